Background: an optimization exercise with open tools, aiming at small area, a short achievable clock period and few clock cycles. Do not read the settings as production practice. RTL that was checked went through simulation tests only; none was proved equivalent to the original. Runs are listed by start time; runs that overlapped did not see each other's results, and the first one shown may already differ from the original design. Not every run is shown, and edits may drop behaviour that the tests do not exercise. The RTL of runs 3 to 5 and 8 was laid out without a check of its function.

<file path="flow/design.v">
module bq_round (
    input  wire               sign,
    input  wire [47:0]        man,
    input  wire               stk,
    input  wire signed [11:0] be,
    output reg  [31:0]        res
);
    reg  [47:0] m;
    reg         s;
    reg  [11:0] rsh;
    reg  [23:0] keep;
    reg         guard, sticky, up;
    reg  [24:0] rnd;
    reg  signed [11:0] e;
    always @* begin
        m = man;
        s = stk;
        e = be;
        if (be < 12'sd1) begin
            rsh = 12'sd1 - be;
            if (rsh > 12'd48) begin
                s = s | (|m);
                m = 48'd0;
            end else begin
                s = s | (|(m & ((48'd1 << rsh[5:0]) - 48'd1)));
                m = m >> rsh[5:0];
            end
            e = 12'sd0;
        end else begin
            rsh = 12'd0;
        end
        keep   = m[47:24];
        guard  = m[23];
        sticky = (|m[22:0]) | s;
        up     = guard & (sticky | keep[0]);
        rnd    = {1'b0, keep} + {24'd0, up};
        if (e == 12'sd0) begin
            if (rnd[23])
                res = {sign, 8'd1, rnd[22:0]};
            else if (rnd[22:0] != 23'd0)
                res = 32'd0;                        
            else
                res = {sign, 31'd0};                
        end else begin
            if (rnd[24])
                e = e + 12'sd1;
            if (e > 12'sd254)
                res = {sign, 8'hFF, 23'd0};         
            else
                res = {sign, e[7:0], rnd[24] ? rnd[23:1] : rnd[22:0]};
        end
    end
endmodule
module bq_fmul (
    input  wire [31:0] a,
    input  wire [31:0] b,
    output wire [31:0] y
);
    localparam [31:0] QNAN = 32'h7FC0_0000;
    wire [7:0]  ea = a[30:23], eb = b[30:23];
    wire        a_nan  = (ea == 8'hFF) && (a[22:0] != 23'd0);
    wire        b_nan  = (eb == 8'hFF) && (b[22:0] != 23'd0);
    wire        a_inf  = (ea == 8'hFF) && (a[22:0] == 23'd0);
    wire        b_inf  = (eb == 8'hFF) && (b[22:0] == 23'd0);
    wire        a_zero = (a[30:0] == 31'd0);
    wire        b_zero = (b[30:0] == 31'd0);
    wire        sign   = a[31] ^ b[31];
    wire [23:0] ma = {(ea != 8'd0), a[22:0]};
    wire [23:0] mb = {(eb != 8'd0), b[22:0]};
    wire [9:0]  xa = (ea == 8'd0) ? 10'd1 : {2'b00, ea};
    wire [9:0]  xb = (eb == 8'd0) ? 10'd1 : {2'b00, eb};
    wire [47:0] p  = ma * mb;
    reg [5:0] lead;
    integer   i;
    always @* begin
        lead = 6'd0;
        for (i = 0; i < 48; i = i + 1)
            if (p[i]) lead = i[5:0];
    end
    wire [47:0]        man = p << (6'd47 - lead);
    wire signed [11:0] be  = $signed({6'd0, lead}) + $signed({2'b00, xa}) + $signed({2'b00, xb}) - 12'sd173;
    wire [31:0]        r;
    bq_round u_round (.sign(sign), .man(man), .stk(1'b0), .be(be), .res(r));
    assign y = (a_nan | b_nan | (a_inf & b_zero) | (b_inf & a_zero)) ? QNAN :
               (a_inf | b_inf)   ? {sign, 8'hFF, 23'd0} :
               (a_zero | b_zero) ? {sign, 31'd0} :
               r;
endmodule
module bq_fadd (
    input  wire [31:0] a,
    input  wire [31:0] b,
    input  wire        sub,
    output wire [31:0] y
);
    localparam [31:0] QNAN = 32'h7FC0_0000;
    wire        sa = a[31];
    wire        sb = b[31] ^ sub;
    wire [7:0]  ea = a[30:23], eb = b[30:23];
    wire        a_nan = (ea == 8'hFF) && (a[22:0] != 23'd0);
    wire        b_nan = (eb == 8'hFF) && (b[22:0] != 23'd0);
    wire        a_inf = (ea == 8'hFF) && (a[22:0] == 23'd0);
    wire        b_inf = (eb == 8'hFF) && (b[22:0] == 23'd0);
    wire [23:0] ma = {(ea != 8'd0), a[22:0]};
    wire [23:0] mb = {(eb != 8'd0), b[22:0]};
    wire [7:0]  xa = (ea == 8'd0) ? 8'd1 : ea;
    wire [7:0]  xb = (eb == 8'd0) ? 8'd1 : eb;
    wire        swap = (a[30:0] < b[30:0]);
    wire        s_big = swap ? sb : sa;
    wire [23:0] m_big = swap ? mb : ma;
    wire [23:0] m_sml = swap ? ma : mb;
    wire [7:0]  x_big = swap ? xb : xa;
    wire [7:0]  x_sml = swap ? xa : xb;
    wire [7:0]  d     = x_big - x_sml;
    wire [4:0]  dsh  = (d > 8'd31) ? 5'd31 : d[4:0];
    wire [53:0] wide = {m_sml, 3'b000, 27'd0} >> dsh;
    wire [26:0] sml  = {wide[53:28], wide[27] | (|wide[26:0])};
    wire [26:0] big  = {m_big, 3'b000};
    wire        eff_sub = (sa ^ sb);
    wire [27:0] sum  = eff_sub ? ({1'b0, big} - {1'b0, sml})
                               : ({1'b0, big} + {1'b0, sml});
    reg [4:0] lead;
    integer   i;
    always @* begin
        lead = 5'd0;
        for (i = 0; i < 28; i = i + 1)
            if (sum[i]) lead = i[4:0];
    end
    wire [47:0]        man = {sum, 20'd0} << (5'd27 - lead);
    wire signed [11:0] be  = $signed({7'd0, lead}) + $signed({4'd0, x_big}) - 12'sd26;
    wire [31:0]        r;
    bq_round u_round (.sign(s_big), .man(man), .stk(1'b0), .be(be), .res(r));
    wire zero = (sum == 28'd0);
    assign y = (a_nan | b_nan | (a_inf & b_inf & (sa != sb))) ? QNAN :
               a_inf ? {sa, 8'hFF, 23'd0} :
               b_inf ? {sb, 8'hFF, 23'd0} :
               zero  ? {sa & sb, 31'd0} :
               r;
endmodule
module biquad (
    input  wire        clk,
    input  wire        rst,         
    input  wire        in_valid,
    output wire        in_ready,
    input  wire [31:0] in_x,
    input  wire [31:0] in_b0,
    input  wire [31:0] in_b1,
    input  wire [31:0] in_b2,
    input  wire [31:0] in_a1,
    input  wire [31:0] in_a2,
    output reg         out_valid,
    output reg  [31:0] out_y
);
    localparam [3:0] IDLE = 4'd0,
                     OP1 = 4'd1, OP2 = 4'd2, OP3 = 4'd3, OP4 = 4'd4,
                     OP5 = 4'd5, OP6 = 4'd6, OP7 = 4'd7, OP8 = 4'd8,
                     OP9 = 4'd9;
    reg  [3:0]  state;
    reg  [31:0] x, b0, b1, b2, a1, a2;
    reg  [31:0] s1, s2;            
    reg  [31:0] y, t, u;           
    assign in_ready = (state == IDLE);
    reg  [31:0] mul_a, mul_b, add_a, add_b;
    reg         add_sub;
    wire [31:0] mul_y, add_y;
    bq_fmul u_mul (.a(mul_a), .b(mul_b), .y(mul_y));
    bq_fadd u_add (.a(add_a), .b(add_b), .sub(add_sub), .y(add_y));
    always @* begin
        mul_a = b0;  mul_b = x;
        add_a = y;   add_b = s1;  add_sub = 1'b0;
        case (state)
            OP1: begin mul_a = b0; mul_b = x; end
            OP2: begin add_a = y;  add_b = s1; add_sub = 1'b0; end
            OP3: begin mul_a = b1; mul_b = x; end
            OP4: begin mul_a = a1; mul_b = y; end
            OP5: begin add_a = t;  add_b = u;  add_sub = 1'b1; end
            OP6: begin add_a = t;  add_b = s2; add_sub = 1'b0; end
            OP7: begin mul_a = b2; mul_b = x; end
            OP8: begin mul_a = a2; mul_b = y; end
            OP9: begin add_a = t;  add_b = u;  add_sub = 1'b1; end
            default: ;
        endcase
    end
    always @(posedge clk) begin
        if (rst) begin
            state     <= IDLE;
            s1        <= 32'd0;
            s2        <= 32'd0;
            out_valid <= 1'b0;
        end else begin
            out_valid <= 1'b0;
            case (state)
                IDLE: if (in_valid) begin
                    x  <= in_x;
                    b0 <= in_b0; b1 <= in_b1; b2 <= in_b2;
                    a1 <= in_a1; a2 <= in_a2;
                    state <= OP1;
                end
                OP1: begin y  <= mul_y; state <= OP2; end
                OP2: begin y  <= add_y; state <= OP3; end
                OP3: begin t  <= mul_y; state <= OP4; end
                OP4: begin u  <= mul_y; state <= OP5; end
                OP5: begin t  <= add_y; state <= OP6; end
                OP6: begin s1 <= add_y; state <= OP7; end
                OP7: begin t  <= mul_y; state <= OP8; end
                OP8: begin u  <= mul_y; state <= OP9; end
                OP9: begin
                    s2        <= add_y;
                    out_y     <= y;
                    out_valid <= 1'b1;
                    state     <= IDLE;
                end
                default: state <= IDLE;
            endcase
        end
    end
endmodule
</file>
<file path="flow/run.sh">
#!/bin/bash
# synth_recipe.tcl (not shown) runs the flow's synth.tcl, then flattens the netlist and writes it again
# the make line also repeats each setting of config.mk as NAME=value (left out here)
make -C /OpenROAD-flow-scripts/flow DESIGN_CONFIG=/design/flow/config.mk WORK_HOME=/design/flow/orfs CLKGATE_MAP_FILE= SYNTH_SCRIPT=/design/flow/synth_recipe.tcl finish
</file>
<file path="flow/config.mk">
export PLATFORM = sky130hd
export DESIGN_NAME = biquad
export DESIGN_NICKNAME = biquad
export VERILOG_FILES = /design/flow/design.v
export SDC_FILE = /design/flow/constraint.sdc
export NUM_CORES = 4
export LEC_CHECK = 0
export CAP_MARGIN = 20
export CORE_MARGIN = 2
export CORE_UTILIZATION = 40
export PLACE_DENSITY = 0.6
export SLEW_MARGIN = 20
</file>
<file path="flow/constraint.sdc">
create_clock -name core_clock -period 20.0 [get_ports {clk}]
set_input_delay 4.0000 -clock core_clock [delete_from_list [all_inputs] [get_ports {clk}]]
set_output_delay 4.0000 -clock core_clock [all_outputs]
set_load 0.01 [all_outputs]
</file>
==> results of run 1 <==
==> kinds of logic after synthesis <==
group                    Yosys count
adder cells (fa/ha/maj)          781
flip-flops                       389
AND/OR/NAND/NOR                 2782
AO/OA/AOI/OAI                   2268
buffers and inverters           1228
XOR/XNOR                         185
multiplexers                     294
==> placed cells by master (no fill, tap or decap), types with 62 or more instances in the layout <==
cell and count:
nor2_1 852, nand2_1 851, inv_1 726, fa_1 486, a21oi_1 423, buf_4 399, o21ai_0 360, edfxtp_1 320
ha_1 289, nand3_1 236, clkdlybuf4s50_1 228, nor3_1 196, mux2i_1 178, a211oi_1 118, xnor2_1 114, a22oi_1 105
o211ai_1 102, o22ai_1 98, nand4_1 91, mux2_2 78, a31oi_1 76, a22o_1 75, a21o_1 73, and2_1 72
dfxtp_1 67, nor4_1 64, and3_1 62
==> registers in the layout (all words and copies together), names as in the netlist <==
register	cells
b2	32
y	32
out_y	32
out_valid	1
s2	32
t	32
x	32
state	4
a1	32
a2	32
u	32
s1	32
b0	32
b1	32
==> layer usage <==
layer  vias up  part of all wire (%)
li1      29200                     -
met5         -                 0.034
met1     33400                    43
met2      4457                    40
met4        16                   4.0
met3       723                    12
==> area by class of cell <==
class | count | area (sq um)
timing repair buffer | 641 | 5500
sequential | 389 | 11000
clock buffer | 45 | 1060
tap | 2058 | 2570
clock inverter | 31 | 363
fill | 15600 | 85000
antenna | 8 | 20.0
multi-input combinational | 6311 | 47900
inverter | 738 | 2780
==> Yosys cell counts (29+ instances only) <==
master,count
o21bai_1,36
nor3_1,206
o32ai_1,31
a31oi_1,79
nand2b_1,57
dfxtp_1,69
nand4_1,91
mux2_2,78
or3_1,51
a211o_1,29
o21ai_1,30
a21o_1,73
clkbuf_1,367
or2_2,47
o211ai_1,102
nand3_1,237
and2_1,73
a211oi_1,123
a32oi_1,34
a22oi_1,106
buf_1,59
a2111oi_0,34
a221oi_1,50
and3_1,63
o31ai_1,60
nand2_1,858
o221ai_1,48
inv_1,728
buf_2,50
edfxtp_1,320
nor2_1,868
a22o_1,75
o21a_1,63
o22ai_1,100
a21oi_1,435
fa_1,487
ha_1,293
mux2i_1,190
nor4_1,69
a221o_1,32
xnor2_1,123
o21ai_0,372
xor2_1,59
==> stage by stage <==
step           hold slack [ns]  std cells  setup TNS, ns  cell area, sq um  utilization [%]
6_report                 0.460      10200              0             71200             45.6
5_1_grt                  0.486      10200         -0.204             71200             45.6
4_1_cts                  0.456      10200              0             70600             45.2
3_5_place_dp             0.441      10100         -42.99             69100             44.3
3_3_place_gp             0.437      10100         -11.46             69100             44.3
2_1_floorplan            0.417       7927              0             63000                -
==> worst paths after layout <==
path         endpoint     start  cells after the start
max              y[1]  state[2]                     78
min            s2[31]    s2[31]                      2
max reg2reg      y[1]  state[2]                     78
min reg2reg    s2[31]    s2[31]                      2
==> timing repair <==
| item | in CTS | in global routing |
|---|---|---|
| gates cloned | 0 | 2 |
| pin swaps | 1 | 9 |
| setup buffers | 1 | 19 |
| hold buffers | 0 | 0 |
| setup endpoints to repair | 138 | 160 |
| resized for setup | 15 | 100 |
==> critical path, delay by kind of cell (launching register included) <==
family | cells | cell delay [ns]
simple gates | 23 | 5.52
compound gates | 34 | 7.85
flops | 1 | 0.43
mux | 2 | 0.65
xor+xnor | 4 | 0.76
fa+ha+maj | 8 | 2.57
buf+inv | 7 | 1.09
==> out/results.tsv, run 1 <==
stage	metric	value	unit
outcome	status	timing/DRC/antenna clean	
floorplanning	die_h	401	um
grt	top_usage_layer	met1	
grt	met3_usage	9.35	%
yosys	synthXorXnorAreaFrac	2.62	%
route	via_count	67700	
cells_and_area	fin_nets	9097	
grt	antenna_found_initial	17	
floorplanning	coreArea	156000	sq um
route	drtIter0Drc	9954	
yosys	syn_area	63000	sq um
placed_design	io_buffer_count	228	
yosys	muxShareOfSynthArea	5.33	%
yosys	synthTopCellsByArea	fa_1, edfxtp_1, ha_1, nor2_1, nand2_1	
sta	final.period_utilization	96.0	%
worst_setup_path	rrSetupSlack	0.80	ns
grt	grt_pass1_wl	459	mm
route	wire_per_inst	30.9	um
hold_path	hp-class	flip-flop to flip-flop	
floorplanning	start_util	40.3	%
clock_network	cts.path.max_buffers	3	
floorplanning	fp-row-count	145	
clock_network	clock_latency	0.64	ns
yosys	async_flop_share	0	%
grt	met2_usage	53.4	%
yosys	synth_comb_area_leader	compound AO/OA/AOI/OAI gates	
floorplanning	dieWidth	401	um
yosys	synth_nets	8902	
cells_and_area	synthToLayoutAreaGrowth	13.1	%
worst_setup_path	critPathRequiredTime	20.34	ns
grt	grtUsageMet1	56.1	%
yosys	synth_seq_cells	389	
yosys	seq_area_frac_synth	17.5	%
sta	tightest_slew	1.21	ns
yosys	yosys.area_share.simple	20.4	%
grt	grt_max_degree	76	
worst_setup_path	worstPathMaxFanout	33	
cells_and_area	layout-drive-gt1-share	10.6	%
clock_network	cts_root_buffer	clkbuf_16	
route	routed_wl	316	mm
placed_design	dp_hpwl	249	mm
job	maxCapViolCount	0	
clock_network	path_clk_slew	0.06	ns
yosys	yosysTopAreaCell	fa_1	
yosys	synth-adder-area-share	21.3	%
clock_network	numClockSinks	389	
floorplanning	num_io_pins	229	
sta	fmax	52.1	MHz
sta	worst_slack	0.798	ns
worst_setup_path	end_kind	flip-flop	
worst_setup_path	worst_path_largest_cell_delay	0.51	ns
sta	fin_worst_skew	0.0645	ns
yosys	synthCells	7927	
worst_setup_path	crit_path_frequent_cell	a21oi_1	
yosys	synth_edf_count	320	
sta	drv_slew	0	
route	drt-pass1-iter-count	7	
worst_setup_path	path_class	flip-flop to flip-flop	
grt	track_usage	37.9	%
yosys	synth-compound-area-share	25.3	%
sta	setup_viol	0	
clock_network	cts_made_buffers	41	
sta	hold_viol_final	0	
placed_design	place_ws	-0.863	ns
clock_network	htreeDepth	2	
yosys	synth_flop_cell	edfxtp_1	
sta	layout_min_cycle_time	19.20	ns
grt	grt_pass1_vias	63800	
grt	grt_remaining_overflow	0	
yosys	synth_area_per_cell	7.94	sq um
yosys	ys_warn_count	4	
placed_design	gp_congestion	1.04	
route	vias_per_cell	6.63	
sta	slew_headroom	18.7	%
yosys	yosysTopAreaCellShare	15.5	%
route	drc_errors	0	
clock_network	tritoncts	built	
worst_setup_path	cp.arrival	19.55	ns
route	ant_nets	0	
floorplanning	die-area	161000	sq um
worst_setup_path	cp_slowest_cell	a2111oi_0	
worst_setup_path	startpoint_type	flip-flop	
yosys	yosys.cell_types.count	126	
Testbench counts, summed over its fixed seeds: cycles 120,008.
Power of run 1 is left out: the tool's default activity adds up to more than one toggle a clock period on the data nets, which glitch-free logic cannot reach.
==> inputs of run 2 (changes only) <==
==> flow/design.v (replaced) <==
module bq_round (
    input  wire               sign,
    input  wire [47:0]        p,
    input  wire [4:0]         sh,
    input  wire signed [10:0] be,
    input  wire [1:0]         cls,
    output wire [31:0]        res
);
    wire [47:0] n     = p << sh;
    wire        hi    = n[47];
    wire [23:0] keep  = hi ? n[47:24] : n[46:23];
    wire        guard = hi ? n[23] : n[22];
    wire        stk   = hi ? (|n[22:0]) : (|n[21:0]);
    wire        up    = guard & (stk | keep[0]);
    wire [24:0] rnd   = {1'b0, keep} + {24'd0, up};
    wire signed [10:0] e1 = be + $signed({10'd0, hi});
    wire signed [10:0] e2 = e1 + $signed({10'd0, rnd[24]});
    wire [22:0] frac = rnd[24] ? rnd[23:1] : rnd[22:0];
    reg [31:0] r;
    always @* begin
        if (e1 >= 11'sd1) begin
            if (e2 > 11'sd254) r = {sign, 8'hFF, 23'd0};
            else               r = {sign, e2[7:0], frac};
        end else if (e1 == 11'sd0) begin
            r = (&keep) ? {sign, 8'd1, 23'd0} : 32'd0;
        end else if (e1 > -11'sd23) begin
            r = 32'd0;
        end else if (e1 == -11'sd23) begin
            r = ((keep == 24'h800000) && !guard && !stk) ? {sign, 31'd0} : 32'd0;
        end else begin
            r = {sign, 31'd0};
        end
    end
    assign res = (cls == 2'd1) ? 32'h7FC0_0000 :
                 (cls == 2'd2) ? {sign, 8'hFF, 23'd0} :
                 (cls == 2'd3) ? {sign, 31'd0} :
                 r;
endmodule
module bq_fmul (
    input  wire        clk,
    input  wire [31:0] a,
    input  wire [31:0] b,
    output wire [31:0] y
);
    wire [7:0]  ea = a[30:23], eb = b[30:23];
    wire        a_max = &ea, b_max = &eb;
    wire        a_den = ~(|ea), b_den = ~(|eb);
    wire        a_nan  = a_max & (|a[22:0]);
    wire        b_nan  = b_max & (|b[22:0]);
    wire        a_inf  = a_max & ~(|a[22:0]);
    wire        b_inf  = b_max & ~(|b[22:0]);
    wire        a_zero = a_den & ~(|a[22:0]);
    wire        b_zero = b_den & ~(|b[22:0]);
    wire [23:0] ma = {~a_den, a[22:0]};
    wire [23:0] mb = {~b_den, b[22:0]};
    wire [47:0] p  = ma * mb;
    reg [4:0] lza, lzb;
    integer   i;
    always @* begin
        lza = 5'd0;
        lzb = 5'd0;
        for (i = 0; i < 23; i = i + 1) begin
            if (a[i]) lza = 5'd23 - i[4:0];
            if (b[i]) lzb = 5'd23 - i[4:0];
        end
    end
    wire [4:0] sh = a_den ? lza : (b_den ? lzb : 5'd0);
    wire [8:0] xsum = {1'b0, ea | {7'd0, a_den}} + {1'b0, eb | {7'd0, b_den}};
    wire signed [10:0] be = $signed({2'b00, xsum}) - 11'sd127 - $signed({6'd0, sh});
    wire [1:0] cls = (a_nan | b_nan | (a_inf & b_zero) | (b_inf & a_zero)) ? 2'd1 :
                     (a_inf | b_inf) ? 2'd2 :
                     (a_zero | b_zero | (a_den & b_den)) ? 2'd3 : 2'd0;
    reg [47:0]        p_r;
    reg [4:0]         sh_r;
    reg signed [10:0] be_r;
    reg [1:0]         cls_r;
    reg               s_r;
    always @(posedge clk) begin
        p_r   <= p;
        sh_r  <= sh;
        be_r  <= be;
        cls_r <= cls;
        s_r   <= a[31] ^ b[31];
    end
    bq_round u_round (.sign(s_r), .p(p_r), .sh(sh_r), .be(be_r), .cls(cls_r), .res(y));
endmodule
module bq_fadd (
    input  wire [31:0] a,
    input  wire [31:0] b,
    output wire [31:0] y
);
    localparam [31:0] QNAN = 32'h7FC0_0000;
    wire        sa = a[31], sb = b[31];
    wire [7:0]  ea = a[30:23], eb = b[30:23];
    wire        a_max = &ea, b_max = &eb;
    wire        a_nan = a_max & (|a[22:0]);
    wire        b_nan = b_max & (|b[22:0]);
    wire        a_inf = a_max & ~(|a[22:0]);
    wire        b_inf = b_max & ~(|b[22:0]);
    wire [23:0] ma = {(|ea), a[22:0]};
    wire [23:0] mb = {(|eb), b[22:0]};
    wire [7:0]  xa = {ea[7:1], ea[0] | ~(|ea)};
    wire [7:0]  xb = {eb[7:1], eb[0] | ~(|eb)};
    wire        swap  = (a[30:0] < b[30:0]);
    wire [7:0]  dab   = xa - xb;
    wire [7:0]  dba   = xb - xa;
    wire [7:0]  d     = swap ? dba : dab;
    wire        s_big = swap ? sb : sa;
    wire [23:0] m_big = swap ? mb : ma;
    wire [23:0] m_sml = swap ? ma : mb;
    wire [7:0]  x_big = swap ? xb : xa;
    wire [4:0]  sh   = (d > 8'd26) ? 5'd27 : d[4:0];
    wire [50:0] wide = {m_sml, 27'd0} >> sh;
    wire [26:0] al   = {wide[50:25], |wide[24:0]};
    wire [26:0] big  = {m_big, 3'b000};
    wire        eff_sub = sa ^ sb;
    wire [27:0] sum  = eff_sub ? ({1'b0, big} - {1'b0, al})
                               : ({1'b0, big} + {1'b0, al});
    reg [4:0] lz;
    integer   i;
    always @* begin
        lz = 5'd27;
        for (i = 0; i < 27; i = i + 1)
            if (sum[i]) lz = 5'd26 - i[4:0];
    end
    wire [26:0] nl = sum[26:0] << lz;
    wire        carry = sum[27];
    wire [23:0] keep  = carry ? sum[27:4] : nl[26:3];
    wire        guard = carry ? sum[3]    : nl[2];
    wire        stk   = carry ? (|sum[2:0]) : (|nl[1:0]);
    wire        up    = guard & (stk | keep[0]);
    wire [24:0] rnd   = {1'b0, keep} + {24'd0, up};
    wire signed [9:0] e1 = carry ? ($signed({2'b00, x_big}) + 10'sd1)
                                 : ($signed({2'b00, x_big}) - $signed({5'd0, lz}));
    wire signed [9:0] e2 = e1 + $signed({9'd0, rnd[24]});
    wire [22:0] frac = rnd[24] ? rnd[23:1] : rnd[22:0];
    wire zero = ~(|sum);
    wire [31:0] r = (e1 < 10'sd1)   ? 32'd0 :
                    (e2 > 10'sd254) ? {s_big, 8'hFF, 23'd0} :
                                      {s_big, e2[7:0], frac};
    assign y = (a_nan | b_nan | (a_inf & b_inf & (sa != sb))) ? QNAN :
               a_inf ? {sa, 8'hFF, 23'd0} :
               b_inf ? {sb, 8'hFF, 23'd0} :
               zero  ? {sa & sb, 31'd0} :
               r;
endmodule
module biquad (
    input  wire        clk,
    input  wire        rst,         
    input  wire        in_valid,
    output wire        in_ready,
    input  wire [31:0] in_x,
    input  wire [31:0] in_b0,
    input  wire [31:0] in_b1,
    input  wire [31:0] in_b2,
    input  wire [31:0] in_a1,
    input  wire [31:0] in_a2,
    output reg         out_valid,
    output wire [31:0] out_y
);
    localparam [3:0] IDLE = 4'd0, R3 = 4'd1, R4 = 4'd2,
                     S0 = 4'd3, S1 = 4'd4, S2 = 4'd5, S3 = 4'd6, S4 = 4'd7,
                     D3 = 4'd8, D4 = 4'd9, D0 = 4'd10;
    reg  [3:0]  state;
    reg  [31:0] ca, br;            
    reg  [31:0] ar;                
    reg  [31:0] sa, sb;            
    reg  [31:0] mr;                
    wire [31:0] mul_y, add_y;
    assign in_ready = (state == S1);
    assign out_y    = br;
    bq_fmul u_mul (.clk(clk), .a(ca), .b(br), .y(mul_y));
    reg [31:0] add_a, add_b;
    always @* begin
        case (state)
            S1, D0:  begin add_a = sb; add_b = {~sa[31], sa[30:0]}; end
            S3, D3:  begin add_a = sa; add_b = {~mr[31], mr[30:0]}; end
            S4, D4:  begin add_a = ar; add_b = sa; end
            default: begin add_a = ar; add_b = mr; end       
        endcase
    end
    bq_fadd u_add (.a(add_a), .b(add_b), .y(add_y));
    always @(posedge clk) begin
        mr <= mul_y;
        if (rst) begin
            state     <= IDLE;
            ar        <= 32'd0;
            sa        <= 32'd0;
            sb        <= 32'd0;
            out_valid <= 1'b0;
        end else begin
            out_valid <= (state == S1);
            case (state)
                IDLE: if (in_valid) begin
                    br <= in_x; ca <= in_b0; state <= R3;
                end
                R3: begin ca <= in_b1; state <= R4; end
                R4: begin ca <= in_b2; state <= S0; end
                S0: begin
                    ar <= add_y; br <= add_y; ca <= in_a1; state <= S1;
                end
                S1: begin
                    ar <= add_y; sa <= mr; ca <= in_a2; state <= S2;
                end
                S2: begin
                    sb <= mr;
                    if (in_valid) begin
                        br <= in_x; ca <= in_b0; state <= S3;
                    end else begin
                        state <= D3;
                    end
                end
                S3: begin ar <= add_y; sa <= ar; ca <= in_b1; state <= S4; end
                S4: begin ar <= add_y; sa <= mr; ca <= in_b2; state <= S0; end
                D3: begin ar <= add_y; sa <= ar; state <= D4; end
                D4: begin ar <= add_y; sa <= mr; state <= D0; end
                D0: begin sb <= add_y; sa <= 32'd0; state <= IDLE; end
                default: state <= IDLE;
            endcase
        end
    end
endmodule
==> run 2 against run 1 <==
Clock-buffer cell count decreased by 2. Setup slack improved by 0.71 ns. Die area decreased by 25%. Cell count decreased by 27%. Clock skew decreased by 0.043 ns. Maximum frequency increased by 3.8%. Sequential share of layout area decreased by 4.0 points. Utilization decreased by 1.0 points. Non-clock buffer count decreased by 252. Register-to-register slack improved by 0.71 ns. Still clean on timing, DRC and antenna.
==> out/results.tsv, run 2 <==
stage	metric	value	unit
grt	antenna_found_initial	7	
sta	layout_min_cycle_time	18.49	ns
yosys	yosysTopAreaCellShare	20.9	%
sta	setup_viol	0	
route	via_count	45800	
cells_and_area	layout-drive-gt1-share	6.62	%
yosys	ys_warn_count	4	
placed_design	dp_hpwl	142	mm
worst_setup_path	worstPathMaxFanout	36	
worst_setup_path	cp_slowest_cell	dfxtp_2	
sta	rsz0062_at_grt	false	
yosys	synthTopCellsByArea	fa_1, dfxtp_1, ha_1, nand2_1, inv_1	
yosys	yosys.cell_types.count	108	
sta	fin_worst_skew	0.0211	ns
yosys	yosys.area_share.simple	21.6	%
sta	drv_slew	0	
cells_and_area	layout_common_cells	nand2_1, inv_1, nor2_1	
yosys	synth_flop_cell	dfxtp_1	
yosys	async_flop_share	0	%
grt	grt_pass1_vias	44000	
cells_and_area	fin_nets	6915	
route	drt-pass1-iter-count	7	
worst_setup_path	startpoint_type	flip-flop	
floorplanning	die_h	346	um
floorplanning	dieWidth	346	um
clock_network	cts_hold_buf	0	
yosys	muxShareOfSynthArea	6.80	%
sta	final.period_utilization	92.5	%
worst_setup_path	critPathBufInv	8	
sta	hold_viol_final	0	
yosys	synth_edf_count	64	
floorplanning	start_util	40.3	%
outcome	status	timing/DRC/antenna clean	
route	drc_errors	0	
clock_network	htreeDepth	1	
yosys	synth_nets	6902	
grt	grt_remaining_overflow	0	
yosys	synthXorXnorAreaFrac	2.77	%
clock_network	clock_latency	0.60	ns
route	ant_nets	0	
route	drtIter0Drc	5318	
yosys	synth-compound-area-share	18.8	%
yosys	synthTopCellsByCount	nand2_1, inv_1, nor2_1	
route	wire_per_inst	24.7	um
cells_and_area	synthToLayoutAreaGrowth	10.5	%
worst_setup_path	end_kind	flip-flop	
worst_setup_path	cp.arrival	18.81	ns
cells_and_area	final_common_cell	nand2_1	
job	maxCapViolCount	0	
floorplanning	coreArea	116000	sq um
yosys	seq_area_frac_synth	12.7	%
yosys	syn_area	46800	sq um
yosys	yosysTopAreaCell	fa_1	
route	vias_per_cell	6.11	
clock_network	path_clk_slew	0.06	ns
grt	track_usage	30.2	%
sta	tightest_slew	1.27	ns
worst_setup_path	worst_path_largest_cell_delay	0.73	ns
clock_network	tritoncts	built	
floorplanning	die-area	120000	sq um
worst_setup_path	path_class	flip-flop to flip-flop	
clock_network	cts_made_buffers	30	
worst_setup_path	critPathRequiredTime	20.31	ns
sta	setup_tns	0	ns
floorplanning	num_io_pins	229	
yosys	synth_seq_cells	264	
yosys	synthCells	5927	
worst_setup_path	path_delay_family	compound AO/OA/AOI/OAI gates	
floorplanning	fp-row-count	125	
clock_network	numClockSinks	264	
cells_and_area	n_fill_cell	11800	
cells_and_area	regMostFlops	u_mul.p_r	
grt	grt_pass1_wl	280	mm
clock_network	cts.path.max_buffers	3	
placed_design	gp_congestion	1.01	
cells_and_area	largest_reg_flops	48	
grt	grt_max_degree	66	
placed_design	io_buffer_count	228	
worst_setup_path	crit_path_frequent_cell	a21oi_1	
route	routed_wl	185	mm
yosys	synth_most_common_cell	nand2_1	
sta	fmax	54.1	MHz
yosys	synth-adder-area-share	28.7	%
sta	slew_headroom	15.1	%
hold_path	hp-class	flip-flop to flip-flop	
yosys	synth_comb_area_leader	adder cells	
clock_network	cts_root_buffer	clkbuf_16	
yosys	synth_area_per_cell	7.89	sq um
clock_network	cts_setup_buffers	0	
[run 2: cell count changes after synthesis, sizes merged, moves of 60 or more]
| cell | previous run | this run |
|---|---|---|
| inv | 734 | 643 |
| edfxtp | 320 | 64 |
| nand2 | 860 | 739 |
| nor2 | 869 | 579 |
| dfxtp | 69 | 200 |
| nor3 | 210 | 125 |
| o21ai | 403 | 202 |
| o211ai | 105 | 45 |
| a21oi | 440 | 269 |
| and2 | 77 | 244 |
| o22ai | 101 | 26 |
| a22o | 75 | 13 |
| nand3 | 237 | 104 |
[run 2: cell type report]
class / instances / area, sq um / share of cell area (%)
Antenna cell: 1 / 2.50 / 0.00484
Clock buffer: 43 / 901 / 1.74
Clock inverter: 12 / 91.3 / 0.177
Inverter: 644 / 2420 / 4.67
Multi-Input combinational cell: 4611 / 37000 / 71.5
Sequential cell: 264 / 5930 / 11.5
Tap cell: 1524 / 1910 / 3.69
Timing Repair Buffer: 389 / 3490 / 6.75
[run 2: what timing repair did]
action                                 CTS  global route
endpoints found under the hold margin    0             0
setup endpoints to repair                0            92
resized for setup                        0             4
[run 2: per-stage QoR]
stage / setup slack [ns] / instances / hold WS [ns] / cell area [sq um] / util [%]
after floorplan: 4.32 / 5927 / 0.424 / 46800 / -
after global placement: 2.00 / 7432 / 0.436 / 50700 / 43.7
after detailed placement: 1.58 / 7432 / 0.440 / 50700 / 43.7
after CTS: 1.49 / 7487 / 0.448 / 51700 / 44.6
after global routing: 0.00331 / 7487 / 0.454 / 51700 / 44.6
final: 1.51 / 7488 / 0.446 / 51700 / 44.6
[run 2: layer usage]
layer	GRT usage (%)	share of wire, %	vias up
li1	-	-	20400
met3	6.90	11	373
met2	44.1	42	2359
met1	44.3	44	22700
met5	0	0	-
met4	7.95	3.2	0
[run 2: cells by family (layout without fill, tap and decap cells)]
kind of cell | after synthesis | after routing
flops | 264 | 264
simple gates | 2145 | 2145
mux | 272 | 272
xor+xnor | 148 | 148
other cells | 0 | 1
buf+inv | 1052 | 1088
compound gates | 1265 | 1265
fa+ha+maj | 781 | 781
[run 2: worst reg2reg max path, delay by kind of cell (launching register included)]
kind	cells	cell delay, ns
AO/OA/AOI/OAI	31	8.12
AND/OR/NAND/NOR	20	5.88
adder cells (fa/ha/maj)	5	1.63
buffers and inverters	8	1.53
flip-flops	1	0.73
XOR/XNOR	2	0.35
[run 2: worst paths after layout]
kind | startpoint | to | slack [ns] | depth (start not counted)
min | ca[31] | u_mul.s_r | 0.45 | 1
min reg2reg | ca[31] | u_mul.s_r | 0.45 | 1
max | state[0] | br[10] | 1.51 | 66
max reg2reg | state[0] | br[10] | 1.51 | 66
Testbench counts for the RTL of run 2, summed over its fixed seeds: cycles 60,008.
Power of run 2 is left out for the same reason.
==> inputs of run 3 (changes only) <==
==> flow/design.v (replaced) <==
module bq_add #(parameter W = 28) (
    input  wire [W-1:0] a,
    input  wire [W-1:0] b,
    input  wire         ci,
    output wire [W-1:0] s,
    output wire         co
);
    localparam L = $clog2(W);
    wire [W-1:0] p = a ^ b;
    wire [W-1:0] g [0:L];
    wire [W-1:0] q [0:L];
    assign g[0] = (a & b) | {{(W-1){1'b0}}, p[0] & ci};
    assign q[0] = p;
    genvar l, i;
    generate
        for (l = 0; l < L; l = l + 1) begin : lv
            for (i = 0; i < W; i = i + 1) begin : bt
                if ((i >> l) & 1) begin : cm
                    localparam integer J = ((i >> l) << l) - 1;
                    assign g[l+1][i] = g[l][i] | (q[l][i] & g[l][J]);
                    assign q[l+1][i] = q[l][i] & q[l][J];
                end else begin : ps
                    assign g[l+1][i] = g[l][i];
                    assign q[l+1][i] = q[l][i];
                end
            end
        end
    endgenerate
    assign s  = p ^ {g[L][W-2:0], ci};
    assign co = g[L][W-1];
endmodule
module bq_inc #(parameter W = 24) (
    input  wire [W-1:0] a,
    output wire [W-1:0] s,
    output wire         co
);
    localparam L = $clog2(W);
    wire [W-1:0] q [0:L];
    assign q[0] = a;
    genvar l, i;
    generate
        for (l = 0; l < L; l = l + 1) begin : lv
            for (i = 0; i < W; i = i + 1) begin : bt
                if ((i >> l) & 1) begin : cm
                    localparam integer J = ((i >> l) << l) - 1;
                    assign q[l+1][i] = q[l][i] & q[l][J];
                end else begin : ps
                    assign q[l+1][i] = q[l][i];
                end
            end
        end
    endgenerate
    assign s  = a ^ {q[L][W-2:0], 1'b1};
    assign co = q[L][W-1];
endmodule
module bq_lzc32 (
    input  wire [31:0] x,
    output wire [5:0]  n
);
    wire [15:0] v1; wire [15:0] c1;
    wire [7:0]  v2; wire [15:0] c2;
    wire [3:0]  v3; wire [11:0] c3;
    wire [1:0]  v4; wire [7:0]  c4;
    genvar i;
    generate
        for (i = 0; i < 16; i = i + 1) begin : l1
            assign v1[i] = x[2*i+1] | x[2*i];
            assign c1[i] = ~x[2*i+1];
        end
        for (i = 0; i < 8; i = i + 1) begin : l2
            assign v2[i] = v1[2*i+1] | v1[2*i];
            assign c2[2*i+1:2*i] = v1[2*i+1] ? {1'b0, c1[2*i+1]} : {1'b1, c1[2*i]};
        end
        for (i = 0; i < 4; i = i + 1) begin : l3
            assign v3[i] = v2[2*i+1] | v2[2*i];
            assign c3[3*i+2:3*i] = v2[2*i+1] ? {1'b0, c2[4*i+3:4*i+2]} : {1'b1, c2[4*i+1:4*i]};
        end
        for (i = 0; i < 2; i = i + 1) begin : l4
            assign v4[i] = v3[2*i+1] | v3[2*i];
            assign c4[4*i+3:4*i] = v3[2*i+1] ? {1'b0, c3[6*i+5:6*i+3]} : {1'b1, c3[6*i+2:6*i]};
        end
    endgenerate
    assign n = v4[1] ? {2'b00, c4[7:4]} :
               v4[0] ? {2'b01, c4[3:0]} : 6'd32;
endmodule
module bq_round (
    input  wire               sign,
    input  wire [47:0]        p,
    input  wire [4:0]         sh,
    input  wire signed [10:0] be,
    input  wire [1:0]         cls,
    output wire [31:0]        res
);
    wire [47:0] n     = p << sh;
    wire        hi    = n[47];
    wire [23:0] keep  = hi ? n[47:24] : n[46:23];
    wire        guard = hi ? n[23] : n[22];
    reg  [22:0] in_hi, in_lo;
    integer     k;
    always @* begin
        for (k = 0; k < 23; k = k + 1) begin
            in_hi[k] = ({1'b0, sh} < 6'd23 - k[5:0]);
            in_lo[k] = ({1'b0, sh} < 6'd22 - k[5:0]);
        end
    end
    wire        stk   = hi ? (|(p[22:0] & in_hi)) : (|(p[22:0] & in_lo));
    wire        up    = guard & (stk | keep[0]);
    wire [23:0] kinc;
    wire        kco;
    bq_inc #(.W(24)) u_inc (.a(keep), .s(kinc), .co(kco));
    wire        rc    = up & kco;
    wire [22:0] frac  = up ? kinc[22:0] : keep[22:0];
    wire signed [10:0] e1 = be + $signed({10'd0, hi});
    wire signed [10:0] e2 = e1 + $signed({10'd0, rc});
    reg [31:0] r;
    always @* begin
        if (e1 >= 11'sd1) begin
            if (e2 > 11'sd254) r = {sign, 8'hFF, 23'd0};
            else               r = {sign, e2[7:0], frac};
        end else if (e1 == 11'sd0) begin
            r = (&keep) ? {sign, 8'd1, 23'd0} : 32'd0;
        end else if (e1 > -11'sd23) begin
            r = 32'd0;
        end else if (e1 == -11'sd23) begin
            r = ((keep == 24'h800000) && !guard && !stk) ? {sign, 31'd0} : 32'd0;
        end else begin
            r = {sign, 31'd0};
        end
    end
    assign res = (cls == 2'd1) ? 32'h7FC0_0000 :
                 (cls == 2'd2) ? {sign, 8'hFF, 23'd0} :
                 (cls == 2'd3) ? {sign, 31'd0} :
                 r;
endmodule
module bq_fmul (
    input  wire        clk,
    input  wire [31:0] a,
    input  wire [31:0] b,
    output wire [31:0] y
);
    wire [7:0]  ea = a[30:23], eb = b[30:23];
    wire        a_max = &ea, b_max = &eb;
    wire        a_den = ~(|ea), b_den = ~(|eb);
    wire        a_nan  = a_max & (|a[22:0]);
    wire        b_nan  = b_max & (|b[22:0]);
    wire        a_inf  = a_max & ~(|a[22:0]);
    wire        b_inf  = b_max & ~(|b[22:0]);
    wire        a_zero = a_den & ~(|a[22:0]);
    wire        b_zero = b_den & ~(|b[22:0]);
    wire [23:0] ma = {~a_den, a[22:0]};
    wire [23:0] mb = {~b_den, b[22:0]};
    wire [47:0] r0 [0:23];
    wire [47:0] r1 [0:15];
    wire [47:0] r2 [0:10];
    wire [47:0] r3 [0:7];
    wire [47:0] r4 [0:5];
    wire [47:0] r5 [0:3];
    wire [47:0] r6 [0:2];
    wire [47:0] r7 [0:1];
    genvar i;
    generate
        for (i = 0; i < 24; i = i + 1) begin : pp
            assign r0[i] = {24'd0, ma & {24{mb[i]}}} << i;
        end
        for (i = 0; i < 8; i = i + 1) begin : c1
            assign r1[2*i]   = r0[3*i] ^ r0[3*i+1] ^ r0[3*i+2];
            assign r1[2*i+1] = ((r0[3*i] & r0[3*i+1]) | (r0[3*i] & r0[3*i+2]) | (r0[3*i+1] & r0[3*i+2])) << 1;
        end
        for (i = 0; i < 5; i = i + 1) begin : c2
            assign r2[2*i]   = r1[3*i] ^ r1[3*i+1] ^ r1[3*i+2];
            assign r2[2*i+1] = ((r1[3*i] & r1[3*i+1]) | (r1[3*i] & r1[3*i+2]) | (r1[3*i+1] & r1[3*i+2])) << 1;
        end
        assign r2[10] = r1[15];
        for (i = 0; i < 3; i = i + 1) begin : c3
            assign r3[2*i]   = r2[3*i] ^ r2[3*i+1] ^ r2[3*i+2];
            assign r3[2*i+1] = ((r2[3*i] & r2[3*i+1]) | (r2[3*i] & r2[3*i+2]) | (r2[3*i+1] & r2[3*i+2])) << 1;
        end
        assign r3[6] = r2[9];
        assign r3[7] = r2[10];
        for (i = 0; i < 2; i = i + 1) begin : c4
            assign r4[2*i]   = r3[3*i] ^ r3[3*i+1] ^ r3[3*i+2];
            assign r4[2*i+1] = ((r3[3*i] & r3[3*i+1]) | (r3[3*i] & r3[3*i+2]) | (r3[3*i+1] & r3[3*i+2])) << 1;
        end
        assign r4[4] = r3[6];
        assign r4[5] = r3[7];
        for (i = 0; i < 2; i = i + 1) begin : c5
            assign r5[2*i]   = r4[3*i] ^ r4[3*i+1] ^ r4[3*i+2];
            assign r5[2*i+1] = ((r4[3*i] & r4[3*i+1]) | (r4[3*i] & r4[3*i+2]) | (r4[3*i+1] & r4[3*i+2])) << 1;
        end
        assign r6[0] = r5[0] ^ r5[1] ^ r5[2];
        assign r6[1] = ((r5[0] & r5[1]) | (r5[0] & r5[2]) | (r5[1] & r5[2])) << 1;
        assign r6[2] = r5[3];
        assign r7[0] = r6[0] ^ r6[1] ^ r6[2];
        assign r7[1] = ((r6[0] & r6[1]) | (r6[0] & r6[2]) | (r6[1] & r6[2])) << 1;
    endgenerate
    wire [47:0] p;
    wire        p_co;
    bq_add #(.W(48)) u_cpa (.a(r7[0]), .b(r7[1]), .ci(1'b0), .s(p), .co(p_co));
    wire [5:0] lza, lzb;
    bq_lzc32 u_lza (.x({ma, 8'hFF}), .n(lza));
    bq_lzc32 u_lzb (.x({mb, 8'hFF}), .n(lzb));
    wire [4:0] sh = a_den ? lza[4:0] : (b_den ? lzb[4:0] : 5'd0);
    wire [8:0] xsum = {1'b0, ea | {7'd0, a_den}} + {1'b0, eb | {7'd0, b_den}};
    wire signed [10:0] be = $signed({2'b00, xsum}) - 11'sd127 - $signed({6'd0, sh});
    wire [1:0] cls = (a_nan | b_nan | (a_inf & b_zero) | (b_inf & a_zero)) ? 2'd1 :
                     (a_inf | b_inf) ? 2'd2 :
                     (a_zero | b_zero | (a_den & b_den)) ? 2'd3 : 2'd0;
    reg [47:0]        p_r;
    reg [4:0]         sh_r;
    reg signed [10:0] be_r;
    reg [1:0]         cls_r;
    reg               s_r;
    always @(posedge clk) begin
        p_r   <= p;
        sh_r  <= sh;
        be_r  <= be;
        cls_r <= cls;
        s_r   <= a[31] ^ b[31];
    end
    bq_round u_round (.sign(s_r), .p(p_r), .sh(sh_r), .be(be_r), .cls(cls_r), .res(y));
endmodule
module bq_fadd (
    input  wire [31:0] a,
    input  wire [31:0] b,
    output wire [31:0] y
);
    localparam [31:0] QNAN = 32'h7FC0_0000;
    wire        sa = a[31], sb = b[31];
    wire [7:0]  ea = a[30:23], eb = b[30:23];
    wire        a_max = &ea, b_max = &eb;
    wire        a_nan = a_max & (|a[22:0]);
    wire        b_nan = b_max & (|b[22:0]);
    wire        a_inf = a_max & ~(|a[22:0]);
    wire        b_inf = b_max & ~(|b[22:0]);
    wire [23:0] ma = {(|ea), a[22:0]};
    wire [23:0] mb = {(|eb), b[22:0]};
    wire [7:0]  xa = {ea[7:1], ea[0] | ~(|ea)};
    wire [7:0]  xb = {eb[7:1], eb[0] | ~(|eb)};
    wire        eff_sub = sa ^ sb;
    wire [7:0]  dab, dba;
    wire        a_ge, b_ge;
    bq_add #(.W(8)) u_dab (.a(xa), .b(~xb), .ci(1'b1), .s(dab), .co(a_ge));
    bq_add #(.W(8)) u_dba (.a(xb), .b(~xa), .ci(1'b1), .s(dba), .co(b_ge));
    wire        d0 = a_ge & b_ge;                         
    wire        d1 = (a_ge & (dab == 8'd1)) | (b_ge & (dba == 8'd1));
    wire        near = eff_sub & (d0 | d1);
    wire        f_s    = a_ge ? sa : sb;
    wire [23:0] f_big  = a_ge ? ma : mb;
    wire [23:0] f_sml  = a_ge ? mb : ma;
    wire [7:0]  f_x    = a_ge ? xa : xb;
    wire [7:0]  f_d    = a_ge ? dab : dba;
    wire [4:0]  f_sh   = (f_d > 8'd26) ? 5'd27 : f_d[4:0];
    wire [25:0] f_sft  = {f_sml, 2'b00} >> f_sh;
    wire [5:0]  f_tz;
    bq_lzc32 u_tz (.x({f_sml[0], f_sml[1], f_sml[2], f_sml[3], f_sml[4], f_sml[5],
                       f_sml[6], f_sml[7], f_sml[8], f_sml[9], f_sml[10], f_sml[11],
                       f_sml[12], f_sml[13], f_sml[14], f_sml[15], f_sml[16], f_sml[17],
                       f_sml[18], f_sml[19], f_sml[20], f_sml[21], f_sml[22], f_sml[23],
                       8'hFF}), .n(f_tz));
    wire        f_stk0 = ({1'b0, f_tz} + 7'd2 < {2'b00, f_sh});
    wire [26:0] f_al   = {f_sft, f_stk0};
    wire [26:0] f_sum;
    wire        f_co;
    bq_add #(.W(27)) u_fsum (.a({f_big, 3'b000}), .b(f_al ^ {27{eff_sub}}), .ci(eff_sub),
                             .s(f_sum), .co(f_co));
    wire        f_c  = f_co & ~eff_sub;                   
    wire        f_n  = f_sum[26];
    wire [23:0] f_keep = f_c ? {1'b1, f_sum[26:4]} : f_n ? f_sum[26:3] : f_sum[25:2];
    wire        f_g    = f_c ? f_sum[3] : f_n ? f_sum[2] : f_sum[1];
    wire        f_st   = f_c ? (|f_sum[2:0]) : f_n ? (|f_sum[1:0]) : f_sum[0];
    wire        f_up   = f_g & (f_st | f_keep[0]);
    wire [23:0] f_inc;
    wire        f_ico;
    bq_inc #(.W(24)) u_finc (.a(f_keep), .s(f_inc), .co(f_ico));
    wire [22:0] f_frac = f_up ? f_inc[22:0] : f_keep[22:0];
    wire [8:0]  f_e1   = f_c ? ({1'b0, f_x} + 9'd1) : f_n ? {1'b0, f_x} : ({1'b0, f_x} - 9'd1);
    wire [8:0]  f_e2   = f_e1 + {8'd0, f_up & f_ico};
    wire        f_tiny = ~f_c & ~f_n & (~f_sum[25] | (f_x == 8'd1));
    wire        f_ovf  = (f_e2 > 9'd254);
    wire [31:0] f_r    = f_tiny ? 32'd0 :
                         f_ovf  ? {f_s, 8'hFF, 23'd0} : {f_s, f_e2[7:0], f_frac};
    wire [24:0] n_ab, n_ba, n_d1;
    wire        n_ab_co, n_ba_co, n_d1_co;
    bq_add #(.W(25)) u_nab (.a({ma, 1'b0}), .b(~{mb, 1'b0}), .ci(1'b1), .s(n_ab), .co(n_ab_co));
    bq_add #(.W(25)) u_nba (.a({mb, 1'b0}), .b(~{ma, 1'b0}), .ci(1'b1), .s(n_ba), .co(n_ba_co));
    bq_add #(.W(25)) u_nd1 (.a({f_big, 1'b0}), .b(~{1'b0, f_sml}), .ci(1'b1), .s(n_d1), .co(n_d1_co));
    wire [24:0] n_dv = d0 ? (n_ab_co ? n_ab : n_ba) : n_d1;
    wire        n_s  = d0 ? (n_ab_co ? sa : sb) : f_s;
    wire [5:0]  n_lz6;
    bq_lzc32 u_nlz (.x({n_dv, 7'd0}), .n(n_lz6));
    wire [4:0]  n_lz = n_lz6[4:0];
    wire        n_zero = n_lz6[5];
    wire [24:0] n_nl = n_dv << n_lz;
    wire        n_up = n_dv[24] & n_dv[0] & n_dv[1];
    wire [23:0] n_inc;
    wire        n_ico;
    bq_inc #(.W(24)) u_ninc (.a(n_dv[24:1]), .s(n_inc), .co(n_ico));
    wire [22:0] n_frac = n_up ? n_inc[22:0] : n_nl[23:1];
    wire [8:0]  n_e1 = {1'b0, f_x} - {4'd0, n_lz};
    wire [8:0]  n_e2 = n_e1 + {8'd0, n_up & n_ico};
    wire        n_tiny = n_e1[8] | (n_e1 == 9'd0);
    wire [31:0] n_r  = (n_zero | n_tiny) ? 32'd0 : {n_s, n_e2[7:0], n_frac};
    wire zero_far = ~f_c & ~(|f_sum);
    assign y = (a_nan | b_nan | (a_inf & b_inf & (sa != sb))) ? QNAN :
               a_inf ? {sa, 8'hFF, 23'd0} :
               b_inf ? {sb, 8'hFF, 23'd0} :
               near  ? n_r :
               zero_far ? {sa & sb, 31'd0} :
               f_r;
endmodule
module biquad (
    input  wire        clk,
    input  wire        rst,         
    input  wire        in_valid,
    output reg         in_ready,
    input  wire [31:0] in_x,
    input  wire [31:0] in_b0,
    input  wire [31:0] in_b1,
    input  wire [31:0] in_b2,
    input  wire [31:0] in_a1,
    input  wire [31:0] in_a2,
    output reg         out_valid,
    output wire [31:0] out_y
);
    localparam [3:0] IDLE = 4'd0, R3 = 4'd1, R4 = 4'd2,
                     S0 = 4'd3, S1 = 4'd4, S2 = 4'd5, S3 = 4'd6, S4 = 4'd7,
                     D3 = 4'd8, D4 = 4'd9, D0 = 4'd10;
    reg  [3:0]  state, nxt;
    reg  [31:0] ca, br;            
    reg  [31:0] ar;                
    reg  [31:0] sa, sb;            
    reg  [31:0] mr;                
    wire [31:0] mul_y, add_y;
    reg a_sb, a_sa;                
    reg b_sa, b_neg;               
    assign out_y = br;
    bq_fmul u_mul (.clk(clk), .a(ca), .b(br), .y(mul_y));
    wire [31:0] add_a = a_sb ? sb : (a_sa ? sa : ar);
    wire [31:0] add_b0 = b_sa ? sa : mr;
    wire [31:0] add_b = {add_b0[31] ^ b_neg, add_b0[30:0]};
    bq_fadd u_add (.a(add_a), .b(add_b), .y(add_y));
    always @* begin
        case (state)
            IDLE:    nxt = in_valid ? R3 : IDLE;
            R3:      nxt = R4;
            R4:      nxt = S0;
            S0:      nxt = S1;
            S1:      nxt = S2;
            S2:      nxt = in_valid ? S3 : D3;
            S3:      nxt = S4;
            S4:      nxt = S0;
            D3:      nxt = D4;
            D4:      nxt = D0;
            D0:      nxt = IDLE;
            default: nxt = IDLE;
        endcase
        if (rst) nxt = IDLE;
    end
    always @(posedge clk) begin
        mr        <= mul_y;
        state     <= nxt;
        in_ready  <= (nxt == S1);
        out_valid <= ~rst & (state == S1);
        a_sb      <= (nxt == S1) | (nxt == D0);
        a_sa      <= (nxt == S3) | (nxt == D3);
        b_sa      <= (nxt == S1) | (nxt == D0) | (nxt == S4) | (nxt == D4);
        b_neg     <= (nxt == S1) | (nxt == D0) | (nxt == S3) | (nxt == D3);
        if (rst) begin
            ar <= 32'd0;
            sa <= 32'd0;
            sb <= 32'd0;
        end else begin
            case (state)
                IDLE: if (in_valid) begin br <= in_x; ca <= in_b0; end
                R3: ca <= in_b1;
                R4: ca <= in_b2;
                S0: begin ar <= add_y; br <= add_y; ca <= in_a1; end
                S1: begin ar <= add_y; sa <= mr; ca <= in_a2; end
                S2: begin
                    sb <= mr;
                    if (in_valid) begin br <= in_x; ca <= in_b0; end
                end
                S3: begin ar <= add_y; sa <= ar; ca <= in_b1; end
                S4: begin ar <= add_y; sa <= mr; ca <= in_b2; end
                D3: begin ar <= add_y; sa <= ar; end
                D4: begin ar <= add_y; sa <= mr; end
                D0: begin sb <= add_y; sa <= 32'd0; end
                default: ;
            endcase
        end
    end
endmodule
--- a/flow/config.mk
+++ b/flow/config.mk
@@ -9,4 +9,5 @@
 export CORE_MARGIN = 2
 export CORE_UTILIZATION = 40
 export PLACE_DENSITY = 0.6
+export SETUP_SLACK_MARGIN = 5
 export SLEW_MARGIN = 20
==> run 3 against run 2 <==
Utilization up 0.42 points. Hold slack better by 0.011 ns. Cell area up 2.4%. First-iteration DRC count down 2.3%. Flip-flop and latch count up 5. Setup slack better by 4.4 ns.
==> out/results.tsv, run 3 <==
stage	metric	value	unit
clock_network	htreeDepth	2	
cells_and_area	layout_common_cells	nand2_1, inv_1, fa_1	
cells_and_area	largest_reg_flops	48	
hold_path	hold-path-endpoint	u_mul.s_r	
floorplanning	coreArea	118000	sq um
yosys	synthCells	5901	
yosys	synth_flop_cell	dfxtp_1	
sta	tightest_slew	1.20	ns
outcome	status	timing/DRC/antenna clean	
clock_network	tritoncts	built	
sta	drv_slew	0	
cells_and_area	final_common_cell	nand2_1	
yosys	synth_seq_cells	269	
yosys	yosysTopAreaCellShare	21.9	%
placed_design	gp_congestion	0.976	
route	ant_nets	0	
sta	setup_tns	0	ns
route	routed_wl	190	mm
sta	rsz0062_at_grt	false	
cells_and_area	regMostFlops	u_mul.p_r	
route	drt-pass1-iter-count	8	
worst_setup_path	rrSetupSlack	5.87	ns
sta	fmax	70.8	MHz
worst_setup_path	cp.arrival	14.46	ns
yosys	ys_warn_count	8	
worst_setup_path	worst_path_largest_cell_delay	0.59	ns
yosys	syn_area	47400	sq um
yosys	yosysTopAreaCell	fa_1	
floorplanning	start_util	40.3	%
sta	layout_min_cycle_time	14.13	ns
worst_setup_path	rr_endpoint	br[11]	
route	drtIter0Drc	5198	
yosys	synth_edf_count	64	
cells_and_area	synthToLayoutAreaGrowth	11.7	%
cells_and_area	layout-drive-gt1-share	6.94	%
yosys	synthTopCellsByArea	fa_1, dfxtp_1, ha_1, and2_1, nand2_1	
yosys	synth_most_common_cell	nand2_1	
hold_path	hp-class	flip-flop to flip-flop	
sta	slew_headroom	19.7	%
job	maxCapViolCount	0	
sta	final.period_utilization	70.7	%
clock_network	clock_latency	0.59	ns
clock_network	cts_hold_buf	0	
yosys	synth_area_per_cell	8.04	sq um
cells_and_area	fin_nets	7008	
hold_path	whs_path_depth	1	
route	via_count	45200	
worst_setup_path	worstPathMaxFanout	60	
yosys	async_flop_share	0	%
grt	grt_remaining_overflow	0	
worst_setup_path	startpoint_type	flip-flop	
floorplanning	die_h	348	um
grt	grt_pass1_vias	43800	
sta	setup_viol	0	
floorplanning	num_io_pins	229	
route	wire_per_inst	25.1	um
grt	antenna_found_initial	17	
worst_setup_path	r2r_cells	57	
yosys	synth_nets	6925	
worst_setup_path	critPathRequiredTime	20.32	ns
yosys	synthTopCellsByCount	nand2_1, inv_1, fa_1	
placed_design	io_buffer_count	228	
worst_setup_path	path_class	flip-flop to flip-flop	
clock_network	numClockSinks	269	
yosys	seq_area_frac_synth	12.7	%
worst_setup_path	cp_slowest_cell	or4_1	
sta	fin_worst_skew	0.0522	ns
route	vias_per_cell	5.98	
clock_network	cts_root_buffer	clkbuf_16	
floorplanning	die-area	121000	sq um
grt	grt_pass1_wl	284	mm
floorplanning	fp-row-count	126	
sta	hold_viol_final	0	
worst_setup_path	crit_path_frequent_cell	ha_1	
grt	grt_max_degree	65	
yosys	yosys.cell_types.count	111	
worst_setup_path	r2r_start	a_sb	
grt	track_usage	30.8	%
placed_design	dp_hpwl	147	mm
clock_network	path_clk_slew	0.07	ns
hold_path	hp-start	ca[31]	
worst_setup_path	end_kind	flip-flop	
clock_network	cts_made_buffers	34	
clock_network	cts.path.max_buffers	3	
route	drc_errors	0	
floorplanning	dieWidth	348	um
==> run 3: cell types whose count changed after synthesis, sizes merged, moves of 41 or more <==
cell,before,now
nor2,579,469
a221o,54,7
and2,244,464
a211oi,111,70
nand2,739,653
buf,93,45
nand3,104,172
==> run 3: critical path: cells and delay by family (launching register included) <==
family	cells	cell delay [ns]
adder cells (fa/ha/maj)	7	2.29
AO/OA/AOI/OAI	22	5.09
AND/OR/NAND/NOR	16	3.63
buffers and inverters	7	1.25
multiplexers	4	0.99
XOR/XNOR	1	0.22
flip-flops	1	0.32
==> run 3: logic make-up after synthesis <==
| group | count (synthesis) | share of synthesized area [%] |
|---|---|---|
| AND/OR/NAND/NOR | 2185 | 22.5 |
| AO/OA/AOI/OAI | 1204 | 17.1 |
| buffers and inverters | 980 | 7.84 |
| adder cells (fa/ha/maj) | 830 | 30.1 |
| flip-flops | 269 | 12.7 |
| multiplexers | 237 | 6.01 |
| XOR/XNOR | 196 | 3.67 |
==> run 3: metal layers <==
layer  vias up  track usage [%]  share of wire (%)
li1      20300                -                  -
met1     22300             45.9                 45
met2      2345             45.3                 42
met3       286             6.32                 11
met4         6             7.36                2.8
met5         -           0.0800              0.016
==> run 3: final cells by class <==
| cell class | count | area, sq um |
|---|---|---|
| clock inverters | 22 | 249 |
| fillers | 11700 | 64800 |
| inverters | 639 | 2400 |
| clock buffers | 40 | 928 |
| multi-input cells | 4652 | 37900 |
| flip-flops and latches | 269 | 6030 |
| well taps | 1536 | 1920 |
| diodes | 2 | 5.00 |
| repair buffers | 388 | 3530 |
==> run 3: stage by stage <==
stage | area [sq um] | setup slack (ns) | hold WS [ns] | cells | util (%)
after detailed placement | 51600 | 4.43 | 0.455 | 7475 | 43.8
final | 53000 | 5.87 | 0.456 | 7548 | 45.0
after floorplan | 47400 | 6.38 | 0.394 | 5901 | -
after global placement | 51600 | 4.66 | 0.441 | 7475 | 43.8
after global routing | 53000 | 5.01 | 0.470 | 7547 | 45.0
after CTS | 52800 | 5.07 | 0.459 | 7537 | 44.8
==> run 3: how the worst max path moves through the flow <==
stage          from     end  slack (ns)  depth (start not counted)
2_1_floorplan  b_sa  br[20]        6.38                         66
3_3_place_gp   a_sa   br[3]        4.66                         62
3_5_place_dp   a_sa   br[3]        4.43                         62
4_1_cts        b_sa  br[11]        5.07                         61
5_1_grt        a_sa  br[11]        5.01                         59
6_report       a_sb  br[11]        5.87                         57
==> run 3: timing repair <==
item | CTS | global route
resized for setup | 11 | 30
pin swaps | 0 | 4
setup buffers | 0 | 9
endpoints found under the setup margin | 70 | 93
Power of run 3 is left out for the same reason.
==> inputs of run 4 (changes only) <==
==> flow/design.v (replaced) <==
module bq_add #(parameter W = 28) (
    input  wire [W-1:0] a,
    input  wire [W-1:0] b,
    input  wire         ci,
    output wire [W-1:0] s,
    output wire         co
);
    localparam L = (W <= 2) ? 1 : (W <= 4) ? 2 : (W <= 8) ? 3 : (W <= 16) ? 4 : (W <= 32) ? 5 : (W <= 64) ? 6 : 7;
    wire [W-1:0] p = a ^ b;
    wire [W-1:0] g [0:L];
    wire [W-1:0] q [0:L];
    assign g[0] = (a & b) | {{(W-1){1'b0}}, p[0] & ci};
    assign q[0] = p;
    genvar l, i;
    generate
        for (l = 0; l < L; l = l + 1) begin : lv
            for (i = 0; i < W; i = i + 1) begin : bt
                if (i >= (1 << l)) begin : cm
                    localparam integer J = i - (1 << l);
                    assign g[l+1][i] = g[l][i] | (q[l][i] & g[l][J]);
                    assign q[l+1][i] = q[l][i] & q[l][J];
                end else begin : ps
                    assign g[l+1][i] = g[l][i];
                    assign q[l+1][i] = q[l][i];
                end
            end
        end
    endgenerate
    assign s  = p ^ {g[L][W-2:0], ci};
    assign co = g[L][W-1];
endmodule
module bq_add2 #(parameter W = 26) (
    input  wire [W-1:0] a,
    input  wire [W-1:0] b,
    output wire [W-1:0] s0,
    output wire [W-1:0] s1,
    output wire         co0,
    output wire         co1
);
    localparam L = (W <= 2) ? 1 : (W <= 4) ? 2 : (W <= 8) ? 3 : (W <= 16) ? 4 : (W <= 32) ? 5 : (W <= 64) ? 6 : 7;
    wire [W-1:0] p = a ^ b;
    wire [W-1:0] g [0:L];
    wire [W-1:0] q [0:L];
    assign g[0] = a & b;
    assign q[0] = p;
    genvar l, i;
    generate
        for (l = 0; l < L; l = l + 1) begin : lv
            for (i = 0; i < W; i = i + 1) begin : bt
                if (i >= (1 << l)) begin : cm
                    localparam integer J = i - (1 << l);
                    assign g[l+1][i] = g[l][i] | (q[l][i] & g[l][J]);
                    assign q[l+1][i] = q[l][i] & q[l][J];
                end else begin : ps
                    assign g[l+1][i] = g[l][i];
                    assign q[l+1][i] = q[l][i];
                end
            end
        end
    endgenerate
    wire [W-1:0] c1 = g[L] | q[L];
    assign s0  = p ^ {g[L][W-2:0], 1'b0};
    assign s1  = p ^ {c1[W-2:0], 1'b1};
    assign co0 = g[L][W-1];
    assign co1 = c1[W-1];
endmodule
module bq_ge8 (
    input  wire [7:0] a,
    input  wire [7:0] b,
    output wire       ge
);
    wire [7:0] gt = a & ~b;
    wire [7:0] eq = ~(a ^ b);
    wire [3:0] gt1 = {gt[7] | eq[7] & gt[6], gt[5] | eq[5] & gt[4],
                      gt[3] | eq[3] & gt[2], gt[1] | eq[1] & gt[0]};
    wire [3:0] eq1 = {eq[7] & eq[6], eq[5] & eq[4], eq[3] & eq[2], eq[1] & eq[0]};
    wire [1:0] gt2 = {gt1[3] | eq1[3] & gt1[2], gt1[1] | eq1[1] & gt1[0]};
    wire [1:0] eq2 = {eq1[3] & eq1[2], eq1[1] & eq1[0]};
    assign ge = gt2[1] | eq2[1] & (gt2[0] | eq2[0]);
endmodule
module bq_pand #(parameter W = 23) (
    input  wire [W-1:0] x,
    output wire [W-1:0] pa
);
    localparam L = (W <= 2) ? 1 : (W <= 4) ? 2 : (W <= 8) ? 3 : (W <= 16) ? 4 : (W <= 32) ? 5 : (W <= 64) ? 6 : 7;
    wire [W-1:0] q [0:L];
    assign q[0] = x;
    genvar l, i;
    generate
        for (l = 0; l < L; l = l + 1) begin : lv
            for (i = 0; i < W; i = i + 1) begin : bt
                if (i >= (1 << l)) begin : cm
                    assign q[l+1][i] = q[l][i] & q[l][i - (1 << l)];
                end else begin : ps
                    assign q[l+1][i] = q[l][i];
                end
            end
        end
    endgenerate
    assign pa = q[L];
endmodule
module bq_inc #(parameter W = 24) (
    input  wire [W-1:0] a,
    output wire [W-1:0] s,
    output wire         co
);
    localparam L = (W <= 2) ? 1 : (W <= 4) ? 2 : (W <= 8) ? 3 : (W <= 16) ? 4 : (W <= 32) ? 5 : (W <= 64) ? 6 : 7;
    wire [W-1:0] q [0:L];
    assign q[0] = a;
    genvar l, i;
    generate
        for (l = 0; l < L; l = l + 1) begin : lv
            for (i = 0; i < W; i = i + 1) begin : bt
                if (i >= (1 << l)) begin : cm
                    localparam integer J = i - (1 << l);
                    assign q[l+1][i] = q[l][i] & q[l][J];
                end else begin : ps
                    assign q[l+1][i] = q[l][i];
                end
            end
        end
    endgenerate
    assign s  = a ^ {q[L][W-2:0], 1'b1};
    assign co = q[L][W-1];
endmodule
module bq_lzc32 (
    input  wire [31:0] x,
    output wire [5:0]  n
);
    wire [15:0] v1; wire [15:0] c1;
    wire [7:0]  v2; wire [15:0] c2;
    wire [3:0]  v3; wire [11:0] c3;
    wire [1:0]  v4; wire [7:0]  c4;
    genvar i;
    generate
        for (i = 0; i < 16; i = i + 1) begin : l1
            assign v1[i] = x[2*i+1] | x[2*i];
            assign c1[i] = ~x[2*i+1];
        end
        for (i = 0; i < 8; i = i + 1) begin : l2
            assign v2[i] = v1[2*i+1] | v1[2*i];
            assign c2[2*i+1:2*i] = v1[2*i+1] ? {1'b0, c1[2*i+1]} : {1'b1, c1[2*i]};
        end
        for (i = 0; i < 4; i = i + 1) begin : l3
            assign v3[i] = v2[2*i+1] | v2[2*i];
            assign c3[3*i+2:3*i] = v2[2*i+1] ? {1'b0, c2[4*i+3:4*i+2]} : {1'b1, c2[4*i+1:4*i]};
        end
        for (i = 0; i < 2; i = i + 1) begin : l4
            assign v4[i] = v3[2*i+1] | v3[2*i];
            assign c4[4*i+3:4*i] = v3[2*i+1] ? {1'b0, c3[6*i+5:6*i+3]} : {1'b1, c3[6*i+2:6*i]};
        end
    endgenerate
    assign n = v4[1] ? {2'b00, c4[7:4]} :
               v4[0] ? {2'b01, c4[3:0]} : 6'd32;
endmodule
module bq_round (
    input  wire               sign,
    input  wire [47:0]        p,
    input  wire signed [10:0] be,
    input  wire [1:0]         cls,
    output wire [31:0]        res
);
    wire        hi = p[47];
    wire [22:0] pa;
    bq_pand #(.W(23)) u_pa (.x(p[46:24]), .pa(pa));
    wire [22:0] q = {pa[21:0], 1'b1};                     
    wire [22:0] h_k  = p[46:24];
    wire [22:0] h_i  = h_k ^ q;
    wire        h_co = pa[22];
    wire        h_up = p[23] & ((|p[22:0]) | p[24]);
    wire [22:0] l_k  = p[45:23];
    wire [22:0] l_i  = l_k ^ {q[21:0] & {22{p[23]}}, 1'b1};
    wire        l_co = pa[22] & p[23];
    wire        l_up = p[22] & ((|p[21:0]) | p[23]);
    wire [23:0] keep = hi ? p[47:24] : p[46:23];
    wire        guard = hi ? p[23] : p[22];
    wire        stk   = hi ? (|p[22:0]) : (|p[21:0]);
    wire        up    = hi ? h_up : l_up;
    wire        rc    = hi ? (h_up & h_co) : (l_up & l_co);
    wire [22:0] frac  = hi ? (h_up ? h_i : h_k) : (l_up ? l_i : l_k);
    wire [7:0] be0 = be[7:0];
    wire [7:0] be1 = be[7:0] + 8'd1;
    wire [7:0] be2 = be[7:0] + 8'd2;
    wire [7:0] e2  = hi ? (rc ? be2 : be1) : (rc ? be1 : be0);
    wire ge1  = hi ? (be >= 11'sd0)  : (be >= 11'sd1);
    wire eq0  = hi ? (be == -11'sd1) : (be == 11'sd0);
    wire gtm  = hi ? (be > -11'sd24) : (be > -11'sd23);
    wire eqm  = hi ? (be == -11'sd24) : (be == -11'sd23);
    wire ovf  = hi ? ((be >= 11'sd254) | ((be == 11'sd253) & rc))
                   : ((be >= 11'sd255) | ((be == 11'sd254) & rc));
    reg [31:0] r;
    always @* begin
        if (ge1) begin
            if (ovf) r = {sign, 8'hFF, 23'd0};
            else     r = {sign, e2, frac};
        end else if (eq0) begin
            r = (&keep) ? {sign, 8'd1, 23'd0} : 32'd0;
        end else if (gtm) begin
            r = 32'd0;
        end else if (eqm) begin
            r = ((keep == 24'h800000) && !guard && !stk) ? {sign, 31'd0} : 32'd0;
        end else begin
            r = {sign, 31'd0};
        end
    end
    assign res = (cls == 2'd1) ? 32'h7FC0_0000 :
                 (cls == 2'd2) ? {sign, 8'hFF, 23'd0} :
                 (cls == 2'd3) ? {sign, 31'd0} :
                 r;
endmodule
module bq_fmul (
    input  wire        clk,
    input  wire [31:0] a,
    input  wire [31:0] b,
    output wire [31:0] y
);
    wire [7:0]  ea = a[30:23], eb = b[30:23];
    wire        a_max = &ea, b_max = &eb;
    wire        a_den = ~(|ea), b_den = ~(|eb);
    wire        a_nan  = a_max & (|a[22:0]);
    wire        b_nan  = b_max & (|b[22:0]);
    wire        a_inf  = a_max & ~(|a[22:0]);
    wire        b_inf  = b_max & ~(|b[22:0]);
    wire        a_zero = a_den & ~(|a[22:0]);
    wire        b_zero = b_den & ~(|b[22:0]);
    wire [23:0] ma0 = {~a_den, a[22:0]};
    wire [23:0] mb0 = {~b_den, b[22:0]};
    wire [23:0] mden = a_den ? ma0 : mb0;
    wire [5:0]  lz6;
    bq_lzc32 u_lz (.x({mden, 8'hFF}), .n(lz6));
    wire [4:0]  sh   = (a_den | b_den) ? lz6[4:0] : 5'd0;
    wire [23:0] mnrm = mden << sh;
    wire [23:0] ma   = a_den ? mnrm : ma0;
    wire [23:0] mb   = (b_den & ~a_den) ? mnrm : mb0;
    wire [47:0] r0 [0:23];
    wire [47:0] r1 [0:15];
    wire [47:0] r2 [0:10];
    wire [47:0] r3 [0:7];
    wire [47:0] r4 [0:5];
    wire [47:0] r5 [0:3];
    wire [47:0] r6 [0:2];
    wire [47:0] r7 [0:1];
    genvar i;
    generate
        for (i = 0; i < 24; i = i + 1) begin : pp
            assign r0[i] = {24'd0, ma & {24{mb[i]}}} << i;
        end
        for (i = 0; i < 8; i = i + 1) begin : c1
            assign r1[2*i]   = r0[3*i] ^ r0[3*i+1] ^ r0[3*i+2];
            assign r1[2*i+1] = ((r0[3*i] & r0[3*i+1]) | (r0[3*i] & r0[3*i+2]) | (r0[3*i+1] & r0[3*i+2])) << 1;
        end
        for (i = 0; i < 5; i = i + 1) begin : c2
            assign r2[2*i]   = r1[3*i] ^ r1[3*i+1] ^ r1[3*i+2];
            assign r2[2*i+1] = ((r1[3*i] & r1[3*i+1]) | (r1[3*i] & r1[3*i+2]) | (r1[3*i+1] & r1[3*i+2])) << 1;
        end
        assign r2[10] = r1[15];
        for (i = 0; i < 3; i = i + 1) begin : c3
            assign r3[2*i]   = r2[3*i] ^ r2[3*i+1] ^ r2[3*i+2];
            assign r3[2*i+1] = ((r2[3*i] & r2[3*i+1]) | (r2[3*i] & r2[3*i+2]) | (r2[3*i+1] & r2[3*i+2])) << 1;
        end
        assign r3[6] = r2[9];
        assign r3[7] = r2[10];
        for (i = 0; i < 2; i = i + 1) begin : c4
            assign r4[2*i]   = r3[3*i] ^ r3[3*i+1] ^ r3[3*i+2];
            assign r4[2*i+1] = ((r3[3*i] & r3[3*i+1]) | (r3[3*i] & r3[3*i+2]) | (r3[3*i+1] & r3[3*i+2])) << 1;
        end
        assign r4[4] = r3[6];
        assign r4[5] = r3[7];
        for (i = 0; i < 2; i = i + 1) begin : c5
            assign r5[2*i]   = r4[3*i] ^ r4[3*i+1] ^ r4[3*i+2];
            assign r5[2*i+1] = ((r4[3*i] & r4[3*i+1]) | (r4[3*i] & r4[3*i+2]) | (r4[3*i+1] & r4[3*i+2])) << 1;
        end
        assign r6[0] = r5[0] ^ r5[1] ^ r5[2];
        assign r6[1] = ((r5[0] & r5[1]) | (r5[0] & r5[2]) | (r5[1] & r5[2])) << 1;
        assign r6[2] = r5[3];
        assign r7[0] = r6[0] ^ r6[1] ^ r6[2];
        assign r7[1] = ((r6[0] & r6[1]) | (r6[0] & r6[2]) | (r6[1] & r6[2])) << 1;
    endgenerate
    wire [8:0] xsum = {1'b0, ea | {7'd0, a_den}} + {1'b0, eb | {7'd0, b_den}};
    wire signed [10:0] be = $signed({2'b00, xsum}) - 11'sd127 - $signed({6'd0, sh});
    wire [1:0] cls = (a_nan | b_nan | (a_inf & b_zero) | (b_inf & a_zero)) ? 2'd1 :
                     (a_inf | b_inf) ? 2'd2 :
                     (a_zero | b_zero | (a_den & b_den)) ? 2'd3 : 2'd0;
    reg [47:0]        ps_r, pc_r;        
    reg signed [10:0] be_r;
    reg [1:0]         cls_r;
    reg               s_r;
    always @(posedge clk) begin
        ps_r  <= r7[0];
        pc_r  <= r7[1];
        be_r  <= be;
        cls_r <= cls;
        s_r   <= a[31] ^ b[31];
    end
    wire [47:0] p;
    wire        p_co;
    bq_add #(.W(48)) u_cpa (.a(ps_r), .b(pc_r), .ci(1'b0), .s(p), .co(p_co));
    bq_round u_round (.sign(s_r), .p(p), .be(be_r), .cls(cls_r), .res(y));
endmodule
module bq_fadd (
    input  wire [31:0] a,
    input  wire [31:0] b,
    output wire [31:0] y
);
    localparam [31:0] QNAN = 32'h7FC0_0000;
    wire        sa = a[31], sb = b[31];
    wire [7:0]  ea = a[30:23], eb = b[30:23];
    wire        a_max = &ea, b_max = &eb;
    wire        a_nan = a_max & (|a[22:0]);
    wire        b_nan = b_max & (|b[22:0]);
    wire        a_inf = a_max & ~(|a[22:0]);
    wire        b_inf = b_max & ~(|b[22:0]);
    wire [23:0] ma = {(|ea), a[22:0]};
    wire [23:0] mb = {(|eb), b[22:0]};
    wire [7:0]  xa = ea;
    wire [7:0]  xb = eb;
    wire        eff_sub = sa ^ sb;
    wire [7:0]  dab, dba;
    wire        dab_co, dba_co, a_ge, b_ge;
    bq_add #(.W(8)) u_dab (.a(xa), .b(~xb), .ci(1'b1), .s(dab), .co(dab_co));
    bq_add #(.W(8)) u_dba (.a(xb), .b(~xa), .ci(1'b1), .s(dba), .co(dba_co));
    bq_ge8 u_age (.a(xa), .b(xb), .ge(a_ge));
    bq_ge8 u_bge (.a(xb), .b(xa), .ge(b_ge));
    wire        d0 = a_ge & b_ge;                         
    wire        d1 = (a_ge & (dab == 8'd1)) | (b_ge & (dba == 8'd1));
    wire        near = eff_sub & (d0 | d1);
    wire        f_s    = a_ge ? sa : sb;
    wire [23:0] f_big  = a_ge ? ma : mb;
    wire [23:0] f_sml  = a_ge ? mb : ma;
    wire [7:0]  f_x    = a_ge ? xa : xb;
    wire [7:0]  f_d    = a_ge ? dab : dba;
    wire [4:0]  f_sh   = f_d[4:0];
    wire        f_out  = |f_d[7:5];
    wire [25:0] f_sfb  = (|dab[7:5]) ? 26'd0 : ({mb, 2'b00} >> dab[4:0]);
    wire [25:0] f_sfa  = (|dba[7:5]) ? 26'd0 : ({ma, 2'b00} >> dba[4:0]);
    wire [25:0] f_sft  = a_ge ? f_sfb : f_sfa;
    wire [5:0]  tza, tzb;
    bq_lzc32 u_tza (.x({ma[0], ma[1], ma[2], ma[3], ma[4], ma[5], ma[6], ma[7],
                        ma[8], ma[9], ma[10], ma[11], ma[12], ma[13], ma[14], ma[15],
                        ma[16], ma[17], ma[18], ma[19], ma[20], ma[21], ma[22], ma[23],
                        8'hFF}), .n(tza));
    bq_lzc32 u_tzb (.x({mb[0], mb[1], mb[2], mb[3], mb[4], mb[5], mb[6], mb[7],
                        mb[8], mb[9], mb[10], mb[11], mb[12], mb[13], mb[14], mb[15],
                        mb[16], mb[17], mb[18], mb[19], mb[20], mb[21], mb[22], mb[23],
                        8'hFF}), .n(tzb));
    wire        stk_b = (|dab[7:5]) ? (|mb) : ({1'b0, tzb} + 7'd2 < {2'b00, dab[4:0]});
    wire        stk_a = (|dba[7:5]) ? (|ma) : ({1'b0, tza} + 7'd2 < {2'b00, dba[4:0]});
    wire        f_stk0 = a_ge ? stk_b : stk_a;
    wire [25:0] f_s0, f_s1;
    wire        f_co0, f_co1;
    bq_add2 #(.W(26)) u_fsum (.a({f_big, 2'b00}), .b(f_sft ^ {26{eff_sub}}),
                              .s0(f_s0), .s1(f_s1), .co0(f_co0), .co1(f_co1));
    wire        f_cin = eff_sub & ~f_stk0;
    wire [26:0] f_sum = {(f_cin ? f_s1 : f_s0), f_stk0};
    wire        f_co  = f_cin ? f_co1 : f_co0;
    wire        f_c  = f_co & ~eff_sub;                   
    wire        f_n  = f_sum[26];
    wire [22:0] f_pa;
    bq_pand #(.W(23)) u_fpa (.x(f_sum[26:4]), .pa(f_pa));
    wire [22:0] q4 = {f_pa[21:0], 1'b1};                  
    wire [22:0] fc_k  = f_sum[26:4];
    wire [22:0] fc_i  = fc_k ^ q4;
    wire        fc_co = f_pa[22];
    wire        fc_up = f_sum[3] & ((|f_sum[2:0]) | f_sum[4]);
    wire [22:0] fn_k  = f_sum[25:3];
    wire [22:0] fn_i  = fn_k ^ {q4[21:0] & {22{f_sum[3]}}, 1'b1};
    wire        fn_co = f_pa[22] & f_sum[3];
    wire        fn_up = f_sum[2] & ((|f_sum[1:0]) | f_sum[3]);
    wire [22:0] fl_k  = f_sum[24:2];
    wire [22:0] fl_i  = fl_k ^ {q4[20:0] & {21{f_sum[3] & f_sum[2]}}, f_sum[2], 1'b1};
    wire        fl_co = f_pa[21] & f_sum[3] & f_sum[2];
    wire        fl_up = f_sum[1] & (f_sum[0] | f_sum[2]);
    wire        f_up   = f_c ? fc_up : f_n ? fn_up : fl_up;
    wire        f_rc   = f_c ? (fc_up & fc_co) : f_n ? (fn_up & fn_co) : (fl_up & fl_co);
    wire [22:0] f_frac = f_c ? (fc_up ? fc_i : fc_k) :
                         f_n ? (fn_up ? fn_i : fn_k) :
                               (fl_up ? fl_i : fl_k);
    wire [7:0]  f_xm1 = f_x - 8'd1;
    wire [7:0]  f_xp1 = f_x + 8'd1;
    wire [7:0]  f_xp2 = f_x + 8'd2;
    wire [7:0]  f_e    = f_c ? (f_rc ? f_xp2 : f_xp1) :
                         f_n ? (f_rc ? f_xp1 : f_x) :
                               (f_rc ? f_x : f_xm1);
    wire        f_ovf  = f_c ? (f_rc ? (f_x >= 8'd253) : (f_x >= 8'd254)) :
                         f_n ? (f_rc ? (f_x >= 8'd254) : 1'b0) : 1'b0;
    wire        f_tiny = ~f_c & ~f_n & (~f_sum[25] | (f_x == 8'd1));
    wire [31:0] f_r    = f_tiny ? 32'd0 :
                         f_ovf  ? {f_s, 8'hFF, 23'd0} : {f_s, f_e, f_frac};
    wire [23:0] n_m0, n_m1;
    wire        n_m0_co, n_m1_co;
    bq_add2 #(.W(24)) u_nab (.a(ma), .b(~mb), .s0(n_m0), .s1(n_m1), .co0(n_m0_co), .co1(n_m1_co));
    wire [24:0] n_d1a, n_d1b;
    wire        n_d1a_co, n_d1b_co;
    bq_add #(.W(25)) u_nd1a (.a({ma, 1'b0}), .b(~{1'b0, mb}), .ci(1'b1), .s(n_d1a), .co(n_d1a_co));
    bq_add #(.W(25)) u_nd1b (.a({mb, 1'b0}), .b(~{1'b0, ma}), .ci(1'b1), .s(n_d1b), .co(n_d1b_co));
    wire [24:0] n_d1 = a_ge ? n_d1a : n_d1b;
    wire [24:0] n_dv = d0 ? {(n_m1_co ? n_m1 : ~n_m0), 1'b0} : n_d1;
    wire        n_s  = d0 ? (n_m1_co ? sa : sb) : f_s;
    wire [5:0]  n_lz6;
    bq_lzc32 u_nlz (.x({n_dv, 7'd0}), .n(n_lz6));
    wire [4:0]  n_lz = n_lz6[4:0];
    wire        n_zero = n_lz6[5];
    wire [24:0] n_nl = n_dv << n_lz;
    wire        n_up = n_dv[24] & n_dv[0] & n_dv[1];
    wire [23:0] n_inc;
    wire        n_ico;
    bq_inc #(.W(24)) u_ninc (.a(n_dv[24:1]), .s(n_inc), .co(n_ico));
    wire [22:0] n_frac = n_up ? n_inc[22:0] : n_nl[23:1];
    wire [8:0]  n_e1 = {1'b0, f_x} - {4'd0, n_lz};
    wire [7:0]  n_e2 = (n_up & n_ico) ? f_xp1 : n_e1[7:0];
    wire        n_tiny = ~(|f_x[7:5]) & ({1'b0, n_lz} >= {1'b0, f_x[4:0]});
    wire [31:0] n_r  = (n_zero | n_tiny) ? 32'd0 : {n_s, n_e2, n_frac};
    wire zero_far = ~f_c & ~(|f_sum);
    assign y = (a_nan | b_nan | (a_inf & b_inf & (sa != sb))) ? QNAN :
               a_inf ? {sa, 8'hFF, 23'd0} :
               b_inf ? {sb, 8'hFF, 23'd0} :
               near  ? n_r :
               zero_far ? {sa & sb, 31'd0} :
               f_r;
endmodule
module biquad (
    input  wire        clk,
    input  wire        rst,         
    input  wire        in_valid,
    output reg         in_ready,
    input  wire [31:0] in_x,
    input  wire [31:0] in_b0,
    input  wire [31:0] in_b1,
    input  wire [31:0] in_b2,
    input  wire [31:0] in_a1,
    input  wire [31:0] in_a2,
    output reg         out_valid,
    output wire [31:0] out_y
);
    localparam [3:0] IDLE = 4'd0, R3 = 4'd1, R4 = 4'd2,
                     S0 = 4'd3, S1 = 4'd4, S2 = 4'd5, S3 = 4'd6, S4 = 4'd7,
                     D3 = 4'd8, D4 = 4'd9, D0 = 4'd10, D1 = 4'd11;
    reg  [3:0]  state, nxt;
    reg  [31:0] ca, br;            
    reg  [31:0] ar;                
    reg  [31:0] sa, sb;            
    reg  [31:0] mr;                
    wire [31:0] mul_y, add_y;
    reg b_sa, b_neg;               
    assign out_y = br;
    bq_fmul u_mul (.clk(clk), .a(ca), .b(br), .y(mul_y));
    wire [31:0] add_b0 = b_sa ? sa : mr;
    wire [31:0] add_b = {add_b0[31] ^ b_neg, add_b0[30:0]};
    bq_fadd u_add (.a(ar), .b(add_b), .y(add_y));
    always @* begin
        case (state)
            IDLE:    nxt = in_valid ? R3 : IDLE;
            R3:      nxt = R4;
            R4:      nxt = S0;
            S0:      nxt = S1;
            S1:      nxt = S2;
            S2:      nxt = in_valid ? S3 : D3;
            S3:      nxt = S4;
            S4:      nxt = S0;
            D3:      nxt = D4;
            D4:      nxt = D0;
            D0:      nxt = D1;
            D1:      nxt = IDLE;
            default: nxt = IDLE;
        endcase
        if (rst) nxt = IDLE;
    end
    always @(posedge clk) begin
        mr        <= mul_y;
        state     <= nxt;
        in_ready  <= (nxt == S1);
        out_valid <= ~rst & (state == S1);
        b_sa      <= (nxt == S1) | (nxt == D1) | (nxt == S4) | (nxt == D4);
        b_neg     <= (nxt == S1) | (nxt == D1) | (nxt == S3) | (nxt == D3);
        if (rst) begin
            ar <= 32'd0;
            sa <= 32'd0;
            sb <= 32'd0;
        end else begin
            case (state)
                IDLE: if (in_valid) begin br <= in_x; ca <= in_b0; end
                R3: ca <= in_b1;
                R4: ca <= in_b2;
                S0: begin br <= add_y; ar <= sb; ca <= in_a1; end
                S1: begin ar <= add_y; sa <= mr; ca <= in_a2; end
                S2: begin
                    sb <= mr; ar <= sa; sa <= ar;
                    if (in_valid) begin br <= in_x; ca <= in_b0; end
                end
                S3: begin ar <= add_y; ca <= in_b1; end
                S4: begin ar <= add_y; sa <= mr; ca <= in_b2; end
                D3: ar <= add_y;
                D4: begin ar <= add_y; sa <= mr; end
                D0: begin ar <= sb; sb <= ar; end
                D1: begin ar <= sb; sb <= add_y; sa <= 32'd0; end
                default: ;
            endcase
        end
    end
endmodule
==> flow/flow/run.sh (new file) <==
#!/bin/bash
# Standard layout (standard.sh, unchanged synthesis). Timing repair
# up to clock tree synthesis aims for a larger setup margin on the worst
# path only; after global routing no further timing repair is asked for.
set -eo pipefail
cp config.mk config.orig.mk
SETUP_SLACK_MARGIN=13 TNS_END_PERCENT=0 bash standard.sh cts > standard_cts.log 2>&1
SETUP_SLACK_MARGIN=0 TNS_END_PERCENT=0 bash standard.sh > standard_finish.log 2>&1
==> flow/standard.sh (new file) <==
#!/bin/bash
# synth_recipe.tcl (not shown) runs the flow's synth.tcl, then flattens the netlist and writes it again
# the make line also repeats each setting of config.mk as NAME=value (left out here)
make -C /OpenROAD-flow-scripts/flow DESIGN_CONFIG=/design/flow/config.mk WORK_HOME=/design/flow/orfs CLKGATE_MAP_FILE= SYNTH_SCRIPT=/design/flow/synth_recipe.tcl "${@:-finish}"
==> flow/config.mk (replaced) <==
export PLATFORM = sky130hd
export DESIGN_NAME = biquad
export DESIGN_NICKNAME = biquad
export VERILOG_FILES = /design/flow/design.v
export SDC_FILE = /design/flow/constraint.sdc
export NUM_CORES = 4
export LEC_CHECK = 0
export CAP_MARGIN = 40
export CORE_MARGIN = 2
export CORE_UTILIZATION = 40
export PLACE_DENSITY = 0.6
export SLEW_MARGIN = 40
removed: flow/run.sh
==> run 4 against run 3 <==
Still clean on timing, DRC and antenna. Maximum frequency up 63%. Via count rose by 28%. Die area increased by 15%. First-iteration DRC count increased by 41%. Flip-flop and latch count is 33 higher. Global-route usage rose by 4.9 points. Largest cell class unchanged.
==> out/results.tsv, run 4 <==
stage	metric	value	unit
yosys	async_flop_share	0	%
clock_network	tritoncts	built	
yosys	synthTopCellsByArea	fa_1, dfxtp_1, ha_1, nor2_1, nand2_1	
worst_setup_path	worstPathMaxFanout	15	
worst_setup_path	startpoint_type	flip-flop	
worst_setup_path	cp_slowest_cell	or3_1	
cells_and_area	final_common_cell	nor2_1	
placed_design	io_buffer_count	228	
worst_setup_path	end_kind	flip-flop	
sta	slew_headroom	34.5	%
floorplanning	fp-row-count	135	
route	ant_nets	0	
worst_setup_path	critPathRequiredTime	20.33	ns
cells_and_area	synthToLayoutAreaGrowth	14.8	%
sta	fin_worst_skew	0.0359	ns
grt	grt_pass1_vias	54900	
yosys	synthTopCellsByCount	nor2_1, nand2_1, inv_1	
sta	hold_viol_final	0	
route	drt-pass1-iter-count	8	
floorplanning	die_h	373	um
worst_setup_path	r2r_start	b_sa	
worst_setup_path	crit_end	br[9]	
route	met1_length	105	mm
cells_and_area	layout_common_cells	nor2_1, nand2_1, inv_1	
worst_setup_path	worst_path_largest_cell_delay	0.52	ns
yosys	synth_most_common_cell	nor2_1	
route	routed-wl-met3	29.4	mm
sta	worst_hold_slack	0.474	ns
sta	worst_slack	11.33	ns
yosys	synth_edf_count	64	
yosys	synth_area_per_cell	7.73	sq um
worst_setup_path	cp.arrival	9.00	ns
yosys	synth_flop_cell	dfxtp_1	
sta	drv_slew	0	
worst_setup_path	path_class	flip-flop to flip-flop	
sta	setup_tns	0	ns
worst_setup_path	rr_endpoint	br[9]	
sta	setup_viol	0	
grt	track_usage	35.7	%
floorplanning	die-area	139000	sq um
sta	final.period_utilization	43.3	%
sta	fmax	115	MHz
yosys	yosysTopAreaCellShare	18.3	%
clock_network	cts.path.max_buffers	3	
placed_design	gp_congestion	1.06	
route	maxUsedRoutingLayer	met5	
yosys	yosysTopAreaCell	fa_1	
grt	grt_pass1_wl	374	mm
cells_and_area	regMostFlops	u_mul.ps_r	
job	maxCapViolCount	0	
clock_network	cts_made_buffers	36	
route	wl_met2	108	mm
hold_path	hp-class	flip-flop to flip-flop	
cells_and_area	largest_reg_flops	48	
yosys	syn_area	54500	sq um
floorplanning	dieWidth	373	um
clock_network	htreeDepth	2	
yosys	synthCells	7044	
clock_network	cts_hold_buf	0	
route	via_count	57700	
yosys	seq_area_frac_synth	12.3	%
hold_path	whs_path_depth	2	
sta	tightest_slew	0.977	ns
sta	rsz0062_at_grt	false	
route	drc_errors	0	
floorplanning	coreArea	135000	sq um
cells_and_area	fin_nets	8170	
cells_and_area	layout-drive-gt1-share	11.6	%
route	wire_per_inst	28.6	um
yosys	synth_nets	8063	
cells_and_area	largest_registers	u_mul.ps_r (48), u_mul.pc_r (40)	
yosys	yosys.cell_types.count	135	
sta	layout_min_cycle_time	8.67	ns
yosys	synth_seq_cells	302	
outcome	status	timing/DRC/antenna clean	
route	drtIter0Drc	7317	
floorplanning	start_util	40.3	%
worst_setup_path	critPathLaunch	b_sa	
grt	grt_remaining_overflow	0	
clock_network	path_clk_slew	0.07	ns
worst_setup_path	rrSetupSlack	11.33	ns
floorplanning	num_io_pins	229	
yosys	ys_warn_count	10	
grt	grt_max_degree	72	
grt	antenna_found_initial	15	
route	vias_per_cell	6.43	
clock_network	numClockSinks	302	
clock_network	clock_latency	0.59	ns
worst_setup_path	r2r_cells	28	
clock_network	cts_root_buffer	clkbuf_16	
route	routed_wl	257	mm
placed_design	dp_hpwl	200	mm
placed_design	place_ws	9.10	ns
[run 4: changes by cell type in the layout (fill, tap and decap cells not counted), sizes merged, moves of 55 or more]
cell	before	now
a21o	53	109
and2	464	62
buf	161	275
nor2	469	927
nor3	102	226
o21ai	236	377
or2	21	76
[run 4: worst min-delay path by stage]
stage	start	endpoint	slack [ns]
after floorplan	ca[31]	u_mul.s_r	0.42
after global placement	sb[5]	ar[5]	0.46
after detailed placement	sb[6]	ar[6]	0.46
after CTS	sb[3]	ar[3]	0.47
after global routing	sb[8]	sb[8]	0.52
final	sb[3]	ar[3]	0.47
[run 4: cells by family (layout without fill, tap and decap cells)]
family / count (synthesis) / in the layout / share of synthesized area, %
AOI/OAI and AO/OA: 1757 / 1759 / 22.0
other: 0 / 12 / 0
buffers and inverters: 1055 / 1187 / 7.58
and+or+nand+nor: 2606 / 2606 / 22.8
muxes: 257 / 257 / 5.61
DFF: 302 / 302 / 12.3
xor gates and xnor gates: 243 / 243 / 3.93
adders and majority gates: 824 / 824 / 25.8
[run 4: final cells by class]
class / instances / area, sq um
inverters: 611 / 2320
repair buffers: 510 / 4940
repair inverters: 1 / 5.00
diodes: 12 / 30.0
multi-input cells: 5689 / 45100
clock buffers: 44 / 982
flip-flops and latches: 302 / 6690
clock inverters: 21 / 184
well taps: 1781 / 2230
fillers: 13500 / 72800
[run 4: routing by layer]
layer | vias up | GRT usage [%]
met5 | - | 0
met4 | 4 | 17.0
met3 | 700 | 8.67
met2 | 3474 | 52.9
met1 | 28500 | 48.5
li1 | 25100 | -
[run 4: timing repair]
item / 4_1_cts / 5_1_grt
endpoints found under the hold margin: 0 / 0
setup buffers: 86 / 0
endpoints found under the setup margin: 178 / 0
gates resized for setup: 267 / 0
[run 4: critical path, delay by kind of cell, from the launching register on]
family,cells,cell delay (ns)
AO/OA/AOI/OAI,12,2.86
flip-flops,1,0.48
adder cells (fa/ha/maj),2,0.88
XOR/XNOR,1,0.16
AND/OR/NAND/NOR,7,2.22
buffers and inverters,3,0.66
multiplexers,3,1.14
[run 4: per-stage QoR]
stage	util, %	cell area (sq um)	std cells
global placement	43.6	58900	8787
detailed placement	43.7	59200	8794
finish	46.2	62500	8971
global route	46.2	62500	8963
floorplan	-	54900	7044
CTS	46.1	62400	8957
Power of run 4 is left out for the same reason.
==> inputs of run 5 (changes only) <==
--- a/flow/config.mk
+++ b/flow/config.mk
@@ -7,6 +7,6 @@
 export LEC_CHECK = 0
 export CAP_MARGIN = 40
 export CORE_MARGIN = 2
-export CORE_UTILIZATION = 40
-export PLACE_DENSITY = 0.6
+export CORE_UTILIZATION = 55
+export PLACE_DENSITY = 0.72
 export SLEW_MARGIN = 40
==> run 5 against run 4 <==
Wire length decreased by 3.7%. Via count increased by 1.9%. Non-clock buffer count decreased by 42. Cell count decreased by 6.0%. Flip-flop and latch count unchanged. Utilization increased by 16 points. Cell area decreased by 1.8%. Synthesized area unchanged. Clock-buffer cell count increased by 1.
==> out/results.tsv, run 5 <==
stage	metric	value	unit
floorplanning	coreArea	98300	sq um
clock_network	htreeDepth	2	
yosys	syn_area	54500	sq um
cells_and_area	synthToLayoutAreaGrowth	12.6	%
placed_design	gp_congestion	1.15	
yosys	synth_edf_count	64	
clock_network	clock_latency	0.61	ns
sta	slew_headroom	28.0	%
route	ant_nets	0	
placed_design	dp_hpwl	192	mm
yosys	synthTopCellsByCount	nor2_1, nand2_1, inv_1	
sta	worst_slack	11.04	ns
yosys	synth_seq_cells	302	
route	routed-wl-met3	39.2	mm
sta	layout_min_cycle_time	8.96	ns
cells_and_area	layout_common_cells	nor2_1, nand2_1, inv_1	
route	maxUsedRoutingLayer	met5	
yosys	synth_area_per_cell	7.73	sq um
yosys	synthCells	7044	
sta	fin_worst_skew	0.0531	ns
grt	grt_pass1_wl	361	mm
sta	final.period_utilization	44.8	%
hold_path	hp-class	flip-flop to flip-flop	
sta	tightest_slew	1.07	ns
worst_setup_path	crit_path_frequent_cell	buf_4	
yosys	synth_most_common_cell	nor2_1	
worst_setup_path	worst_path_largest_cell_delay	0.48	ns
clock_network	numClockSinks	302	
floorplanning	num_io_pins	229	
sta	hold_viol_final	0	
yosys	yosysTopAreaCell	fa_1	
worst_setup_path	cp.arrival	9.46	ns
yosys	synth_nets	8063	
floorplanning	fp-row-count	115	
worst_setup_path	cp_slowest_cell	dfxtp_4	
cells_and_area	n_fill_cell	8490	
sta	setup_tns	0	ns
grt	grt_pass1_vias	55300	
clock_network	tritoncts	built	
cells_and_area	regMostFlops	u_mul.ps_r	
yosys	yosys.cell_types.count	135	
worst_setup_path	end_kind	flip-flop	
route	drt-pass1-iter-count	7	
job	maxCapViolCount	0	
worst_setup_path	worstPathMaxFanout	25	
worst_setup_path	path_class	flip-flop to flip-flop	
worst_setup_path	critPathRequiredTime	20.50	ns
clock_network	cts_made_buffers	36	
route	met1_length	92.6	mm
route	vias_per_cell	6.98	
route	wire_per_inst	29.3	um
yosys	ys_warn_count	10	
yosys	seq_area_frac_synth	12.3	%
route	wl_met2	99.6	mm
grt	grt_remaining_overflow	0	
grt	grt_max_degree	68	
cells_and_area	largest_registers	u_mul.ps_r (48), u_mul.pc_r (40)	
floorplanning	start_util	55.4	%
floorplanning	die_h	319	um
floorplanning	dieWidth	319	um
route	drc_errors	0	
placed_design	place_ws	9.39	ns
yosys	yosysTopAreaCellShare	18.3	%
route	drtIter0Drc	8909	
placed_design	io_buffer_count	228	
sta	drv_slew	0	
route	via_count	58800	
cells_and_area	fin_nets	8129	
yosys	synthTopCellsByArea	fa_1, dfxtp_1, ha_1, nor2_1, nand2_1	
grt	track_usage	47.1	%
sta	rsz0062_at_grt	false	
clock_network	cts.path.max_buffers	3	
route	routed_wl	247	mm
cells_and_area	final_common_cell	nor2_1	
yosys	synth_flop_cell	dfxtp_1	
worst_setup_path	startpoint_type	flip-flop	
outcome	status	timing/DRC/antenna clean	
cells_and_area	layout-drive-gt1-share	10.7	%
floorplanning	die-area	102000	sq um
sta	setup_viol	0	
cells_and_area	largest_reg_flops	48	
sta	fmax	112	MHz
clock_network	path_clk_slew	0.07	ns
grt	antenna_found_initial	19	
clock_network	cts_root_buffer	clkbuf_16	
yosys	async_flop_share	0	%
==> run 5: cell type report <==
| class | instances | area (sq um) | share of cell area (%) |
|---|---|---|---|
| multi-input cells | 5689 | 45000 | 73.3 |
| flip-flops and latches | 302 | 6690 | 10.9 |
| repair buffers | 468 | 4610 | 7.52 |
| inverters | 611 | 2310 | 3.77 |
| well taps | 1287 | 1610 | 2.62 |
| clock buffers | 45 | 988 | 1.61 |
| clock inverters | 18 | 158 | 0.257 |
| diodes | 8 | 20.0 | 0.0326 |
| repair inverters | 2 | 12.5 | 0.0204 |
==> run 5: worst max-delay path: cells and delay by family, from the launching register on <==
kind	cells	cell delay (ns)
fa+ha+maj	3	0.91
mux	2	0.63
simple gates	8	2.26
xor+xnor	3	0.47
compound gates	8	2.22
buf+inv	9	1.84
flops	1	0.48
==> run 5: kinds of logic (layout without fill, tap and decap cells) <==
kind of cell,after synthesis,after routing,share of synthesized area (%)
AO/OA/AOI/OAI,1757,1759,22.0
XOR/XNOR,243,243,3.93
adder cells (fa/ha/maj),824,824,25.8
buffers and inverters,1055,1144,7.58
flip-flops,302,302,12.3
multiplexers,257,257,5.61
other,0,8,0
AND/OR/NAND/NOR,2606,2606,22.8
==> run 5: repair_timing <==
action | CTS | global route
setup buffers | 75 | 0
endpoints found under the setup margin | 179 | 0
gates resized for setup | 217 | 0
hold buffers | 0 | 0
==> run 5: path summary, 6_finish.rpt <==
check                             from  endpoint  slack (ns)  depth (start not counted)
worst max-delay path              b_sa     ar[0]       11.04                         33
worst max register to register    b_sa     ar[0]       11.04                         33
worst min register to register  sb[23]    ar[23]        0.47                          2
worst min-delay path            sb[23]    ar[23]        0.47                          2
==> run 5: per-stage QoR <==
step                      hold WS, ns  utilization [%]  instances  area [sq um]
after detailed placement        0.442             59.3       8267         58200
after CTS                       0.476             62.4       8421         61300
final                           0.473             62.4       8430         61400
after floorplan                 0.424                -       7044         54900
after global routing            0.488             62.4       8422         61300
after global placement          0.454             59.1       8266         58100
==> run 5: per-layer routing <==
layer | global-route usage, % | vias to the layer above
li1 | - | 25000
met4 | 23.8 | 18
met1 | 62.6 | 28300
met5 | 0 | -
met3 | 18.1 | 904
met2 | 66.4 | 4620
Power of run 5 is left out for the same reason.
==> inputs of run 6 (changes only) <==
--- a/flow/design.v
+++ b/flow/design.v
@@ -225,13 +225,14 @@
     wire        b_zero = b_den & ~(|b[22:0]);
     wire [23:0] ma0 = {~a_den, a[22:0]};
     wire [23:0] mb0 = {~b_den, b[22:0]};
-    wire [23:0] mden = a_den ? ma0 : mb0;
-    wire [5:0]  lz6;
-    bq_lzc32 u_lz (.x({mden, 8'hFF}), .n(lz6));
-    wire [4:0]  sh   = (a_den | b_den) ? lz6[4:0] : 5'd0;
-    wire [23:0] mnrm = mden << sh;
-    wire [23:0] ma   = a_den ? mnrm : ma0;
-    wire [23:0] mb   = (b_den & ~a_den) ? mnrm : mb0;
+    wire [5:0]  lza6, lzb6;
+    bq_lzc32 u_lza (.x({ma0, 8'hFF}), .n(lza6));
+    bq_lzc32 u_lzb (.x({mb0, 8'hFF}), .n(lzb6));
+    wire [4:0]  lza = a_den ? lza6[4:0] : 5'd0;
+    wire [4:0]  lzb = b_den ? lzb6[4:0] : 5'd0;
+    wire [23:0] ma  = ma0 << lza;
+    wire [23:0] mb  = mb0 << lzb;
+    wire [4:0]  sh  = lza + lzb;
     wire [47:0] r0 [0:23];
     wire [47:0] r1 [0:15];
     wire [47:0] r2 [0:10];
--- a/flow/config.mk
+++ b/flow/config.mk
@@ -7,6 +7,6 @@
 export LEC_CHECK = 0
 export CAP_MARGIN = 40
 export CORE_MARGIN = 2
-export CORE_UTILIZATION = 55
-export PLACE_DENSITY = 0.72
+export CORE_UTILIZATION = 40
+export PLACE_DENSITY = 0.6
 export SLEW_MARGIN = 40
==> run 6 against run 5 <==
Critical path type unchanged. Setup slack gained 0.69 ns. Die area grew 33%. Synthesized cell count shrank 2.8%. Maximum frequency grew 8.3%. Largest cell class unchanged. Synthesized area shrank 2.9%.
==> out/results.tsv, run 6 <==
stage	metric	value	unit
grt	grt_pass1_vias	54000	
sta	layout_min_cycle_time	8.28	ns
route	ant_nets	0	
yosys	syn_area	52900	sq um
route	drt-pass1-iter-count	8	
outcome	status	timing/DRC/antenna clean	
cells_and_area	n_fill_cell	12900	
yosys	seq_area_frac_synth	12.6	%
clock_network	clock_latency	0.61	ns
yosys	synth_nets	7870	
floorplanning	die_h	368	um
job	maxCapViolCount	0	
hold_path	hp-class	flip-flop to flip-flop	
placed_design	io_buffer_count	228	
yosys	synthTopCellsByCount	nor2_1, nand2_1, inv_1	
cells_and_area	fin_nets	8022	
yosys	ys_warn_count	10	
worst_setup_path	startpoint_type	flip-flop	
grt	grt_max_degree	90	
yosys	synth_seq_cells	302	
grt	antenna_found_initial	12	
placed_design	gp_congestion	1.05	
cells_and_area	largest_registers	u_mul.ps_r (48), u_mul.pc_r (40)	
worst_setup_path	rrSetupSlack	11.72	ns
grt	grt_remaining_overflow	0	
cells_and_area	largest_reg_flops	48	
yosys	async_flop_share	0	%
sta	hold_viol_final	0	
route	drtIter0Drc	6795	
sta	setup_tns	0	ns
worst_setup_path	worstPathMaxFanout	32	
worst_setup_path	r2r_cells	32	
yosys	synthTopCellsByArea	fa_1, dfxtp_1, ha_1, nor2_1, nand2_1	
floorplanning	dieWidth	368	um
sta	worst_hold_slack	0.431	ns
yosys	synth_flop_cell	dfxtp_1	
floorplanning	die-area	135000	sq um
sta	fmax	121	MHz
worst_setup_path	cp.arrival	8.75	ns
clock_network	cts_root_buffer	clkbuf_16	
worst_setup_path	end_kind	flip-flop	
sta	fin_worst_skew	0.0545	ns
worst_setup_path	worst_path_largest_cell_delay	0.83	ns
route	vias_per_cell	6.37	
hold_path	hp-start	u_mul.s_r	
hold_path	whs_path_depth	2	
sta	setup_viol	0	
route	via_count	55900	
yosys	yosysTopAreaCell	fa_1	
yosys	synth_edf_count	64	
cells_and_area	final_common_cell	nor2_1	
worst_setup_path	r2r_start	b_sa	
hold_path	hold-path-endpoint	mr[31]	
grt	track_usage	34.6	%
sta	rsz0062_at_grt	false	
route	wire_per_inst	27.5	um
sta	drv_slew	0	
worst_setup_path	path_class	flip-flop to flip-flop	
sta	final.period_utilization	41.4	%
clock_network	numClockSinks	302	
floorplanning	coreArea	131000	sq um
placed_design	dp_hpwl	189	mm
cells_and_area	layout_common_cells	nor2_1, nand2_1, inv_1	
floorplanning	num_io_pins	229	
cells_and_area	multiInputGateArea	44800	sq um
cells_and_area	final_util	47.5	%
clock_network	htreeDepth	2	
yosys	yosysTopAreaCellShare	18.9	%
sta	slew_headroom	31.1	%
clock_network	path_clk_slew	0.07	ns
cells_and_area	synthToLayoutAreaGrowth	17.9	%
worst_setup_path	critPathRequiredTime	20.48	ns
worst_setup_path	cp_slowest_cell	a222oi_1	
yosys	synth_area_per_cell	7.72	sq um
clock_network	tritoncts	built	
cells_and_area	layout-drive-gt1-share	13.2	%
cells_and_area	seq_area	6700	sq um
worst_setup_path	rr_endpoint	sb[9]	
yosys	synth_most_common_cell	nor2_1	
sta	tightest_slew	1.02	ns
route	drc_errors	0	
clock_network	cts_made_buffers	37	
cells_and_area	regMostFlops	u_mul.ps_r	
floorplanning	start_util	40.3	%
clock_network	cts.path.max_buffers	3	
grt	grt_pass1_wl	354	mm
route	routed_wl	241	mm
yosys	yosys.cell_types.count	121	
floorplanning	fp-row-count	133	
yosys	synthCells	6847	
[run 6: changes by cell type after synthesis, sizes merged, moves of 19 or more]
cell and change:
nand2 +32, a21oi -25, nor2 +38, or2 -39
o21ai -46, inv +28, buf -36, o211ai -25
or3 -23, nor3 -19
[run 6: critical path, delay by kind of cell (launching register included)]
family | cells | cell delay [ns]
AO/OA/AOI/OAI | 13 | 3.56
multiplexers | 3 | 1.02
AND/OR/NAND/NOR | 4 | 0.60
flip-flops | 1 | 0.39
buffers and inverters | 7 | 1.22
XOR/XNOR | 3 | 0.60
adder cells (fa/ha/maj) | 2 | 0.74
[run 6: per-layer routing]
layer | GRT usage, % | share of wire, % | vias to the layer above
li1 | - | - | 24300
met5 | 0 | 0.022 | -
met3 | 10.8 | 13 | 606
met2 | 50.7 | 41 | 3466
met4 | 13.2 | 4.6 | 8
met1 | 47.4 | 41 | 27600
[run 6: logic make-up after synthesis]
group                      Yosys count  share of synthesized area [%]
buffers and inverters             1050                           7.65
xor gates and xnor gates           249                           4.12
AOI/OAI and AO/OA                 1626                           20.9
and+or+nand+nor                   2522                           21.9
muxes                              269                           6.14
DFF                                302                           12.6
adders and majority gates          829                           26.7
[run 6: per-stage QoR]
step           instance area (sq um)  setup slack (ns)  instances
2_1_floorplan                  53200             11.89       6847
6_report                       62400             11.72       8784
4_1_cts                        62300             12.10       8781
3_5_place_dp                   57300              9.35       8544
5_1_grt                        62400             11.41       8783
3_3_place_gp                   57100              8.97       8541
[run 6: what timing repair did]
action,4_1_cts,5_1_grt
setup buffers,152,0
gates resized for setup,456,0
hold buffers,0,0
endpoints found under the setup margin,176,0
[run 6: worst max-delay path by stage]
stage	to	slack (ns)	cells after the start	startpoint
5_1_grt	sb[15]	11.41	36	b_sa
3_5_place_dp	ar[14]	9.35	31	b_sa
2_1_floorplan	br[24]	11.89	40	b_sa
4_1_cts	br[24]	12.10	35	b_sa
6_report	sb[9]	11.72	32	b_sa
3_3_place_gp	ar[11]	8.97	37	b_sa
[run 6: layout make-up]
| class | count | share of cell area [%] |
|---|---|---|
| repair buffers | 515 | 7.95 |
| clock inverters | 17 | 0.301 |
| multi-input cells | 5501 | 71.8 |
| well taps | 1755 | 3.52 |
| repair inverters | 2 | 0.0241 |
| flip-flops and latches | 302 | 10.7 |
| diodes | 2 | 0.00802 |
| inverters | 640 | 3.93 |
| clock buffers | 50 | 1.76 |
Testbench counts for the RTL of run 6, summed over its fixed seeds: cycles 60,008.
Power of run 6 is left out for the same reason.
==> inputs of run 7 (changes only) <==
--- a/flow/design.v
+++ b/flow/design.v
@@ -29,6 +29,37 @@
     assign s  = p ^ {g[L][W-2:0], ci};
     assign co = g[L][W-1];
 endmodule
+module bq_adds #(parameter W = 28) (
+    input  wire [W-1:0] a,
+    input  wire [W-1:0] b,
+    input  wire         ci,
+    output wire [W-1:0] s,
+    output wire         co
+);
+    localparam L = (W <= 2) ? 1 : (W <= 4) ? 2 : (W <= 8) ? 3 : (W <= 16) ? 4 : (W <= 32) ? 5 : (W <= 64) ? 6 : 7;
+    wire [W-1:0] p = a ^ b;
+    wire [W-1:0] g [0:L];
+    wire [W-1:0] q [0:L];
+    assign g[0] = (a & b) | {{(W-1){1'b0}}, p[0] & ci};
+    assign q[0] = p;
+    genvar l, i;
+    generate
+        for (l = 0; l < L; l = l + 1) begin : lv
+            for (i = 0; i < W; i = i + 1) begin : bt
+                if ((i >> l) & 1) begin : cm
+                    localparam integer J = ((i >> l) << l) - 1;
+                    assign g[l+1][i] = g[l][i] | (q[l][i] & g[l][J]);
+                    assign q[l+1][i] = q[l][i] & q[l][J];
+                end else begin : ps
+                    assign g[l+1][i] = g[l][i];
+                    assign q[l+1][i] = q[l][i];
+                end
+            end
+        end
+    endgenerate
+    assign s  = p ^ {g[L][W-2:0], ci};
+    assign co = g[L][W-1];
+endmodule
 module bq_add2 #(parameter W = 26) (
     input  wire [W-1:0] a,
     input  wire [W-1:0] b,
@@ -392,8 +423,8 @@
     bq_add2 #(.W(24)) u_nab (.a(ma), .b(~mb), .s0(n_m0), .s1(n_m1), .co0(n_m0_co), .co1(n_m1_co));
     wire [24:0] n_d1a, n_d1b;
     wire        n_d1a_co, n_d1b_co;
-    bq_add #(.W(25)) u_nd1a (.a({ma, 1'b0}), .b(~{1'b0, mb}), .ci(1'b1), .s(n_d1a), .co(n_d1a_co));
-    bq_add #(.W(25)) u_nd1b (.a({mb, 1'b0}), .b(~{1'b0, ma}), .ci(1'b1), .s(n_d1b), .co(n_d1b_co));
+    bq_adds #(.W(25)) u_nd1a (.a({ma, 1'b0}), .b(~{1'b0, mb}), .ci(1'b1), .s(n_d1a), .co(n_d1a_co));
+    bq_adds #(.W(25)) u_nd1b (.a({mb, 1'b0}), .b(~{1'b0, ma}), .ci(1'b1), .s(n_d1b), .co(n_d1b_co));
     wire [24:0] n_d1 = a_ge ? n_d1a : n_d1b;
     wire [24:0] n_dv = d0 ? {(n_m1_co ? n_m1 : ~n_m0), 1'b0} : n_d1;
     wire        n_s  = d0 ? (n_m1_co ? sa : sb) : f_s;
==> run 7 against run 6 <==
Highest routed layer unchanged. Via count shrank 2.5%. Cell count shrank 1.5%. Critical endpoint is now sb[23]. Maximum frequency grew 2.2%. Wire length shrank 4.7%. Hold slack gained 0.011 ns. Register-to-register slack gained 0.18 ns. Sequential share of layout area grew 0.19 points. Cell area shrank 1.8%. Flip-flop and latch count is the same.
==> out/results.tsv, run 7 <==
stage	metric	value	unit
clock_network	htreeDepth	2	
hold_path	hp-class	flip-flop to flip-flop	
yosys	yosys.cell_types.count	120	
route	met1_length	91.7	mm
sta	rsz0062_at_grt	false	
yosys	synth_most_common_cell	nor2_1	
outcome	status	timing/DRC/antenna clean	
cells_and_area	layout-drive-gt1-share	13.3	%
route	vias_per_cell	6.31	
worst_setup_path	worstPathMaxFanout	33	
sta	setup_tns	0	ns
yosys	synth_flop_cell	dfxtp_1	
cells_and_area	n_fill_cell	12700	
worst_setup_path	crit_path_frequent_cell	o21ai_0	
yosys	synth_seq_cells	302	
cells_and_area	final_util	47.4	%
yosys	seq_area_frac_synth	12.8	%
floorplanning	coreArea	129000	sq um
worst_setup_path	critPathBufInv	5	
floorplanning	num_io_pins	229	
clock_network	cts.path.max_buffers	3	
route	drtIter0Drc	7365	
sta	setup_viol	0	
grt	grt_remaining_overflow	0	
floorplanning	start_util	40.3	%
cells_and_area	fin_nets	7900	
sta	tightest_slew	0.980	ns
yosys	synth_nets	7717	
floorplanning	dieWidth	365	um
placed_design	placedCellCount	8397	
placed_design	gp_congestion	1.08	
sta	drv_slew	0	
worst_setup_path	critPathRequiredTime	20.54	ns
cells_and_area	largest_reg_flops	48	
yosys	syn_area	52100	sq um
placed_design	dp_hpwl	179	mm
yosys	synthCells	6690	
sta	layout_min_cycle_time	8.10	ns
yosys	synth_area_per_cell	7.79	sq um
cells_and_area	final_common_cell	nor2_1	
floorplanning	die_h	365	um
clock_network	path_clk_slew	0.07	ns
worst_setup_path	startpoint_type	flip-flop	
route	maxUsedRoutingLayer	met5	
placed_design	io_buffer_count	228	
yosys	ys_warn_count	10	
clock_network	cts_root_buffer	clkbuf_16	
grt	grt_pass1_vias	51700	
worst_setup_path	path_delay_family	compound AO/OA/AOI/OAI gates	
yosys	yosysTopAreaCellShare	19.5	%
clock_network	cts_made_buffers	36	
job	maxCapViolCount	0	
cells_and_area	layout_common_cells	nor2_1, nand2_1, inv_1	
yosys	async_flop_share	0	%
route	drt-pass1-iter-count	7	
route	wl_met2	96.1	mm
grt	track_usage	33.8	%
sta	fmax	123	MHz
clock_network	tritoncts	built	
grt	grt_max_degree	69	
worst_setup_path	cp.arrival	8.64	ns
route	routed_wl	230	mm
sta	hold_viol_final	0	
sta	fin_worst_skew	0.0551	ns
route	via_count	54600	
sta	final.period_utilization	40.5	%
worst_setup_path	cp_slowest_cell	o21ai_0	
yosys	synthTopCellsByCount	nor2_1, nand2_1, inv_1	
grt	grt_pass1_wl	339	mm
route	ant_nets	0	
clock_network	clock_latency	0.62	ns
route	drc_errors	0	
cells_and_area	largest_registers	u_mul.ps_r (48), u_mul.pc_r (40)	
cells_and_area	synthToLayoutAreaGrowth	17.6	%
floorplanning	die-area	133000	sq um
yosys	yosysTopAreaCell	fa_1	
worst_setup_path	path_class	flip-flop to flip-flop	
sta	slew_headroom	34.7	%
yosys	synthTopCellsByArea	fa_1, dfxtp_1, ha_1, nor2_1, nand2_1	
grt	antenna_found_initial	8	
yosys	synth_edf_count	64	
floorplanning	fp-row-count	132	
worst_setup_path	end_kind	flip-flop	
cells_and_area	regMostFlops	u_mul.ps_r	
worst_setup_path	worst_path_largest_cell_delay	0.69	ns
route	wire_per_inst	26.6	um
cells_and_area	final-instance-count-excl-fill	8648	
clock_network	numClockSinks	302	
route	routed-wl-met3	30.3	mm
[run 7: cell types whose count changed after synthesis, moves of 14 or more]
cell / change
o22ai_1: -17
nor2_1: -39
o21ai_0: -68
and3_1: -14
nand2_1: +16
nor4_1: -23
mux4_2: -15
clkbuf_1: -16
buf_4: +15
a21oi_1: -18
xnor2_1: +18
[run 7: worst paths after layout]
kind / start / endpoint / slack (ns) / cells past startpoint
worst min-delay path: ca[31] / u_mul.s_r / 0.44 / 1
worst max register to register: b_sa / sb[23] / 11.90 / 35
worst min register to register: ca[31] / u_mul.s_r / 0.44 / 1
worst max-delay path: b_sa / sb[23] / 11.90 / 35
[run 7: worst reg2reg max path: cells and delay by family (launching register included)]
kind / cells / cell delay (ns)
compound gates: 12 / 3.19
flops: 1 / 0.40
simple gates: 13 / 2.32
buf+inv: 5 / 0.84
mux: 2 / 0.47
xor+xnor: 1 / 0.15
fa+ha+maj: 2 / 0.67
[run 7: through the flow]
stage | setup slack [ns] | hold slack (ns) | area [sq um]
5_1_grt | 11.53 | 0.461 | 61200
2_1_floorplan | 12.35 | 0.424 | 52300
3_5_place_dp | 9.07 | 0.436 | 56500
6_report | 11.90 | 0.443 | 61300
4_1_cts | 12.29 | 0.445 | 61200
3_3_place_gp | 9.16 | 0.434 | 56300
[run 7: layout make-up]
cell class	count	area, sq um	share of cell area, %
multi-input combinational	5341	43500	71.0
tap	1742	2180	3.56
timing repair inverter	1	7.51	0.0123
antenna	5	12.5	0.0204
clock buffer	49	1080	1.77
clock inverter	17	208	0.339
sequential	302	6690	10.9
timing repair buffer	552	5150	8.40
inverter	639	2440	3.99
[run 7: kinds of logic (layout without fill, tap and decap cells)]
group / count (synthesis) / after routing / share of synthesized area (%)
AOI/OAI and AO/OA: 1533 / 1533 / 20.4
xor gates and xnor gates: 258 / 258 / 4.39
adders and majority gates: 832 / 832 / 27.3
buffers and inverters: 1052 / 1258 / 7.89
DFF: 302 / 302 / 12.8
muxes: 272 / 272 / 5.92
other: 0 / 5 / 0
and+or+nand+nor: 2441 / 2446 / 21.3
[run 7: layer usage]
layer	track usage, %	up-vias
li1	-	23700
met1	45.6	26700
met2	50.0	3535
met3	10.4	648
met4	14.1	14
met5	0	-
[run 7: what timing repair did]
action	4_1_cts	5_1_grt
resized for setup	401	0
endpoints found under the setup margin	173	0
hold buffers	0	0
setup buffers	161	0
Testbench counts for the RTL of run 7, summed over its fixed seeds: cycles 60,008.
Power of run 7 is left out for the same reason.
==> inputs of run 8 (changes only) <==
--- a/flow/design.v
+++ b/flow/design.v
@@ -95,6 +95,41 @@
     assign co0 = g[L][W-1];
     assign co1 = c1[W-1];
 endmodule
+module bq_add2s #(parameter W = 26) (
+    input  wire [W-1:0] a,
+    input  wire [W-1:0] b,
+    output wire [W-1:0] s0,
+    output wire [W-1:0] s1,
+    output wire         co0,
+    output wire         co1
+);
+    localparam L = (W <= 2) ? 1 : (W <= 4) ? 2 : (W <= 8) ? 3 : (W <= 16) ? 4 : (W <= 32) ? 5 : (W <= 64) ? 6 : 7;
+    wire [W-1:0] p = a ^ b;
+    wire [W-1:0] g [0:L];
+    wire [W-1:0] q [0:L];
+    assign g[0] = a & b;
+    assign q[0] = p;
+    genvar l, i;
+    generate
+        for (l = 0; l < L; l = l + 1) begin : lv
+            for (i = 0; i < W; i = i + 1) begin : bt
+                if ((i >> l) & 1) begin : cm
+                    localparam integer J = ((i >> l) << l) - 1;
+                    assign g[l+1][i] = g[l][i] | (q[l][i] & g[l][J]);
+                    assign q[l+1][i] = q[l][i] & q[l][J];
+                end else begin : ps
+                    assign g[l+1][i] = g[l][i];
+                    assign q[l+1][i] = q[l][i];
+                end
+            end
+        end
+    endgenerate
+    wire [W-1:0] c1 = g[L] | q[L];
+    assign s0  = p ^ {g[L][W-2:0], 1'b0};
+    assign s1  = p ^ {c1[W-2:0], 1'b1};
+    assign co0 = g[L][W-1];
+    assign co1 = c1[W-1];
+endmodule
 module bq_ge8 (
     input  wire [7:0] a,
     input  wire [7:0] b,
@@ -420,7 +455,7 @@
                          f_ovf  ? {f_s, 8'hFF, 23'd0} : {f_s, f_e, f_frac};
     wire [23:0] n_m0, n_m1;
     wire        n_m0_co, n_m1_co;
-    bq_add2 #(.W(24)) u_nab (.a(ma), .b(~mb), .s0(n_m0), .s1(n_m1), .co0(n_m0_co), .co1(n_m1_co));
+    bq_add2s #(.W(24)) u_nab (.a(ma), .b(~mb), .s0(n_m0), .s1(n_m1), .co0(n_m0_co), .co1(n_m1_co));
     wire [24:0] n_d1a, n_d1b;
     wire        n_d1a_co, n_d1b_co;
     bq_adds #(.W(25)) u_nd1a (.a({ma, 1'b0}), .b(~{1'b0, mb}), .ci(1'b1), .s(n_d1a), .co(n_d1a_co));
==> run 8 against run 7 <==
Clock-buffer cell count increased by 2. Cell count shrank 0.56%. Highest routed layer unchanged. Via count is 0.39% lower. Utilization shrank 1.2 points. Sequential share of layout area grew 0.29 points. Die area fell by 0.23%. Critical endpoint is now sb[5]. Flip-flop and latch count unchanged.
==> out/results.tsv, run 8 <==
stage	metric	value	unit
cells_and_area	regMostFlops	u_mul.ps_r	
cells_and_area	largest_reg_flops	48	
yosys	syn_area	52000	sq um
cells_and_area	layout-drive-gt1-share	10.8	%
yosys	synth_most_common_cell	nor2_1	
sta	setup_viol	0	
worst_setup_path	startpoint_type	flip-flop	
route	ant_nets	0	
yosys	async_flop_share	0	%
sta	layout_min_cycle_time	8.49	ns
route	routed_wl	238	mm
worst_setup_path	rr_endpoint	sb[5]	
grt	track_usage	35.0	%
floorplanning	coreArea	129000	sq um
sta	drv_slew	0	
worst_setup_path	crit_path_frequent_cell	ha_1	
grt	grt_pass1_vias	51900	
worst_setup_path	end_kind	flip-flop	
clock_network	numClockSinks	302	
hold_path	hp-start	u_mul.s_r	
yosys	synth_flop_cell	dfxtp_1	
grt	grt_pass1_wl	346	mm
sta	setup_tns	0	ns
worst_setup_path	worst_path_largest_cell_delay	0.59	ns
yosys	synth_area_per_cell	7.74	sq um
route	wire_per_inst	27.6	um
worst_setup_path	cp.arrival	8.99	ns
cells_and_area	largest_registers	u_mul.ps_r (48), u_mul.pc_r (40)	
worst_setup_path	r2r_start	sa[23]	
worst_setup_path	critPathLaunch	sa[23]	
cells_and_area	synthToLayoutAreaGrowth	14.9	%
yosys	synthTopCellsByArea	fa_1, dfxtp_1, ha_1, nor2_1, nand2_1	
placed_design	io_buffer_count	228	
clock_network	tritoncts	built	
floorplanning	die-area	133000	sq um
yosys	synth_seq_cells	302	
yosys	synthTopCellsByCount	nor2_1, nand2_1, inv_1	
sta	hold_viol_final	0	
clock_network	cts_hold_buf	0	
clock_network	clock_latency	0.59	ns
floorplanning	die_h	365	um
route	vias_per_cell	6.32	
sta	fin_worst_skew	0.0322	ns
floorplanning	dieWidth	365	um
sta	final.period_utilization	42.5	%
cells_and_area	layout_common_cells	nor2_1, nand2_1, inv_1	
yosys	yosysTopAreaCellShare	19.7	%
clock_network	cts_root_buffer	clkbuf_16	
grt	grt_max_degree	61	
yosys	seq_area_frac_synth	12.9	%
sta	tightest_slew	0.956	ns
clock_network	cts_made_buffers	36	
floorplanning	num_io_pins	229	
yosys	synth_nets	7746	
worst_setup_path	critPathRequiredTime	20.50	ns
yosys	synth_edf_count	64	
yosys	ys_warn_count	10	
cells_and_area	final_common_cell	nor2_1	
clock_network	htreeDepth	2	
route	via_count	54300	
yosys	yosys.cell_types.count	115	
outcome	status	timing/DRC/antenna clean	
worst_setup_path	path_class	flip-flop to flip-flop	
grt	antenna_found_initial	9	
grt	grt_remaining_overflow	0	
sta	fmax	118	MHz
worst_setup_path	cp_slowest_cell	dfxtp_1	
yosys	synthCells	6715	
hold_path	whs_path_depth	2	
route	drt-pass1-iter-count	8	
route	drc_errors	0	
hold_path	hp-class	flip-flop to flip-flop	
hold_path	hold-path-endpoint	mr[31]	
sta	slew_headroom	36.3	%
job	maxCapViolCount	0	
placed_design	dp_hpwl	188	mm
cells_and_area	fin_nets	7859	
floorplanning	start_util	40.2	%
placed_design	gp_congestion	1.08	
worst_setup_path	worstPathMaxFanout	50	
clock_network	path_clk_slew	0.06	ns
clock_network	cts.path.max_buffers	3	
floorplanning	fp-row-count	132	
worst_setup_path	rrSetupSlack	11.51	ns
route	drtIter0Drc	7311	
cells_and_area	n_fill_cell	13000	
sta	rsz0062_at_grt	false	
yosys	yosysTopAreaCell	fa_1	
worst_setup_path	r2r_cells	34	
-- run 8: cell count changes after synthesis, sizes merged, moves of 14 or more --
cell and delta:
nand2 +57, o21ai +55, buf -27, a21oi -26, a21boi +23, nor2 -19, a21o -14, nand4 -14
o22ai +14
-- run 8: kinds of logic after synthesis --
kind of cell               Yosys count  synth area share, %
muxes                              249                 5.45
DFF                                302                 12.9
adders and majority gates          836                 27.5
xor gates and xnor gates           250                 4.24
buffers and inverters             1041                 7.73
AOI/OAI and AO/OA                 1561                 20.6
and+or+nand+nor                   2476                 21.6
-- run 8: stage by stage --
stage | hold slack [ns] | cells | setup slack [ns] | utilization, % | area, sq um
finish | 0.427 | 8600 | 11.51 | 46.2 | 59700
global route | 0.457 | 8598 | 11.05 | 46.2 | 59700
CTS | 0.430 | 8595 | 11.92 | 46.1 | 59600
global placement | 0.410 | 8435 | 9.40 | 43.6 | 56400
detailed placement | 0.407 | 8440 | 9.68 | 43.8 | 56600
floorplan | 0.394 | 6715 | 12.11 | - | 52400
-- run 8: area by class of cell --
class | count | area, sq um | area share [%]
antenna | 3 | 7.51 | 0.0126
clock buffer | 51 | 1050 | 1.76
clock inverter | 14 | 159 | 0.266
tap | 1742 | 2180 | 3.65
timing repair inverter | 2 | 10.0 | 0.0168
inverter | 646 | 2510 | 4.21
multi-input combinational | 5375 | 42900 | 71.8
sequential | 302 | 6690 | 11.2
timing repair buffer | 465 | 4250 | 7.11
-- run 8: worst max path at each step --
stage | end | cells past startpoint | slack [ns]
global placement | br[16] | 26 | 9.40
global route | sb[16] | 29 | 11.05
finish | sb[5] | 34 | 11.51
detailed placement | br[16] | 30 | 9.68
floorplan | br[25] | 36 | 12.11
CTS | sb[27] | 30 | 11.92
-- run 8: worst max-delay path, delay by kind of cell, from the launching register on --
family | cells | cell delay (ns)
AND/OR/NAND/NOR | 9 | 2.50
buffers and inverters | 6 | 1.27
multiplexers | 1 | 0.19
AO/OA/AOI/OAI | 15 | 3.01
flip-flops | 1 | 0.59
adder cells (fa/ha/maj) | 3 | 0.82
-- run 8: what timing repair did --
item                                    in CTS  in global routing
gates resized for setup                    244                  0
setup buffers                               83                  0
endpoints found under the setup margin     173                  0
-- run 8: routing by layer --
| metal | share of wire (%) | GRT usage [%] | wire (um) | vias up |
|---|---|---|---|---|
| met5 | 0.027 | 0 | 65 | - |
| met1 | 41 | 47.6 | 96300 | 26700 |
| met2 | 41 | 50.1 | 96800 | 3429 |
| met3 | 14 | 12.2 | 32400 | 615 |
| met4 | 5.0 | 14.5 | 12000 | 10 |
| li1 | - | - | - | 23600 |
Power of run 8 is left out for the same reason.

## separate check: timing with driven ports
In the flow no input, the clock included, has a driving cell. The finished layouts below were timed again as built, in two steps.
Step 1 (the two cells are an assumption about what drives the block):
set clk [get_ports {clk}]
set_driving_cell -lib_cell sky130_fd_sc_hd__clkbuf_16 $clk
set_driving_cell -lib_cell sky130_fd_sc_hd__buf_2 [delete_from_list [all_inputs] $clk]
Step 2 times the ports against the registers' clock, not the clock port: input delays grow and output delays shrink by t, the midpoint of the rising clock arrivals with the driver on.
Three values: ideal ports, drivers, drivers and shift; two values: the first two.
run | t (ns) | slack for setup (ns) | hold WS [ns] | latest minus earliest clock arrival (ns) | slew at the worst register clock pin (ns)
run 1 | 0.673 | 0.798 / 0.798 / 0.798 | 0.460 / 0.460 / 0.460 | 0.066 / 0.065 | 0.08 / 0.08
run 2 | 0.655 | 1.506 / 1.506 / 1.506 | 0.446 / 0.446 / 0.446 | 0.024 / 0.025 | 0.07 / 0.07
run 3 | 0.633 | 5.867 / 5.867 / 5.867 | 0.456 / 0.456 / 0.456 | 0.052 / 0.052 | 0.08 / 0.08
run 4 | 0.657 | 11.334 / 11.334 / 11.334 | 0.474 / 0.474 / 0.474 | 0.041 / 0.041 | 0.08 / 0.08
run 5 | 0.652 | 11.038 / 11.038 / 11.038 | 0.473 / 0.473 / 0.473 | 0.053 / 0.054 | 0.07 / 0.07
run 6 | 0.656 | 11.724 / 11.724 / 11.724 | 0.431 / 0.431 / 0.431 | 0.055 / 0.054 | 0.07 / 0.07
run 7 | 0.679 | 11.900 / 11.900 / 11.900 | 0.443 / 0.443 / 0.443 | 0.056 / 0.056 | 0.07 / 0.07
run 8 | 0.649 | 11.506 / 11.506 / 11.506 | 0.427 / 0.427 / 0.427 | 0.036 / 0.035 | 0.09 / 0.09
After both steps setup and hold are still met in every run listed.
